Background: an optimization exercise with open tools, aiming at small area, a short achievable clock period and few clock cycles per item. Do not read the settings as production practice. Function was checked by simulation only, so behaviour that the tests miss may differ from the original. Order is by start time. A run may have started before the one above it ended, and the first run may already hold edits. Some runs may be left out. An edit can pass the tests and still lose a function that they never use. Power is estimated from default activity; no workload was simulated.

<file path="design/flow/config.mk">
export PLATFORM = sky130hd
export DESIGN_NAME = dge_sha256
export DESIGN_NICKNAME = dge_sha256
export VERILOG_FILES = /design/flow/design.v
export SDC_FILE = /design/flow/constraint.sdc
export NUM_CORES = 4
export LEC_CHECK = 0
export CAP_MARGIN = 20
export CORE_MARGIN = 2
export CORE_UTILIZATION = 40
export PLACE_DENSITY = 0.6
export SLEW_MARGIN = 20
</file>
<file path="design/flow/constraint.sdc">
create_clock -name core_clock -period 10.0 [get_ports {clk}]
set_input_delay 2.0000 -clock core_clock [delete_from_list [all_inputs] [get_ports {clk}]]
set_output_delay 2.0000 -clock core_clock [all_outputs]
set_load 0.01 [all_outputs]
</file>
<file path="design/flow/design.v">
module dge_sha256 (
    input  wire         clk,
    input  wire         rst,         
    input  wire         in_valid,
    output wire         in_ready,
    input  wire [63:0]  in_data,
    input  wire         in_first,
    input  wire         in_last,
    output reg          out_valid,
    output wire [255:0] out_digest
);
    localparam [1:0] S_FILL  = 2'd0,
                     S_ROUND = 2'd1,
                     S_FINAL = 2'd2;
    reg [1:0]  state;
    reg [2:0]  qcnt;         
    reg [5:0]  rnd;          
    reg        blk_first;
    reg        blk_last;
    reg [31:0] w [0:15];     
    reg [31:0] a, b, c, d, e, f, g, h;
    reg [31:0] H0, H1, H2, H3, H4, H5, H6, H7;
    assign in_ready = (state == S_FILL);
    wire accept = in_valid && in_ready;
    reg  [31:0] k_t;
    always @(*) begin
        case (rnd)
            6'd0:  k_t = 32'h428a2f98; 6'd1:  k_t = 32'h71374491;
            6'd2:  k_t = 32'hb5c0fbcf; 6'd3:  k_t = 32'he9b5dba5;
            6'd4:  k_t = 32'h3956c25b; 6'd5:  k_t = 32'h59f111f1;
            6'd6:  k_t = 32'h923f82a4; 6'd7:  k_t = 32'hab1c5ed5;
            6'd8:  k_t = 32'hd807aa98; 6'd9:  k_t = 32'h12835b01;
            6'd10: k_t = 32'h243185be; 6'd11: k_t = 32'h550c7dc3;
            6'd12: k_t = 32'h72be5d74; 6'd13: k_t = 32'h80deb1fe;
            6'd14: k_t = 32'h9bdc06a7; 6'd15: k_t = 32'hc19bf174;
            6'd16: k_t = 32'he49b69c1; 6'd17: k_t = 32'hefbe4786;
            6'd18: k_t = 32'h0fc19dc6; 6'd19: k_t = 32'h240ca1cc;
            6'd20: k_t = 32'h2de92c6f; 6'd21: k_t = 32'h4a7484aa;
            6'd22: k_t = 32'h5cb0a9dc; 6'd23: k_t = 32'h76f988da;
            6'd24: k_t = 32'h983e5152; 6'd25: k_t = 32'ha831c66d;
            6'd26: k_t = 32'hb00327c8; 6'd27: k_t = 32'hbf597fc7;
            6'd28: k_t = 32'hc6e00bf3; 6'd29: k_t = 32'hd5a79147;
            6'd30: k_t = 32'h06ca6351; 6'd31: k_t = 32'h14292967;
            6'd32: k_t = 32'h27b70a85; 6'd33: k_t = 32'h2e1b2138;
            6'd34: k_t = 32'h4d2c6dfc; 6'd35: k_t = 32'h53380d13;
            6'd36: k_t = 32'h650a7354; 6'd37: k_t = 32'h766a0abb;
            6'd38: k_t = 32'h81c2c92e; 6'd39: k_t = 32'h92722c85;
            6'd40: k_t = 32'ha2bfe8a1; 6'd41: k_t = 32'ha81a664b;
            6'd42: k_t = 32'hc24b8b70; 6'd43: k_t = 32'hc76c51a3;
            6'd44: k_t = 32'hd192e819; 6'd45: k_t = 32'hd6990624;
            6'd46: k_t = 32'hf40e3585; 6'd47: k_t = 32'h106aa070;
            6'd48: k_t = 32'h19a4c116; 6'd49: k_t = 32'h1e376c08;
            6'd50: k_t = 32'h2748774c; 6'd51: k_t = 32'h34b0bcb5;
            6'd52: k_t = 32'h391c0cb3; 6'd53: k_t = 32'h4ed8aa4a;
            6'd54: k_t = 32'h5b9cca4f; 6'd55: k_t = 32'h682e6ff3;
            6'd56: k_t = 32'h748f82ee; 6'd57: k_t = 32'h78a5636f;
            6'd58: k_t = 32'h84c87814; 6'd59: k_t = 32'h8cc70208;
            6'd60: k_t = 32'h90befffa; 6'd61: k_t = 32'ha4506ceb;
            6'd62: k_t = 32'hbef9a3f7; default: k_t = 32'hc67178f2;
        endcase
    end
    wire [31:0] big_s0 = {a[1:0], a[31:2]} ^ {a[12:0], a[31:13]} ^ {a[21:0], a[31:22]};
    wire [31:0] big_s1 = {e[5:0], e[31:6]} ^ {e[10:0], e[31:11]} ^ {e[24:0], e[31:25]};
    wire [31:0] ch     = (e & f) ^ (~e & g);
    wire [31:0] maj    = (a & b) ^ (a & c) ^ (b & c);
    wire [31:0] t1     = h + big_s1 + ch + k_t + w[0];
    wire [31:0] t2     = big_s0 + maj;
    wire [31:0] sm_s0  = {w[1][6:0], w[1][31:7]} ^ {w[1][17:0], w[1][31:18]} ^ (w[1] >> 3);
    wire [31:0] sm_s1  = {w[14][16:0], w[14][31:17]} ^ {w[14][18:0], w[14][31:19]} ^ (w[14] >> 10);
    wire [31:0] w_next = sm_s1 + w[9] + sm_s0 + w[0];
    wire first_now = (qcnt == 3'd0) ? in_first : blk_first;
    integer i;
    always @(posedge clk) begin
        if (rst) begin
            state     <= S_FILL;
            qcnt      <= 3'd0;
            rnd       <= 6'd0;
            out_valid <= 1'b0;
        end else begin
            out_valid <= 1'b0;
            case (state)
                S_FILL: begin
                    if (accept) begin
                        for (i = 0; i < 14; i = i + 1)
                            w[i] <= w[i + 2];
                        w[14] <= {in_data[7:0], in_data[15:8], in_data[23:16], in_data[31:24]};
                        w[15] <= {in_data[39:32], in_data[47:40], in_data[55:48], in_data[63:56]};
                        if (qcnt == 3'd0) begin
                            blk_first <= in_first;
                            blk_last  <= in_last;
                        end
                        qcnt <= qcnt + 3'd1;
                        if (qcnt == 3'd7) begin
                            state <= S_ROUND;
                            rnd   <= 6'd0;
                            if (first_now) begin
                                H0 <= 32'h6a09e667; H1 <= 32'hbb67ae85;
                                H2 <= 32'h3c6ef372; H3 <= 32'ha54ff53a;
                                H4 <= 32'h510e527f; H5 <= 32'h9b05688c;
                                H6 <= 32'h1f83d9ab; H7 <= 32'h5be0cd19;
                                a <= 32'h6a09e667; b <= 32'hbb67ae85;
                                c <= 32'h3c6ef372; d <= 32'ha54ff53a;
                                e <= 32'h510e527f; f <= 32'h9b05688c;
                                g <= 32'h1f83d9ab; h <= 32'h5be0cd19;
                            end else begin
                                a <= H0; b <= H1; c <= H2; d <= H3;
                                e <= H4; f <= H5; g <= H6; h <= H7;
                            end
                        end
                    end
                end
                S_ROUND: begin
                    h <= g;
                    g <= f;
                    f <= e;
                    e <= d + t1;
                    d <= c;
                    c <= b;
                    b <= a;
                    a <= t1 + t2;
                    for (i = 0; i < 15; i = i + 1)
                        w[i] <= w[i + 1];
                    w[15] <= w_next;
                    rnd <= rnd + 6'd1;
                    if (rnd == 6'd63)
                        state <= S_FINAL;
                end
                default: begin  
                    H0 <= H0 + a; H1 <= H1 + b; H2 <= H2 + c; H3 <= H3 + d;
                    H4 <= H4 + e; H5 <= H5 + f; H6 <= H6 + g; H7 <= H7 + h;
                    out_valid <= blk_last;
                    state     <= S_FILL;
                    qcnt      <= 3'd0;
                end
            endcase
        end
    end
    assign out_digest = {
        H7[7:0], H7[15:8], H7[23:16], H7[31:24],
        H6[7:0], H6[15:8], H6[23:16], H6[31:24],
        H5[7:0], H5[15:8], H5[23:16], H5[31:24],
        H4[7:0], H4[15:8], H4[23:16], H4[31:24],
        H3[7:0], H3[15:8], H3[23:16], H3[31:24],
        H2[7:0], H2[15:8], H2[23:16], H2[31:24],
        H1[7:0], H1[15:8], H1[23:16], H1[31:24],
        H0[7:0], H0[15:8], H0[23:16], H0[31:24]
    };
endmodule
</file>
<file path="design/flow/run.sh">
#!/bin/bash
# synth_recipe.tcl (not shown) runs the flow's synth.tcl, then flattens the netlist and writes it again
# the make line also repeats each setting of config.mk as NAME=value (left out here)
make -C /OpenROAD-flow-scripts/flow DESIGN_CONFIG=/design/flow/config.mk WORK_HOME=/design/flow/orfs CLKGATE_MAP_FILE= SYNTH_SCRIPT=/design/flow/synth_recipe.tcl finish
</file>
==> results of run 1 <==
==> power groups by stage <==
stage                     logic, mW  clock network [mW]  registers [mW]
after detailed placement       1.61                   0            5.19
final                          1.63                4.69            5.10
after global routing           1.79                4.92            5.10
after global placement         1.59                   0            5.19
after CTS                      1.62                4.77            5.10
after floorplan                1.11                   0            5.18
==> cell families (layout without fill, tap and decap cells) <==
group,count (synthesis),in the layout,share of synthesized area
AO/OA/AOI/OAI,1790,1790,0.149
XOR/XNOR,563,563,0.0681
multiplexers,39,39,0.00586
AND/OR/NAND/NOR,3047,3047,0.174
adder cells (fa/ha/maj),610,610,0.124
buffers and inverters,807,1003,0.0418
flip-flops,1070,1070,0.436
==> cells in the mapped netlist, types with 14 or more instances <==
cell type | instances | area (µm²)
a211o_1 | 19 | 166
a211oi_1 | 38 | 285
a21boi_0 | 27 | 203
a21o_1 | 175 | 1310
a21oi_1 | 591 | 2960
a31oi_1 | 50 | 313
and2_1 | 21 | 131
and3_1 | 35 | 219
buf_1 | 36 | 135
clkbuf_1 | 389 | 1460
dfxtp_1 | 44 | 881
edfxtp_1 | 1026 | 30800
fa_1 | 195 | 3900
ha_1 | 392 | 4900
inv_1 | 369 | 1390
maj3_1 | 23 | 230
mux2_2 | 28 | 315
nand2_1 | 1907 | 7160
nand2b_1 | 59 | 369
nand3_1 | 180 | 901
nand4_1 | 26 | 163
nor2_1 | 519 | 1950
nor2b_1 | 37 | 231
nor3_1 | 160 | 801
o2111ai_1 | 14 | 123
o211ai_1 | 30 | 225
o21a_1 | 63 | 473
o21ai_0 | 527 | 2640
o21bai_1 | 42 | 315
o22ai_1 | 23 | 144
o31ai_1 | 48 | 360
or2_2 | 17 | 106
or3_1 | 31 | 194
xnor2_1 | 384 | 3360
xor2_1 | 178 | 1560
==> worst max-delay path: cells and delay by family (launching register included) <==
kind | cells | cell delay (ns)
AOI/OAI and AO/OA | 9 | 1.72
xor gates and xnor gates | 4 | 1.25
adders and majority gates | 7 | 2.97
buffers and inverters | 2 | 0.14
DFF | 1 | 0.54
and+or+nand+nor | 8 | 1.57
==> routing by layer <==
| metal | vias to the layer above | GRT usage |
|---|---|---|
| li1 | 27819 | - |
| met1 | 29008 | 0.374 |
| met2 | 2531 | 0.447 |
| met3 | 402 | 0.0373 |
| met4 | 6 | 0.126 |
| met5 | - | 0 |
==> cells in the final DEF, fill, tap and decap left out, types with 16 or more instances in the layout <==
cell | netlist | final
or3_1 | 31 | 31
a211o_1 | 19 | 19
xnor2_1 | 384 | 382
maj3_1 | 23 | 23
o31ai_1 | 48 | 48
nand3_1 | 180 | 180
mux2_2 | 28 | 28
and2_1 | 21 | 21
o21bai_1 | 42 | 42
buf_4 | 0 | 52
nor2b_1 | 37 | 37
a21boi_0 | 27 | 27
and3_1 | 35 | 35
clkbuf_1 | 389 | 41
inv_1 | 369 | 367
nand2_1 | 1907 | 1906
a31oi_1 | 50 | 50
nor2_1 | 519 | 517
nand2b_1 | 59 | 58
nor3_1 | 160 | 159
o211ai_1 | 30 | 30
nand4_1 | 26 | 26
clkdlybuf4s50_1 | 0 | 326
ha_1 | 392 | 392
dfxtp_1 | 44 | 44
edfxtp_1 | 1026 | 1026
clkinv_1 | 1 | 22
o21ai_0 | 527 | 527
fa_1 | 195 | 195
a211oi_1 | 38 | 38
a21oi_1 | 591 | 591
clkbuf_16 | 0 | 134
o21a_1 | 63 | 62
a21o_1 | 175 | 175
o22ai_1 | 23 | 23
xor2_1 | 178 | 178
or2_2 | 17 | 16
==> per-stage QoR <==
step / std cells / utilization / TNS, ns / hold WS [ns]
after floorplan: 7926 / - / -6155.14 / 0.454
after global placement: 10253 / 0.432 / 0 / 0.478
final: 10492 / 0.455 / 0 / 0.481
after detailed placement: 10253 / 0.432 / 0 / 0.473
after global routing: 10492 / 0.455 / 0 / 0.517
after CTS: 10492 / 0.455 / 0 / 0.474
==> worst paths after layout <==
path / depth (start not counted) / slack (ns) / to
worst max-delay path: 30 / 1.66 / a[31]
worst min-delay path: 2 / 0.48 / w[12][27]
worst max register to register: 30 / 1.66 / a[31]
worst min register to register: 2 / 0.48 / w[12][27]
==> layout make-up <==
cell class                 count  area (µm²)  share of cell area
clock buffer                 178        3550              0.0432
inverter                     373        1410              0.0172
clock inverter                61         612             0.00745
multi-input combinational   6049       38000               0.463
timing repair buffer         391        3910              0.0476
sequential                  1070       31700               0.386
tap                         2370        2970              0.0361
==> impl_metrics.csv, run 1 <==
group,metric,value,unit
route,wl_per_cell,25.1,µm
sta,relSlewSlack,0.209,
job,cap_violations,0,
floorplanning,die_h,430,µm
power,internal_power,8.22,mW
critical_path,arrival,8.99,ns
route,drt-pass1-iter-count,8,
synthesis,synth_cell_types,93,
sta,grt_setup_unrepaired,"false",
layout,drive_gt1_frac,0.0408,
floorplanning,initial_core_util,0.402,
grt,grt_first_pass_wirelength,382000,µm
sta,finalHoldViolCount,0,
clock_tree,worstSkewPairLatency,0.82,ns
critical_path,cpMostUsedCell,"fa_1",
route,wl_met1,110000,µm
grt,groute.usage.overall,0.278,
placed_design,numPortBuffers,326,
synthesis,synth_area_per_cell,9.17,µm²
critical_path,r2r-start,"e[26]",
synthesis,yosysSeqAreaShare,0.436,
clock_tree,post_cts_buffers,0,
power,powerDensity,139,nW/µm²
synthesis,ys_ff_latch,1070,
critical_path,cpMaxStageDelayCell,"edfxtp_1",
clock_tree,cts-hold-fix-buffers,0,
critical_path,end_kind,"flip-flop",
route,wl_met3,18100,µm
placed_design,pre_cts_ws,1.68,ns
power,p_comb_frac,0.143,
power,peakVddDrop,140,µV
placed_design,dp_hpwl,194000,µm
layout,fill_cells,17331,
sta,finalSetupViolations,0,
floorplanning,coreArea,181000,µm²
sta,tightest_slew,1.19,ns
critical_path,required,10.65,ns
worst_hold_path,worstHoldStart,"w[13][27]",
critical_path,worstPathMaxFanout,6,
synthesis,synth_warnings,2,
sta,finalWorstSetupSlack,1.66,ns
layout,largest_reg_flops,512,
power,sw_frac_of_total,0.279,
route,dr.first_iter.drc_count,6653,
critical_path,crit_type,"reg -> reg",
clock_tree,ctsHtreeMaxLevel,4,
synthesis,synthArstFlopShare,0,
synthesis,synthCells,7926,
power,seqPwrFrac,0.447,
sta,drv_slew,0,
route,drc,0,
critical_path,start_kind,"flip-flop",
clock_tree,cts.path.max_buffers,3,
route,met2_length,122000,µm
synthesis,syn_area,72700,µm²
clock_tree,numCtsBuffers,133,
grt,grt_max_degree,197,
grt,antenna_found_initial,6,
sta,finalCriticalPeriod,8.34,ns
placed_design,post_dp_cell_area,78000,µm²
critical_path,crit_start,"e[26]",
power,power,11.4,mW
layout,max_flop_register,"w",
layout,fin_area,82100,µm²
floorplanning,die_w,430,µm
worst_hold_path,hold_class,"reg -> reg",
placed_design,gp_congestion,0.980,
power,pwr-share-clk,0.411,
route,viasPerCell,5.70,
route,drtAntennaViolNets,0,
critical_path,cpPeakStageDelay,0.54,ns
floorplanning,rows,156,
layout,final_net_count,8674,
layout,syn_to_final_growth,13.1,%
power,p_switching,3.19,mW
grt,first_global_vias,56146,
route,routed_wl,263000,µm
floorplanning,dieArea,185000,µm²
power,p_leak,32.7,nW
synthesis,synth-edff-count,1026,
clock_tree,cts_resized,0,
clock_tree,cts.sink_count,1070,
status,status,"timing/DRC/antenna clean",
route,dr.max_layer_used,"met5",
clock_tree,cts_root_buf,"clkbuf_16",
clock_tree,cts_tree,"done",
synthesis,ys.flop_type,"edfxtp_1",
synthesis,synth_fp_nets,8582,
layout,n_antenna_cell,0,
sta,fmax,120,MHz
floorplanning,num_io_pins,327,
grt,grt_overflow,0,
clock_tree,clkTransAtPathRegs,0.08,ns
sta,skew,0.0614,ns
route,vias,59766,
sta,period_share,0.834,
Testbench counts, summed over its fixed seeds: cycles 34,975, blocks 479.
==> run 2: changes to the inputs <==
==> design/flow/design.v (replaced) <==
module dge_sha256 (
    input  wire         clk,
    input  wire         rst,         
    input  wire         in_valid,
    output wire         in_ready,
    input  wire [63:0]  in_data,
    input  wire         in_first,
    input  wire         in_last,
    output reg          out_valid,
    output wire [255:0] out_digest
);
    localparam [31:0] IV0 = 32'h6a09e667, IV1 = 32'hbb67ae85,
                      IV2 = 32'h3c6ef372, IV3 = 32'ha54ff53a,
                      IV4 = 32'h510e527f, IV5 = 32'h9b05688c,
                      IV6 = 32'h1f83d9ab, IV7 = 32'h5be0cd19;
    reg [6:0]  rc;           
    reg        busy;         
    reg        cur_first;    
    reg        cur_last;     
    reg [3:0]  lcnt;         
    reg [3:0]  lph;          
    reg        pf, pl;       
    reg        hi_pend;      
    reg        rdy;
    reg [31:0] w [0:15];
    reg [31:0] s_hi;
    reg [31:0] a, b, c, d, e, f, g, h;
    reg [31:0] p;            
    reg [31:0] qa0, qa1, qa2, qa3;    
    reg [31:0] qe0, qe1, qe2, qe3;    
    assign in_ready = rdy;
    wire accept = in_valid & rdy & ~rst;
    wire fin   = rc[6];                           
    wire rot   = rc[6] | (rc[5:0] >= 6'd61);      
    wire start = fin & (lcnt == 4'd8) & (lph == 4'd15);
    reg [31:0] k_n;
    always @(*) begin
        case (rc)
            7'd0:  k_n = 32'h71374491; 7'd1:  k_n = 32'hb5c0fbcf;
            7'd2:  k_n = 32'he9b5dba5; 7'd3:  k_n = 32'h3956c25b;
            7'd4:  k_n = 32'h59f111f1; 7'd5:  k_n = 32'h923f82a4;
            7'd6:  k_n = 32'hab1c5ed5; 7'd7:  k_n = 32'hd807aa98;
            7'd8:  k_n = 32'h12835b01; 7'd9:  k_n = 32'h243185be;
            7'd10: k_n = 32'h550c7dc3; 7'd11: k_n = 32'h72be5d74;
            7'd12: k_n = 32'h80deb1fe; 7'd13: k_n = 32'h9bdc06a7;
            7'd14: k_n = 32'hc19bf174; 7'd15: k_n = 32'he49b69c1;
            7'd16: k_n = 32'hefbe4786; 7'd17: k_n = 32'h0fc19dc6;
            7'd18: k_n = 32'h240ca1cc; 7'd19: k_n = 32'h2de92c6f;
            7'd20: k_n = 32'h4a7484aa; 7'd21: k_n = 32'h5cb0a9dc;
            7'd22: k_n = 32'h76f988da; 7'd23: k_n = 32'h983e5152;
            7'd24: k_n = 32'ha831c66d; 7'd25: k_n = 32'hb00327c8;
            7'd26: k_n = 32'hbf597fc7; 7'd27: k_n = 32'hc6e00bf3;
            7'd28: k_n = 32'hd5a79147; 7'd29: k_n = 32'h06ca6351;
            7'd30: k_n = 32'h14292967; 7'd31: k_n = 32'h27b70a85;
            7'd32: k_n = 32'h2e1b2138; 7'd33: k_n = 32'h4d2c6dfc;
            7'd34: k_n = 32'h53380d13; 7'd35: k_n = 32'h650a7354;
            7'd36: k_n = 32'h766a0abb; 7'd37: k_n = 32'h81c2c92e;
            7'd38: k_n = 32'h92722c85; 7'd39: k_n = 32'ha2bfe8a1;
            7'd40: k_n = 32'ha81a664b; 7'd41: k_n = 32'hc24b8b70;
            7'd42: k_n = 32'hc76c51a3; 7'd43: k_n = 32'hd192e819;
            7'd44: k_n = 32'hd6990624; 7'd45: k_n = 32'hf40e3585;
            7'd46: k_n = 32'h106aa070; 7'd47: k_n = 32'h19a4c116;
            7'd48: k_n = 32'h1e376c08; 7'd49: k_n = 32'h2748774c;
            7'd50: k_n = 32'h34b0bcb5; 7'd51: k_n = 32'h391c0cb3;
            7'd52: k_n = 32'h4ed8aa4a; 7'd53: k_n = 32'h5b9cca4f;
            7'd54: k_n = 32'h682e6ff3; 7'd55: k_n = 32'h748f82ee;
            7'd56: k_n = 32'h78a5636f; 7'd57: k_n = 32'h84c87814;
            7'd58: k_n = 32'h8cc70208; 7'd59: k_n = 32'h90befffa;
            7'd60: k_n = 32'ha4506ceb; 7'd61: k_n = 32'hbef9a3f7;
            7'd62: k_n = 32'hc67178f2; default: k_n = 32'h428a2f98;
        endcase
    end
    wire [31:0] big_s0 = {a[1:0], a[31:2]} ^ {a[12:0], a[31:13]} ^ {a[21:0], a[31:22]};
    wire [31:0] big_s1 = {e[5:0], e[31:6]} ^ {e[10:0], e[31:11]} ^ {e[24:0], e[31:25]};
    wire [31:0] ch     = (e & f) ^ (~e & g);
    wire [31:0] maj    = (a & b) ^ (a & c) ^ (b & c);
    wire [31:0] t_s = p ^ ch ^ big_s1;
    wire [31:0] t_c = {(p[30:0] & ch[30:0]) | (p[30:0] & big_s1[30:0]) | (ch[30:0] & big_s1[30:0]), 1'b0};
    wire [31:0] e_s = t_s ^ t_c ^ d;
    wire [31:0] e_c = {(t_s[30:0] & t_c[30:0]) | (t_s[30:0] & d[30:0]) | (t_c[30:0] & d[30:0]), 1'b0};
    wire [31:0] e_new = e_s + e_c;
    wire [31:0] u_s = t_s ^ t_c ^ big_s0;
    wire [31:0] u_c = {(t_s[30:0] & t_c[30:0]) | (t_s[30:0] & big_s0[30:0]) | (t_c[30:0] & big_s0[30:0]), 1'b0};
    wire [31:0] v_s = u_s ^ u_c ^ maj;
    wire [31:0] v_c = {(u_s[30:0] & u_c[30:0]) | (u_s[30:0] & maj[30:0]) | (u_c[30:0] & maj[30:0]), 1'b0};
    wire [31:0] a_new = v_s + v_c;
    wire [31:0] sm_s0 = {w[1][6:0], w[1][31:7]} ^ {w[1][17:0], w[1][31:18]} ^ (w[1] >> 3);
    wire [31:0] sm_s1 = {w[14][16:0], w[14][31:17]} ^ {w[14][18:0], w[14][31:19]} ^ (w[14] >> 10);
    wire [31:0] w_next = sm_s1 + w[9] + sm_s0 + w[0];
    reg  [31:0] iva, ive;
    always @(*) begin
        case (rc[1:0])
            2'd1:    begin iva = IV3; ive = IV7; end    
            2'd2:    begin iva = IV2; ive = IV6; end    
            2'd3:    begin iva = IV1; ive = IV5; end    
            default: begin iva = IV0; ive = IV4; end    
        endcase
    end
    wire [31:0] xa = cur_first ? iva : qa0;
    wire [31:0] xe = cur_first ? ive : qe0;
    wire [31:0] sum_a = xa + (busy ? a : 32'd0);
    wire [31:0] sum_e = xe + (busy ? e : 32'd0);
    wire [31:0] p_op  = fin ? (pf ? IV7 : qe1) : g;
    wire [31:0] p_new = p_op + k_n + w[1];
    wire q0_slot = (rc == 7'd49) | (rc == 7'd53) | (rc == 7'd57) | (rc == 7'd61);
    function can_acc(input [3:0] lc, input [3:0] ph, input [6:0] r);
        can_acc = (lc == 4'd0) ? ((r == 7'd49) | (r == 7'd53) | (r == 7'd57) | (r == 7'd61))
                               : (~lc[3] & (ph == {lc[2:0], 1'b0}));
    endfunction
    wire [31:0] in_lo = {in_data[7:0],   in_data[15:8],  in_data[23:16], in_data[31:24]};
    wire [31:0] in_hi = {in_data[39:32], in_data[47:40], in_data[55:48], in_data[63:56]};
    wire sched_we = busy & (rc <= 7'd47);
    reg [6:0] rc_n;
    reg [3:0] lcnt_n, lph_n;
    always @(*) begin
        if (rst) begin
            rc_n = 7'd61; lcnt_n = 4'd0; lph_n = 4'd0;
        end else begin
            if (fin) rc_n = start ? 7'd0 : 7'd61;
            else     rc_n = rc + 7'd1;
            if (start)       lcnt_n = 4'd0;
            else if (accept) lcnt_n = lcnt + 4'd1;
            else             lcnt_n = lcnt;
            lph_n = (accept & (lcnt == 4'd0)) ? 4'd1 : lph + 4'd1;
        end
    end
    integer i;
    always @(posedge clk) begin
        rc   <= rc_n;
        lcnt <= lcnt_n;
        lph  <= lph_n;
        rdy  <= can_acc(lcnt_n, lph_n, rc_n);
        hi_pend <= accept;
        if (accept & (lcnt == 4'd0)) begin
            pf <= in_first;
            pl <= in_last;
        end
        if (rst) begin
            busy      <= 1'b0;
            cur_first <= 1'b0;
            out_valid <= 1'b0;
        end else begin
            out_valid <= fin & busy & cur_last;
            if (fin) begin
                busy      <= start;
                cur_first <= start & pf;
                cur_last  <= pl;
            end
        end
        for (i = 0; i < 15; i = i + 1)
            w[i] <= w[i + 1];
        if (sched_we)     w[15] <= w_next;
        else if (accept)  w[15] <= in_lo;
        else if (hi_pend) w[15] <= s_hi;
        else              w[15] <= w[0];
        s_hi <= in_hi;
        p <= p_new;
        if (fin) begin
            a <= pf ? IV0 : sum_a; b <= pf ? IV1 : qa3;
            c <= pf ? IV2 : qa2;   d <= pf ? IV3 : qa1;
            e <= pf ? IV4 : sum_e; f <= pf ? IV5 : qe3;
            g <= pf ? IV6 : qe2;   h <= pf ? IV7 : qe1;
        end else begin
            a <= a_new; b <= a; c <= b; d <= c;
            e <= e_new; f <= e; g <= f; h <= g;
        end
        if (rot) begin
            qa0 <= qa1; qa1 <= qa2; qa2 <= qa3; qa3 <= sum_a;
            qe0 <= qe1; qe1 <= qe2; qe2 <= qe3; qe3 <= sum_e;
        end
    end
    wire [31:0] H0 = qa3, H1 = qa2, H2 = qa1, H3 = qa0;
    wire [31:0] H4 = qe3, H5 = qe2, H6 = qe1, H7 = qe0;
    assign out_digest = {
        H7[7:0], H7[15:8], H7[23:16], H7[31:24],
        H6[7:0], H6[15:8], H6[23:16], H6[31:24],
        H5[7:0], H5[15:8], H5[23:16], H5[31:24],
        H4[7:0], H4[15:8], H4[23:16], H4[31:24],
        H3[7:0], H3[15:8], H3[23:16], H3[31:24],
        H2[7:0], H2[15:8], H2[23:16], H2[31:24],
        H1[7:0], H1[15:8], H1[23:16], H1[31:24],
        H0[7:0], H0[15:8], H0[23:16], H0[31:24]
    };
endmodule
==> impl_metrics.csv, run 2 <==
group,metric,value,unit
status,status,"failed layout checks",
status,failed_checks,"antenna rules",
synthesis,yosysSeqAreaShare,0.493,
clock_tree,numCtsBuffers,112,
sta,period_share,0.583,
sta,relSlewSlack,0.255,
placed_design,pre_cts_ws,4.10,ns
clock_tree,cts.sink_count,1111,
clock_tree,cts_root_buf,"clkbuf_16",
synthesis,synth_cell_types,77,
route,routed_wl,171000,µm
sta,grt_setup_unrepaired,"false",
floorplanning,die_h,359,µm
route,drtAntennaViolNets,1,
sta,finalHoldViolCount,0,
synthesis,synth_warnings,2,
synthesis,ys_ff_latch,1111,
placed_design,gp_congestion,0.959,
critical_path,cpPeakStageDelay,0.66,ns
floorplanning,dieArea,129000,µm²
sta,tightest_slew,1.11,ns
placed_design,numPortBuffers,326,
synthesis,yosysMostFrequentCell,"dfxtp_1",
critical_path,r2r-start,"rc[6]",
placed_design,place_inst,6414,
layout,drive_gt1_frac,0.0669,
critical_path,required,10.67,ns
grt,grt_max_degree,146,
worst_hold_path,hold_class,"reg -> reg",
layout,largest_reg_flops,512,
route,dr.first_iter.drc_count,3131,
layout,final_cell_mix,"848 x dfxtp_1, 426 x inv_1, 326 x clkdlybuf4s50_1",
layout,fill_cells,11578,
grt,grt_overflow,0,
synthesis,synth-edff-count,259,
sta,finalWorstSetupSlack,4.17,ns
synthesis,synth_largest_area_cell,"dfxtp_1",
layout,final_net_count,5379,
route,wl_per_cell,25.8,µm
synthesis,ys_top_cells_by_area,"dfxtp_1 34%, edfxtp_1 15%, fa_1 8.7%",
route,drc,0,
clock_tree,worstSkewPairLatency,0.78,ns
critical_path,start_kind,"flip-flop",
synthesis,synthCells,4620,
sta,finalSetupTns,0,ns
floorplanning,coreArea,125000,µm²
layout,layout.cells.non_filler,6637,
sta,finalCriticalPeriod,5.83,ns
route,viasPerCell,5.41,
grt,antenna_found_initial,6,
clock_tree,cts.path.max_buffers,3,
route,vias,35876,
grt,groute.usage.overall,0.263,
clock_tree,clkTransAtPathRegs,0.06,ns
layout,layout_commonest_cell,"dfxtp_1",
route,drt-pass1-iter-count,6,
clock_tree,cts_tree,"done",
critical_path,crit_start,"rc[6]",
grt,grt_first_pass_wirelength,245000,µm
critical_path,worstPathMaxFanout,37,
clock_tree,cts-hold-fix-buffers,0,
synthesis,synth_top_cell_area_share,0.339,
clock_tree,cts_resized,0,
clock_tree,ctsHtreeMaxLevel,3,
critical_path,crit_type,"reg -> reg",
job,cap_violations,0,
floorplanning,die_w,359,µm
sta,finalSetupViolations,0,
sta,skew,0.0784,ns
sta,fmax,172,MHz
floorplanning,initial_core_util,0.402,
synthesis,synthArstFlopShare,0,
critical_path,cpMaxStageDelayCell,"dfxtp_4",
placed_design,dp_hpwl,129000,µm
worst_hold_path,worstHoldStart,"w[8][15]",
sta,drv_slew,0,
critical_path,arrival,6.50,ns
synthesis,synth_area_per_cell,10.9,µm²
floorplanning,num_io_pins,327,
grt,first_global_vias,35124,
synthesis,syn_area,50300,µm²
critical_path,end_kind,"flip-flop",
critical_path,path_cells,"inv_6, nor2_4, buf_4, buf_4, a22o_1, fa_1, ha_1, a21oi_1, nor2b_1, a41oi_1, o311a_1, o31ai_1, o41ai_1, o2111ai_1, a21oi_1, xnor2_1",
synthesis,synthTopCellsByCount,"852 x dfxtp_1, 428 x inv_1, 315 x xnor2_1",
layout,max_flop_register,"w",
layout,syn_to_final_growth,17.7,%
floorplanning,rows,130,
synthesis,ys.flop_type,"dfxtp_1",
synthesis,synth_fp_nets,5121,
clock_tree,post_cts_buffers,0,
## run 2: cells by family after synthesis
logic type | after synthesis | synth area share
muxes | 61 | 0.0128
DFF | 1111 | 0.493
adders and majority gates | 464 | 0.146
xor gates and xnor gates | 419 | 0.0729
and+or+nand+nor | 745 | 0.0703
AOI/OAI and AO/OA | 1147 | 0.154
buffers and inverters | 673 | 0.0502
## run 2: cell type report
type / count / area (µm²) / area share
Tap cell: 1650 / 2060 / 0.0348
Multi-Input combinational cell: 2836 / 23000 / 0.389
Inverter: 432 / 1630 / 0.0275
Sequential cell: 1111 / 24800 / 0.419
Clock inverter: 61 / 768 / 0.0130
Antenna cell: 10 / 25.0 / 0.000422
Clock buffer: 152 / 3170 / 0.0534
Timing Repair Buffer: 385 / 3730 / 0.0630
## run 2: path summary, 6_finish.rpt
check	slack, ns	endpoint	cells past startpoint
min reg2reg	0.30	w[7][15]	0
max	4.17	p[30]	16
max reg2reg	4.17	p[30]	16
min	0.30	w[7][15]	0
## run 2: metrics by stage
stage / util / hold WS, ns / instance area, µm²
3_5_place_dp: 0.441 / 0.312 / 55300
5_1_grt: 0.473 / 0.295 / 59200
4_1_cts: 0.473 / 0.290 / 59200
6_report: 0.473 / 0.298 / 59200
3_3_place_gp: 0.441 / 0.310 / 55300
2_1_floorplan: - / 0.310 / 50300
## run 2: critical path, delay by kind of cell, from the launching register on
family                     cells  cell delay [ns]
adders and majority gates      2             0.81
buffers and inverters          3             1.25
DFF                            1             0.66
and+or+nand+nor                2             0.60
xor gates and xnor gates       1             0.15
AOI/OAI and AO/OA              8             2.25
## run 2: metal layers
metal,wire length [µm],vias to the layer above,track usage
met5,46,-,0
met2,75900,1451,0.409
met3,11700,288,0.0395
li1,-,16455,-
met4,6770,6,0.0996
met1,76400,17676,0.368
Testbench counts for the RTL of run 2, summed over its fixed seeds: cycles 31,271, blocks 479.
Power of run 2 is not shown: default switching activity piles up to over one toggle a cycle in this logic, so the estimate is an artifact.
==> run 3: changes to the inputs <==
--- a/design/flow/config.mk
+++ b/design/flow/config.mk
@@ -9,4 +9,5 @@
 export CORE_MARGIN = 2
-export CORE_UTILIZATION = 40
-export PLACE_DENSITY = 0.6
+export CORE_UTILIZATION = 60
+export PLACE_DENSITY = 0.72
+export SETUP_SLACK_MARGIN = 5
 export SLEW_MARGIN = 20
==> impl_metrics.csv, run 3 <==
group,metric,value,unit
status,status,"timing/DRC/antenna clean",
sta,finalSetupTns,0,ns
clock_tree,clkTransAtPathRegs,0.07,ns
synthesis,ys_ff_latch,1111,
synthesis,synth_top_cell_area_share,0.339,
layout,final_util,0.708,
synthesis,ys_top_cells_by_area,"dfxtp_1 34%, edfxtp_1 15%, fa_1 8.7%",
critical_path,crit_start,"e[1]",
critical_path,worstPathMaxFanout,6,
layout,max_flop_register,"w",
placed_design,gp_congestion,0.983,
critical_path,critPathBufInv,3,
clock_tree,cts.sink_count,1111,
synthesis,syn_area,50300,µm²
layout,final_net_count,5383,
floorplanning,die_h,294,µm
sta,tightest_slew,1.02,ns
synthesis,synth_fp_nets,5121,
floorplanning,initial_core_util,0.604,
sta,period_share,0.507,
clock_tree,cts_root_buf,"clkbuf_16",
critical_path,r2r-start,"e[1]",
clock_tree,ctsHtreeMaxLevel,3,
route,vias,36546,
critical_path,path_cells,"mux2_2, fa_1, inv_1, fa_1, inv_1, fa_1, ha_1, inv_1, fa_2, nand2b_4, a21oi_2, o211ai_1, a21oi_2, o221ai_2, nand2b_4, o31ai_2, a21oi_2, and3_1, a311o_1",
synthesis,synth-edff-count,259,
critical_path,crit_type,"reg -> reg",
critical_path,cpPeakStageDelay,0.49,ns
layout,drive_gt1_frac,0.0913,
placed_design,dp_hpwl,115000,µm
sta,drv_slew,0,
route,routed_wl,159000,µm
synthesis,synth_warnings,2,
critical_path,critPathTopFamily,"adder cells",
floorplanning,coreArea,83300,µm²
clock_tree,cts_tree,"done",
route,dr.first_iter.drc_count,3342,
worst_hold_path,hold_class,"reg -> reg",
critical_path,arrival,5.65,ns
grt,grt_max_degree,144,
clock_tree,cts.path.max_buffers,3,
synthesis,yosysMostFrequentCell,"dfxtp_1",
route,drt-pass1-iter-count,6,
synthesis,synth_cell_types,77,
grt,first_global_vias,35868,
grt,grt_first_pass_wirelength,232000,µm
clock_tree,worstSkewPairLatency,0.72,ns
synthesis,synthTopCellsByCount,"852 x dfxtp_1, 428 x inv_1, 315 x xnor2_1",
synthesis,yosysSeqAreaShare,0.493,
route,viasPerCell,6.03,
placed_design,numPortBuffers,326,
critical_path,cpMaxStageDelayCell,"fa_1",
worst_hold_path,worstHoldStart,"w[2][18]",
job,cap_violations,0,
synthesis,synthCells,4620,
layout,syn_to_final_growth,17.2,%
clock_tree,numCtsBuffers,107,
synthesis,ys.flop_type,"dfxtp_1",
sta,fmax,197,MHz
route,drtAntennaViolNets,0,
floorplanning,num_io_pins,327,
route,drc,0,
synthesis,synth_largest_area_cell,"dfxtp_1",
grt,grt_overflow,0,
critical_path,end_kind,"flip-flop",
sta,finalSetupViolations,0,
layout,final_cell_mix,"795 x dfxtp_1, 423 x inv_1, 326 x clkdlybuf4s50_1",
floorplanning,die_w,294,µm
grt,groute.usage.overall,0.364,
layout,layout_commonest_cell,"dfxtp_1",
floorplanning,dieArea,86200,µm²
floorplanning,rows,106,
critical_path,start_kind,"flip-flop",
layout,fill_cells,6009,
sta,relSlewSlack,0.321,
grt,antenna_found_initial,7,
route,wl_per_cell,26.2,µm
sta,skew,0.0543,ns
critical_path,required,10.59,ns
sta,finalHoldViolCount,0,
sta,finalCriticalPeriod,5.07,ns
synthesis,synthArstFlopShare,0,
synthesis,synth_area_per_cell,10.9,µm²
sta,grt_setup_unrepaired,"true",
layout,largest_reg_flops,512,
[run 3: metal layers]
| layer | track usage | share of wire | vias to the layer above |
|---|---|---|---|
| met4 | 0.181 | 0.059 | 4 |
| met1 | 0.476 | 0.40 | 17858 |
| met5 | 0 | 0.00015 | - |
| li1 | - | - | 16436 |
| met3 | 0.0545 | 0.077 | 427 |
| met2 | 0.594 | 0.47 | 1821 |
[run 3: final timing paths]
check / endpoint / slack [ns] / cells past startpoint
worst max register to register: a[31] / 4.93 / 19
worst min register to register: w[1][18] / 0.30 / 0
worst min-delay path: w[1][18] / 0.30 / 0
worst max-delay path: a[31] / 4.93 / 19
[run 3: kinds of logic after synthesis]
family	count (synthesis)	share of synthesized area
adders and majority gates	464	0.146
buffers and inverters	673	0.0502
DFF	1111	0.493
and+or+nand+nor	745	0.0703
xor gates and xnor gates	419	0.0729
AOI/OAI and AO/OA	1147	0.154
muxes	61	0.0128
[run 3: metrics by stage]
step / worst slack (ns) / instances / instance area, µm² / hold slack, ns
after global placement: 4.05 / 5832 / 54500 / 0.310
after CTS: 4.93 / 6041 / 58600 / 0.304
after detailed placement: 4.20 / 5833 / 54500 / 0.312
after floorplan: 4.71 / 4620 / 50400 / 0.310
after global routing: 4.83 / 6054 / 59000 / 0.305
final: 4.93 / 6057 / 59000 / 0.302
[run 3: repair_timing]
| action | 4_1_cts | 5_1_grt |
|---|---|---|
| cloned | 2 | 0 |
| hold buffers | 0 | 0 |
| resized for setup | 73 | 82 |
| pin swaps | 9 | 15 |
| setup buffers | 5 | 13 |
| setup endpoints to repair | 43 | 59 |
| hold endpoints to repair | 0 | 0 |
[run 3: cell type report]
cell class                 instances  area (µm²)  area share
clock inverter                    68         838      0.0142
clock buffer                     133        2910      0.0492
timing repair buffer             392        3810      0.0646
inverter                         432        1640      0.0278
multi-input combinational       2838       23500       0.398
tap                             1080        1350      0.0229
sequential                      1111       25000       0.423
antenna                            3        7.51    0.000127
[run 3: worst reg2reg max path, cell delays in order (launching register included)]
cell	delay, ns
dfxtp_4	0.42
mux2_2	0.36
fa_1	0.49
inv_1	0.07
fa_1	0.49
inv_1	0.05
fa_1	0.48
ha_1	0.16
inv_1	0.07
fa_2	0.39
nand2b_4	0.16
a21oi_2	0.19
o211ai_1	0.28
a21oi_2	0.27
o221ai_2	0.14
nand2b_4	0.18
o31ai_2	0.24
a21oi_2	0.09
and3_1	0.17
a311o_1	0.26
Power of run 3 is left out for the same reason.
==> run 4: changes to the inputs <==
--- a/design/flow/design.v
+++ b/design/flow/design.v
@@ -16,2 +16,5 @@
     reg [6:0]  rc;           
+    reg        fin;          
+    reg        addc;         
+    reg        sched_we;     
     reg        busy;         
@@ -22,15 +25,10 @@
     reg        pf, pl;       
-    reg        hi_pend;      
     reg        rdy;
     reg [31:0] w [0:15];
-    reg [31:0] s_hi;
     reg [31:0] a, b, c, d, e, f, g, h;
     reg [31:0] p;            
-    reg [31:0] qa0, qa1, qa2, qa3;    
-    reg [31:0] qe0, qe1, qe2, qe3;    
+    reg [31:0] ra0, ra1, ra2, ra3, ra4;    
+    reg [31:0] re0, re1, re2, re3, re4;    
     assign in_ready = rdy;
     wire accept = in_valid & rdy & ~rst;
-    wire fin   = rc[6];                           
-    wire rot   = rc[6] | (rc[5:0] >= 6'd61);      
-    wire start = fin & (lcnt == 4'd8) & (lph == 4'd15);
     reg [31:0] k_n;
@@ -98,11 +96,12 @@
     end
-    wire [31:0] xa = cur_first ? iva : qa0;
-    wire [31:0] xe = cur_first ? ive : qe0;
-    wire [31:0] sum_a = xa + (busy ? a : 32'd0);
-    wire [31:0] sum_e = xe + (busy ? e : 32'd0);
-    wire [31:0] p_op  = fin ? (pf ? IV7 : qe1) : g;
+    wire        use_iv = cur_first & addc;
+    wire        add_on = busy & addc;
+    wire [31:0] xa = use_iv ? iva : ra0;
+    wire [31:0] xe = use_iv ? ive : re0;
+    wire [31:0] sum_a = xa + (add_on ? a : 32'd0);
+    wire [31:0] sum_e = xe + (add_on ? e : 32'd0);
+    wire [31:0] p_op  = fin ? (pf ? IV7 : re2) : g;
     wire [31:0] p_new = p_op + k_n + w[1];
-    wire q0_slot = (rc == 7'd49) | (rc == 7'd53) | (rc == 7'd57) | (rc == 7'd61);
     function can_acc(input [3:0] lc, input [3:0] ph, input [6:0] r);
-        can_acc = (lc == 4'd0) ? ((r == 7'd49) | (r == 7'd53) | (r == 7'd57) | (r == 7'd61))
+        can_acc = (lc == 4'd0) ? ((r == 7'd50) | (r == 7'd55) | (r == 7'd60))
                                : (~lc[3] & (ph == {lc[2:0], 1'b0}));
@@ -111,3 +110,3 @@
     wire [31:0] in_hi = {in_data[39:32], in_data[47:40], in_data[55:48], in_data[63:56]};
-    wire sched_we = busy & (rc <= 7'd47);
+    wire start = fin & (lph == 4'd14) & ((lcnt == 4'd8) | ((lcnt == 4'd7) & accept));
     reg [6:0] rc_n;
@@ -116,5 +115,5 @@
         if (rst) begin
-            rc_n = 7'd61; lcnt_n = 4'd0; lph_n = 4'd0;
+            rc_n = 7'd60; lcnt_n = 4'd0; lph_n = 4'd0;
         end else begin
-            if (fin) rc_n = start ? 7'd0 : 7'd61;
+            if (fin) rc_n = start ? 7'd0 : 7'd60;
             else     rc_n = rc + 7'd1;
@@ -129,2 +128,4 @@
         rc   <= rc_n;
+        fin  <= rc_n[6];
+        addc <= rc_n[6] | (rc_n[5:0] >= 6'd61);
         lcnt <= lcnt_n;
@@ -132,3 +133,2 @@
         rdy  <= can_acc(lcnt_n, lph_n, rc_n);
-        hi_pend <= accept;
         if (accept & (lcnt == 4'd0)) begin
@@ -141,2 +141,3 @@
             out_valid <= 1'b0;
+            sched_we  <= 1'b0;
         end else begin
@@ -148,16 +149,19 @@
             end
+            sched_we <= (fin ? start : busy) & (rc_n <= 7'd47);
         end
-        for (i = 0; i < 15; i = i + 1)
+        for (i = 0; i < 14; i = i + 1)
             w[i] <= w[i + 1];
-        if (sched_we)     w[15] <= w_next;
-        else if (accept)  w[15] <= in_lo;
-        else if (hi_pend) w[15] <= s_hi;
-        else              w[15] <= w[0];
-        s_hi <= in_hi;
+        if (accept) begin
+            w[14] <= in_lo;
+            w[15] <= in_hi;
+        end else begin
+            w[14] <= w[15];
+            w[15] <= sched_we ? w_next : w[0];
+        end
         p <= p_new;
         if (fin) begin
-            a <= pf ? IV0 : sum_a; b <= pf ? IV1 : qa3;
-            c <= pf ? IV2 : qa2;   d <= pf ? IV3 : qa1;
-            e <= pf ? IV4 : sum_e; f <= pf ? IV5 : qe3;
-            g <= pf ? IV6 : qe2;   h <= pf ? IV7 : qe1;
+            a <= pf ? IV0 : sum_a; b <= pf ? IV1 : ra4;
+            c <= pf ? IV2 : ra3;   d <= pf ? IV3 : ra2;
+            e <= pf ? IV4 : sum_e; f <= pf ? IV5 : re4;
+            g <= pf ? IV6 : re3;   h <= pf ? IV7 : re2;
         end else begin
@@ -166,9 +170,7 @@
         end
-        if (rot) begin
-            qa0 <= qa1; qa1 <= qa2; qa2 <= qa3; qa3 <= sum_a;
-            qe0 <= qe1; qe1 <= qe2; qe2 <= qe3; qe3 <= sum_e;
-        end
+        ra0 <= ra1; ra1 <= ra2; ra2 <= ra3; ra3 <= ra4; ra4 <= sum_a;
+        re0 <= re1; re1 <= re2; re2 <= re3; re3 <= re4; re4 <= sum_e;
     end
-    wire [31:0] H0 = qa3, H1 = qa2, H2 = qa1, H3 = qa0;
-    wire [31:0] H4 = qe3, H5 = qe2, H6 = qe1, H7 = qe0;
+    wire [31:0] H0 = ra4, H1 = ra3, H2 = ra2, H3 = ra1;
+    wire [31:0] H4 = re4, H5 = re3, H6 = re2, H7 = re1;
     assign out_digest = {
==> impl_metrics.csv, run 4 <==
group,metric,value,unit
route,vias,36362,
sta,drv_slew,0,
layout,layout_commonest_cell,"dfxtp_1",
clock_tree,cts_tree,"done",
critical_path,ff2ff_path_depth,15,
synthesis,yosysMostFrequentCell,"dfxtp_1",
grt,grt_overflow,0,
synthesis,synthArstFlopShare,0,
worst_hold_path,hold_class,"reg -> reg",
critical_path,r2r-end,"a[30]",
sta,fmax,199,MHz
critical_path,start_kind,"flip-flop",
route,dr.first_iter.drc_count,3100,
floorplanning,num_io_pins,327,
grt,antenna_found_initial,7,
critical_path,reg2reg_slack,4.97,ns
sta,tightest_slew,0.969,ns
placed_design,gp_congestion,0.980,
synthesis,yosysSeqAreaShare,0.470,
clock_tree,ctsHtreeMaxLevel,3,
job,cap_violations,0,
grt,grt_util_met3,0.0596,
synthesis,synth_area_per_cell,10.3,µm²
grt,first_global_vias,36104,
layout,drive_gt1_frac,0.0771,
layout,final_net_count,5499,
layout,final_util,0.708,
clock_tree,cts.path.max_buffers,3,
placed_design,numPortBuffers,326,
worst_hold_path,worstHoldStart,"w[6][28]",
placed_design,dp_hpwl,113000,µm
grt,grt_max_degree,84,
route,drt-pass1-iter-count,5,
worst_hold_path,whs_endpoint,"w[5][28]",
floorplanning,die_w,289,µm
synthesis,synthCells,4742,
synthesis,synth_fp_nets,5243,
layout,fin_area,57000,µm²
route,drtAntennaViolNets,0,
critical_path,r2r-start,"e[16]",
synthesis,synthTopCellsByCount,"1141 x dfxtp_1, 430 x inv_1, 346 x nand2_1",
grt,grtUsageMet2,0.603,
route,wl_per_cell,25.2,µm
clock_tree,clkTransAtPathRegs,0.07,ns
sta,finalCriticalPeriod,5.03,ns
synthesis,ys_ff_latch,1144,
synthesis,syn_area,48800,µm²
status,status,"timing/DRC/antenna clean",
route,viasPerCell,5.91,
critical_path,end_kind,"flip-flop",
critical_path,worstPathMaxFanout,6,
synthesis,synth_top_cell_area_share,0.468,
layout,final_cell_mix,"1107 x dfxtp_1, 427 x inv_1, 340 x nand2_1",
floorplanning,initial_core_util,0.606,
layout,largest_reg_flops,512,
clock_tree,cts_root_buf,"clkbuf_16",
worst_hold_path,whs_path_depth,0,
sta,period_share,0.503,
synthesis,synth_warnings,2,
synthesis,synth_largest_area_cell,"dfxtp_1",
layout,syn_to_final_growth,16.9,%
grt,grt_first_pass_wirelength,228000,µm
grt,gr-usage-met1,0.476,
sta,relSlewSlack,0.353,
critical_path,crit_start,"e[16]",
sta,grt_setup_unrepaired,"true",
synthesis,synth-edff-count,3,
route,routed_wl,155000,µm
floorplanning,die_h,289,µm
layout,max_flop_register,"w",
sta,finalWorstSetupSlack,4.97,ns
critical_path,required,10.59,ns
synthesis,ys.flop_type,"dfxtp_1",
grt,groute.usage.overall,0.369,
placed_design,pre_cts_ws,2.54,ns
sta,finalSetupTns,0,ns
sta,finalSetupViolations,0,
floorplanning,coreArea,80500,µm²
route,drc,0,
grt,top_usage_layer,"met2",
sta,finalHoldViolCount,0,
synthesis,ys_top_cells_by_area,"dfxtp_1 47%, fa_1 9.0%, xnor2_1 5.5%",
floorplanning,rows,104,
sta,skew,0.0514,ns
clock_tree,cts.sink_count,1144,
critical_path,crit_type,"reg -> reg",
synthesis,synth_cell_types,93,
placed_design,post_dp_cell_area,52800,µm²
critical_path,arrival,5.62,ns
clock_tree,numCtsBuffers,107,
clock_tree,worstSkewPairLatency,0.70,ns
floorplanning,dieArea,83600,µm²
[run 4: cells by family after synthesis]
group                    share of synthesized area
multiplexers                                0.0112
XOR/XNOR                                    0.0748
flip-flops                                   0.470
buffers and inverters                       0.0519
AO/OA/AOI/OAI                                0.153
adder cells (fa/ha/maj)                      0.151
AND/OR/NAND/NOR                             0.0883
[run 4: cell type report]
class / instances / area, µm²
repair inverters: 1 / 5.00
diodes: 3 / 7.51
well taps: 1060 / 1330
multi-input cells: 2933 / 23600
inverters: 432 / 1640
repair buffers: 379 / 3720
fillers: 6026 / 23500
clock inverters: 54 / 722
clock buffers: 144 / 3010
flip-flops and latches: 1144 / 23000
[run 4: worst max path at each step]
stage,endpoint,slack [ns]
global route,a[30],4.83
CTS,a[30],5.00
floorplan,a[29],5.07
detailed placement,flip-flop,2.54
global placement,flip-flop,2.56
finish,a[30],4.97
[run 4: worst max-delay path, cell delays in order, from the launching register on]
cell and delay, ns:
dfxtp_2 0.43, mux2_2 0.40, fa_1 0.50, inv_1 0.09, fa_1 0.48, inv_1 0.05
fa_1 0.50, ha_2 0.32, and3_1 0.25, a221o_1 0.33, a221o_1 0.39, o211a_1 0.32
o31a_1 0.30, o31ai_4 0.23, nor4b_4 0.24, o22ai_1 0.11
[run 4: per-stage QoR]
| step | hold slack, ns | instances |
|---|---|---|
| 2_1_floorplan | 0.310 | 4742 |
| 3_3_place_gp | 0.310 | 5940 |
| 3_5_place_dp | 0.312 | 5940 |
| 4_1_cts | 0.321 | 6145 |
| 5_1_grt | 0.322 | 6147 |
| 6_report | 0.320 | 6150 |
[run 4: per-layer routing]
metal | part of all wire | vias to the layer above
met3 | 0.073 | 390
met5 | 0.00015 | -
met4 | 0.058 | 4
li1 | - | 16590
met1 | 0.40 | 17695
met2 | 0.46 | 1683
[run 4: what timing repair did]
action,4_1_cts,5_1_grt
setup endpoints to repair,57,38
hold buffers,0,0
pin swaps,7,10
gates cloned,1,0
setup buffers,6,2
resized for setup,73,42
Testbench counts for the RTL of run 4, summed over its fixed seeds: cycles 31,263, blocks 479.
Power of run 4 is left out for the same reason.
==> run 5: changes to the inputs <==
--- a/design/flow/design.v
+++ b/design/flow/design.v
@@ -70,2 +70,16 @@
     end
+    function [63:0] c42(input [31:0] x1, input [31:0] x2, input [31:0] x3, input [31:0] x4);
+        reg [31:0] s12, co, t, ci, cr;
+        integer k;
+        begin
+            s12 = x1 ^ x2;
+            for (k = 0; k < 32; k = k + 1)
+                co[k] = s12[k] ? x3[k] : x1[k];
+            t  = s12 ^ (x3 ^ x4);
+            ci = {co[30:0], 1'b0};
+            for (k = 0; k < 32; k = k + 1)
+                cr[k] = t[k] ? ci[k] : x4[k];
+            c42 = {cr[30:0], 1'b0, t ^ ci};
+        end
+    endfunction
     wire [31:0] big_s0 = {a[1:0], a[31:2]} ^ {a[12:0], a[31:13]} ^ {a[21:0], a[31:22]};
@@ -74,15 +88,12 @@
     wire [31:0] maj    = (a & b) ^ (a & c) ^ (b & c);
-    wire [31:0] t_s = p ^ ch ^ big_s1;
-    wire [31:0] t_c = {(p[30:0] & ch[30:0]) | (p[30:0] & big_s1[30:0]) | (ch[30:0] & big_s1[30:0]), 1'b0};
-    wire [31:0] e_s = t_s ^ t_c ^ d;
-    wire [31:0] e_c = {(t_s[30:0] & t_c[30:0]) | (t_s[30:0] & d[30:0]) | (t_c[30:0] & d[30:0]), 1'b0};
-    wire [31:0] e_new = e_s + e_c;
-    wire [31:0] u_s = t_s ^ t_c ^ big_s0;
-    wire [31:0] u_c = {(t_s[30:0] & t_c[30:0]) | (t_s[30:0] & big_s0[30:0]) | (t_c[30:0] & big_s0[30:0]), 1'b0};
-    wire [31:0] v_s = u_s ^ u_c ^ maj;
-    wire [31:0] v_c = {(u_s[30:0] & u_c[30:0]) | (u_s[30:0] & maj[30:0]) | (u_c[30:0] & maj[30:0]), 1'b0};
-    wire [31:0] a_new = v_s + v_c;
+    wire [63:0] e_cs  = c42(p, d, ch, big_s1);
+    wire [31:0] e_new = e_cs[31:0] + e_cs[63:32];
+    wire [31:0] t_s = p ^ ch ^ maj;
+    wire [31:0] t_c = {(p[30:0] & ch[30:0]) | (p[30:0] & maj[30:0]) | (ch[30:0] & maj[30:0]), 1'b0};
+    wire [63:0] a_cs  = c42(t_s, t_c, big_s0, big_s1);
+    wire [31:0] a_new = a_cs[31:0] + a_cs[63:32];
     wire [31:0] sm_s0 = {w[1][6:0], w[1][31:7]} ^ {w[1][17:0], w[1][31:18]} ^ (w[1] >> 3);
     wire [31:0] sm_s1 = {w[14][16:0], w[14][31:17]} ^ {w[14][18:0], w[14][31:19]} ^ (w[14] >> 10);
-    wire [31:0] w_next = sm_s1 + w[9] + sm_s0 + w[0];
+    wire [63:0] w_cs   = c42(w[0], w[9], sm_s0, sm_s1);
+    wire [31:0] w_next = w_cs[31:0] + w_cs[63:32];
     reg  [31:0] iva, ive;
==> design/flow/flow/run.sh (new file) <==
#!/bin/bash
set -e
export SETUP_SLACK_MARGIN=6
bash standard.sh > standard.log 2>&1
==> design/flow/standard.sh (new file) <==
#!/bin/bash
# synth_recipe.tcl (not shown) runs the flow's synth.tcl, then flattens the netlist and writes it again
# the make line also repeats each setting of config.mk as NAME=value (left out here)
make -C /OpenROAD-flow-scripts/flow DESIGN_CONFIG=/design/flow/config.mk WORK_HOME=/design/flow/orfs CLKGATE_MAP_FILE= SYNTH_SCRIPT=/design/flow/synth_recipe.tcl "${@:-finish}"
--- a/design/flow/config.mk
+++ b/design/flow/config.mk
@@ -7,2 +7,3 @@
 export LEC_CHECK = 0
+export ABC_AREA = 1
 export CAP_MARGIN = 20
@@ -11,3 +12,2 @@
 export PLACE_DENSITY = 0.72
-export SETUP_SLACK_MARGIN = 5
 export SLEW_MARGIN = 20
removed: design/flow/run.sh
==> impl_metrics.csv, run 5 <==
group,metric,value,unit
synthesis,synth_fp_nets,6970,
clock_tree,cts_root_buf,"clkbuf_16",
sta,period_share,0.423,
route,wl_per_cell,25.5,µm
route,drt-pass1-iter-count,9,
critical_path,start_kind,"flip-flop",
floorplanning,initial_core_util,0.605,
layout,largest_reg_flops,512,
synthesis,ys.flop_type,"dfxtp_1",
clock_tree,cts-hold-fix-buffers,0,
worst_hold_path,whs_endpoint,"w[3][1]",
synthesis,synthTopCellsByCount,"1434 x nand2_1, 1141 x dfxtp_1, 709 x inv_1",
critical_path,end_kind,"flip-flop",
synthesis,ys_top_cells_by_area,"dfxtp_1 44%, nand2_1 10%, xor2_1 6.3%",
floorplanning,die_h,300,µm
synthesis,synth_top_cell_area_share,0.435,
worst_hold_path,worstHoldStart,"w[4][1]",
placed_design,numPortBuffers,326,
sta,grt_setup_unrepaired,"true",
synthesis,synth_warnings,2,
critical_path,cpPeakStageDelay,0.58,ns
route,routed_wl,211000,µm
floorplanning,rows,108,
placed_design,dp_hpwl,152000,µm
grt,grt_overflow,0,
critical_path,cpMostUsedCell,"nand2_4",
critical_path,ff2ff_path_depth,26,
route,drc,0,
critical_path,worstPathMaxFanout,5,
clock_tree,worstSkewPairLatency,0.74,ns
placed_design,pre_cts_ws,3.46,ns
route,viasPerCell,5.95,
grt,first_global_vias,47555,
sta,finalHoldViolCount,0,
sta,relSlewSlack,0.175,
grt,grt_first_pass_wirelength,298000,µm
placed_design,gp_congestion,1.05,
clock_tree,cts_tree,"done",
grt,groute.usage.overall,0.447,
layout,final_cell_mix,"1388 x nand2_1, 1073 x dfxtp_1, 674 x inv_1",
sta,finalSetupTns,0,ns
critical_path,reg2reg_slack,5.77,ns
critical_path,r2r-end,"a[25]",
synthesis,yosysMostFrequentCell,"nand2_1",
status,status,"timing/DRC/antenna clean",
job,cap_violations,0,
sta,tightest_slew,1.23,ns
critical_path,critPathTopFamily,"simple AND/OR/NAND/NOR gates",
synthesis,synth_largest_area_cell,"dfxtp_1",
clock_tree,numCtsBuffers,108,
sta,fmax,236,MHz
synthesis,synth_area_per_cell,7.93,µm²
layout,final_net_count,7382,
floorplanning,coreArea,86800,µm²
layout,fill_cells,6404,
layout,syn_to_final_growth,20.9,%
floorplanning,die_w,300,µm
sta,skew,0.0582,ns
grt,grt_max_degree,74,
worst_hold_path,hold_class,"reg -> reg",
layout,final_util,0.732,
synthesis,yosysSeqAreaShare,0.437,
layout,drive_gt1_frac,0.107,
critical_path,r2r-start,"a[1]",
synthesis,synthArstFlopShare,0,
clock_tree,ctsHtreeMaxLevel,3,
floorplanning,num_io_pins,327,
synthesis,syn_area,52500,µm²
synthesis,synthCells,6624,
critical_path,required,10.61,ns
grt,antenna_found_initial,11,
critical_path,crit_type,"reg -> reg",
layout,max_flop_register,"w",
sta,finalSetupViolations,0,
clock_tree,cts.path.max_buffers,3,
clock_tree,cts.sink_count,1144,
route,drtAntennaViolNets,0,
floorplanning,dieArea,89900,µm²
clock_tree,clkTransAtPathRegs,0.07,ns
synthesis,ys_ff_latch,1144,
critical_path,critPathBufInv,5,
synthesis,synth-edff-count,3,
sta,finalWorstSetupSlack,5.77,ns
critical_path,cpMaxStageDelayCell,"fa_2",
critical_path,arrival,4.84,ns
route,vias,49272,
synthesis,synth_cell_types,48,
worst_hold_path,whs_path_depth,0,
sta,finalCriticalPeriod,4.23,ns
route,dr.first_iter.drc_count,5683,
sta,drv_slew,0,
layout,layout_commonest_cell,"nand2_1",
run 5: cells by family (layout without fill, tap and decap cells):
kind of cell    after synthesis  count (layout)  synth area share
other cells                   0               7                 0
buf+inv                     867            1361            0.0633
simple gates               2595            2601             0.203
fa+ha+maj                   300             300            0.0801
compound gates             1092            1092             0.112
xor+xnor                    626             626             0.104
flops                      1144            1144             0.437
run 5: what timing repair did:
item	4_1_cts	5_1_grt
gates resized for setup	232	338
pin swaps	34	70
setup buffers	33	54
setup endpoints to repair	184	143
cloned	13	2
run 5: per-stage QoR:
step                      hold WS [ns]  area (µm²)  std cells
after floorplan                  0.310       52500       6624
after global routing             0.321       63500       8281
after detailed placement         0.312       56800       7979
after global placement           0.309       56800       7979
after CTS                        0.319       61900       8223
final                            0.314       63500       8286
run 5: final cells by class:
type,instances,area [µm²],area share
multi-input combinational,4619,27900,0.440
sequential,1144,23100,0.363
timing repair buffer,446,4480,0.0705
clock buffer,143,3030,0.0477
inverter,714,2760,0.0435
tap,1155,1450,0.0228
clock inverter,55,771,0.0121
timing repair inverter,3,25.0,0.000394
antenna,7,17.5,0.000276
run 5: worst max path at each step:
stage / depth (start not counted) / from / slack [ns] / end
floorplan: 14 / rst / 6.02 / flip-flop
global placement: 16 / rst / 3.46 / flip-flop
detailed placement: 16 / rst / 3.46 / flip-flop
CTS: 16 / rc[6] / 6.00 / p[21]
global route: 26 / a[1] / 5.64 / a[25]
finish: 26 / a[1] / 5.77 / a[25]
run 5: worst register-to-register path, cell delays in order, from the launching register on:
cell     delay (ns)
dfxtp_2        0.37
a21oi_1        0.27
a21oi_2        0.08
fa_2           0.58
xor2_2         0.17
xor2_1         0.23
nor2_1         0.09
inv_1          0.11
nand2_2        0.08
nor2_2         0.14
inv_1          0.07
nand2_1        0.12
ha_2           0.23
inv_4          0.04
fa_2           0.37
inv_2          0.10
nand2_4        0.06
o21ai_4        0.19
nand3_2        0.12
nand2_4        0.12
nand2_4        0.08
nand2_4        0.08
nand2_2        0.07
nand3_2        0.08
nand3_2        0.10
nand2_1        0.11
inv_1          0.04
run 5: metal layers:
layer | track usage | routed length, µm
met1 | 0.518 | 74200
met2 | 0.709 | 94100
met3 | 0.110 | 22400
met4 | 0.348 | 20200
met5 | 0.00423 | 115
Testbench counts for the RTL of run 5, summed over its fixed seeds: cycles 31,263, blocks 479.
Power of run 5 is left out for the same reason.
==> run 6: changes to the inputs <==
==> design/flow/flow/run.sh (replaced) <==
#!/bin/bash
set -e
export SETUP_SLACK_MARGIN=6
export BUFFER_PORTS_ARGS="-buffer_cell sky130_fd_sc_hd__buf_1"
bash standard.sh > standard.log 2>&1
--- a/design/flow/config.mk
+++ b/design/flow/config.mk
@@ -11,2 +11,4 @@
 export CORE_UTILIZATION = 60
+export CTS_CLUSTER_DIAMETER = 80
+export CTS_CLUSTER_SIZE = 25
 export PLACE_DENSITY = 0.72
==> impl_metrics.csv, run 6 <==
group,metric,value,unit
synthesis,ys_ff_latch,1144,
synthesis,synth_top_cell_area_share,0.435,
layout,final_net_count,7323,
synthesis,yosysMostFrequentCell,"nand2_1",
synthesis,synthCells,6624,
sta,finalSetupTns,0,ns
floorplanning,die_h,300,µm
critical_path,crit_type,"reg -> reg",
synthesis,synth_comb_area_leader,"simple AND/OR/NAND/NOR gates",
synthesis,syn_area,52500,µm²
route,wl_per_cell,24.5,µm
sta,tightest_slew,1.04,ns
route,routed_wl,200000,µm
clock_tree,ctsHtreeMaxLevel,2,
synthesis,synth_fp_nets,6970,
synthesis,synthArstFlopShare,0,
clock_tree,clkTransAtPathRegs,0.10,ns
synthesis,yosys.area_share.simple,0.203,
critical_path,required,10.62,ns
worst_hold_path,hold_class,"reg -> reg",
floorplanning,num_io_pins,327,
layout,max_flop_register,"w",
clock_tree,worstSkewPairLatency,0.74,ns
clock_tree,cts-hold-fix-buffers,0,
placed_design,numPortBuffers,326,
sta,finalSetupViolations,0,
placed_design,dp_hpwl,151000,µm
synthesis,synthAdderAreaFrac,0.0801,
grt,first_global_vias,45150,
clock_tree,cts.path.max_buffers,3,
floorplanning,rows,108,
sta,skew,0.0419,ns
clock_tree,cts.sink_count,1144,
synthesis,ys.flop_type,"dfxtp_1",
critical_path,arrival,4.65,ns
layout,drive_gt1_frac,0.0840,
route,drt-pass1-iter-count,6,
layout,fill_cells,7099,
synthesis,synth_area_per_cell,7.93,µm²
route,drc,0,
floorplanning,initial_core_util,0.605,
grt,groute.usage.overall,0.425,
synthesis,synth_compound_area_frac,0.112,
floorplanning,coreArea,86800,µm²
synthesis,synth_largest_area_cell,"dfxtp_1",
clock_tree,cts_root_buf,"clkbuf_16",
synthesis,yosysSeqAreaShare,0.437,
sta,drv_slew,0,
status,status,"timing/DRC/antenna clean",
floorplanning,dieArea,89900,µm²
sta,finalHoldViolCount,0,
route,viasPerCell,5.82,
synthesis,synthTopCellsByCount,"1434 x nand2_1, 1141 x dfxtp_1, 709 x inv_1",
layout,syn_to_final_growth,12.6,%
layout,largest_reg_flops,512,
route,dr.first_iter.drc_count,4753,
synthesis,synthMuxAreaShare,0,
grt,antenna_found_initial,12,
job,cap_violations,0,
critical_path,worstPathMaxFanout,39,
synthesis,synth_warnings,2,
route,drtAntennaViolNets,0,
grt,grt_first_pass_wirelength,284000,µm
grt,grt_max_degree,82,
sta,grt_setup_unrepaired,"true",
sta,relSlewSlack,0.308,
sta,fmax,248,MHz
synthesis,synth_cell_types,48,
route,vias,47544,
placed_design,gp_congestion,1.06,
grt,grt_overflow,0,
clock_tree,cts_tree,"done",
critical_path,start_kind,"flip-flop",
synthesis,synth-xor-area-share,0.104,
critical_path,end_kind,"flip-flop",
sta,period_share,0.403,
synthesis,synth-edff-count,3,
floorplanning,die_w,300,µm
sta,finalCriticalPeriod,4.03,ns
layout,layout_commonest_cell,"nand2_1",
layout,final_cell_mix,"1406 x nand2_1, 1075 x dfxtp_1, 682 x inv_1",
clock_tree,numCtsBuffers,61,
synthesis,ys_top_cells_by_area,"dfxtp_1 44%, nand2_1 10%, xor2_1 6.3%",
[run 6: worst paths after layout]
path | end | cells after the start | start | slack, ns
setup / recovery | p[28] | 13 | rc[6] | 5.97
hold / removal | w[11][26] | 0 | w[12][26] | 0.32
setup reg to reg | p[28] | 13 | rc[6] | 5.97
hold reg to reg | w[11][26] | 0 | w[12][26] | 0.32
[run 6: cell families (layout without fill, tap and decap cells)]
logic type               after synthesis  after routing
AO/OA/AOI/OAI                       1092           1092
XOR/XNOR                             626            626
adder cells (fa/ha/maj)              300            300
buffers and inverters                867           1245
flip-flops                          1144           1144
other                                  0              7
AND/OR/NAND/NOR                     2595           2596
[run 6: routing by layer]
layer	wire [µm]	share of wire	vias up	GRT usage
li1	-	-	21855	-
met1	73500	0.37	22478	0.509
met2	91200	0.46	2533	0.692
met3	18600	0.093	668	0.0815
met4	16300	0.081	10	0.290
met5	66	0.00033	-	0
[run 6: repair_timing]
item                       CTS  global route
setup endpoints to repair  154           130
pin swaps                   22            66
cloned                       3             3
resized for setup          194           260
setup buffers               29            49
[run 6: cell type report]
cell class	instances	area [µm²]	area share
repair buffers	441	2360	0.0400
flip-flops and latches	1144	23100	0.390
inverters	714	2750	0.0466
well taps	1155	1450	0.0245
repair inverters	1	7.51	0.000127
clock buffers	64	1560	0.0264
diodes	7	17.5	0.000296
clock inverters	25	394	0.00667
multi-input cells	4614	27500	0.465
[run 6: worst max-delay path: stages, from the launching register on]
cell and delay (ns):
dfxtp_4 0.49, inv_8 0.13, nor2_4 0.27, inv_8 0.14
buf_16 0.22, o22ai_1 0.75, fa_1 0.56, inv_1 0.07
ha_1 0.28, a21oi_1 0.25, o221ai_1 0.20, a21oi_1 0.15
nand2_1 0.08, xor2_1 0.24
[run 6: stage by stage]
step           worst slack [ns]  utilization  cell area (µm²)  hold WS [ns]  instances
2_1_floorplan              6.02            -            52500         0.310       6624
3_3_place_gp               4.17        0.632            54900         0.310       7985
3_5_place_dp               4.15        0.632            54900         0.312       7985
4_1_cts                    5.95        0.665            57700         0.321       8106
5_1_grt                    5.85        0.681            59100         0.322       8158
6_report                   5.97        0.681            59100         0.322       8165
Power of run 6 is left out for the same reason.
==> run 7: changes to the inputs <==
--- a/design/flow/design.v
+++ b/design/flow/design.v
@@ -70,2 +70,44 @@
     end
+    function [31:0] add_ks(input [31:0] x, input [31:0] y);
+        reg [31:0] gg, pp, g2, p2;
+        integer i, dd;
+        begin
+            gg = x & y; pp = x ^ y;
+            for (dd = 1; dd < 32; dd = dd * 2) begin
+                g2 = gg; p2 = pp;
+                for (i = dd; i < 32; i = i + 1) begin
+                    g2[i] = gg[i] | (pp[i] & gg[i - dd]);
+                    p2[i] = pp[i] & pp[i - dd];
+                end
+                gg = g2; pp = p2;
+            end
+            add_ks = x ^ y ^ {gg[30:0], 1'b0};
+        end
+    endfunction
+    function [31:0] add_sk(input [31:0] x, input [31:0] y);
+        reg [31:0] gg, pp, g2, p2;
+        integer i, l, j;
+        begin
+            gg = x & y; pp = x ^ y;
+            for (l = 0; l < 5; l = l + 1) begin
+                g2 = gg; p2 = pp;
+                for (i = 0; i < 32; i = i + 1) begin
+                    if ((i >> l) & 1) begin
+                        j = ((i >> l) << l) - 1;
+                        g2[i] = gg[i] | (pp[i] & gg[j]);
+                        p2[i] = pp[i] & pp[j];
+                    end
+                end
+                gg = g2; pp = p2;
+            end
+            add_sk = x ^ y ^ {gg[30:0], 1'b0};
+        end
+    endfunction
+    function [63:0] c32(input [31:0] x1, input [31:0] x2, input [31:0] x3);
+        reg [31:0] mj;
+        begin
+            mj  = (x1 & x2) | (x1 & x3) | (x2 & x3);
+            c32 = {mj[30:0], 1'b0, x1 ^ x2 ^ x3};
+        end
+    endfunction
     function [63:0] c42(input [31:0] x1, input [31:0] x2, input [31:0] x3, input [31:0] x4);
@@ -89,3 +131,3 @@
     wire [63:0] e_cs  = c42(p, d, ch, big_s1);
-    wire [31:0] e_new = e_cs[31:0] + e_cs[63:32];
+    wire [31:0] e_new = add_sk(e_cs[31:0], e_cs[63:32]);
     wire [31:0] t_s = p ^ ch ^ maj;
@@ -93,3 +135,3 @@
     wire [63:0] a_cs  = c42(t_s, t_c, big_s0, big_s1);
-    wire [31:0] a_new = a_cs[31:0] + a_cs[63:32];
+    wire [31:0] a_new = add_sk(a_cs[31:0], a_cs[63:32]);
     wire [31:0] sm_s0 = {w[1][6:0], w[1][31:7]} ^ {w[1][17:0], w[1][31:18]} ^ (w[1] >> 3);
@@ -97,3 +139,3 @@
     wire [63:0] w_cs   = c42(w[0], w[9], sm_s0, sm_s1);
-    wire [31:0] w_next = w_cs[31:0] + w_cs[63:32];
+    wire [31:0] w_next = add_sk(w_cs[31:0], w_cs[63:32]);
     reg  [31:0] iva, ive;
@@ -111,6 +153,7 @@
     wire [31:0] xe = use_iv ? ive : re0;
-    wire [31:0] sum_a = xa + (add_on ? a : 32'd0);
-    wire [31:0] sum_e = xe + (add_on ? e : 32'd0);
+    wire [31:0] sum_a = add_sk(xa, add_on ? a : 32'd0);
+    wire [31:0] sum_e = add_sk(xe, add_on ? e : 32'd0);
     wire [31:0] p_op  = fin ? (pf ? IV7 : re2) : g;
-    wire [31:0] p_new = p_op + k_n + w[1];
+    wire [63:0] p_cs  = c32(p_op, k_n, w[1]);
+    wire [31:0] p_new = add_sk(p_cs[31:0], p_cs[63:32]);
     function can_acc(input [3:0] lc, input [3:0] ph, input [6:0] r);
==> impl_metrics.csv, run 7 <==
group,metric,value,unit
worst_hold_path,whs_path_depth,0,
synthesis,synth_fp_nets,6703,
clock_tree,cts.path.max_buffers,3,
sta,fmax,254,MHz
sta,tightest_slew,1.16,ns
grt,antenna_found_initial,9,
synthesis,synth_top_cell_area_share,0.447,
clock_tree,ctsHtreeMaxLevel,2,
sta,drv_slew,0,
route,wl_per_cell,21.7,µm
layout,largest_reg_flops,512,
grt,groute.usage.overall,0.376,
layout,syn_to_final_growth,11.2,%
route,drtAntennaViolNets,0,
layout,drive_gt1_frac,0.0729,
critical_path,crit_type,"reg -> reg",
clock_tree,numCtsBuffers,58,
layout,layout_commonest_cell,"nand2_1",
status,status,"timing/DRC/antenna clean",
floorplanning,coreArea,84700,µm²
job,cap_violations,0,
synthesis,synthTopCellsByCount,"1461 x nand2_1, 1141 x dfxtp_1, 808 x inv_1",
grt,grt_max_degree,87,
placed_design,gp_congestion,1.00,
grt,first_global_vias,39071,
synthesis,synthCells,6339,
layout,max_flop_register,"w",
synthesis,syn_area,51100,µm²
floorplanning,initial_core_util,0.603,
route,drc,0,
grt,grt_first_pass_wirelength,243000,µm
grt,top_usage_layer,"met2",
synthesis,ys_ff_latch,1144,
route,routed_wl,169000,µm
placed_design,numPortBuffers,326,
synthesis,yosysSeqAreaShare,0.449,
sta,grt_setup_unrepaired,"true",
synthesis,synth_area_per_cell,8.06,µm²
route,dr.first_iter.drc_count,3882,
sta,skew,0.0362,ns
grt,grt_overflow,0,
synthesis,synth_largest_area_cell,"dfxtp_1",
floorplanning,dieArea,87500,µm²
sta,whs,0.308,ns
clock_tree,clkTransAtPathRegs,0.11,ns
clock_tree,cts_root_buf,"clkbuf_16",
critical_path,end_kind,"flip-flop",
critical_path,required,10.59,ns
synthesis,ys_top_cells_by_area,"dfxtp_1 45%, nand2_1 11%, inv_1 5.9%",
critical_path,worstPathMaxFanout,4,
sta,relSlewSlack,0.228,
floorplanning,num_io_pins,327,
layout,final_cell_mix,"1428 x nand2_1, 1063 x dfxtp_1, 791 x inv_1",
floorplanning,die_h,296,µm
clock_tree,worstSkewPairLatency,0.70,ns
route,drt-pass1-iter-count,6,
sta,finalSetupViolations,0,
synthesis,ys.flop_type,"dfxtp_1",
grt,grt_util_met3,0.0555,
critical_path,arrival,4.53,ns
critical_path,start_kind,"flip-flop",
clock_tree,cts-hold-fix-buffers,0,
floorplanning,rows,107,
floorplanning,die_w,296,µm
route,vias,42661,
clock_tree,cts.sink_count,1144,
clock_tree,cts_tree,"done",
synthesis,synth_cell_types,56,
sta,finalSetupTns,0,ns
synthesis,yosysMostFrequentCell,"nand2_1",
route,viasPerCell,5.45,
grt,grtUsageMet2,0.594,
synthesis,synth-edff-count,3,
sta,finalHoldViolCount,0,
placed_design,dp_hpwl,124000,µm
worst_hold_path,hold_class,"reg -> reg",
layout,final_net_count,7023,
grt,gr-usage-met1,0.500,
synthesis,synthArstFlopShare,0,
critical_path,ff2ff_path_depth,19,
sta,period_share,0.393,
sta,finalCriticalPeriod,3.93,ns
synthesis,synth_warnings,2,
run 7: cell types whose count changed after synthesis, moves of 14 or more:
cell / change
a21oi_1: -209
o21ai_0: -124
inv_1: +99
nor2_1: -86
xor2_1: -75
nand3_1: +49
nand2_1: +27
nand4_1: -26
fa_1: +20
xnor2_1: -16
nor3_1: -14
o21ai_1: +14
run 7: worst max-delay path, cell delays in order, from the launching register on:
cell,delay [ns]
dfxtp_4,0.42
clkinvlp_4,0.23
o21ai_2,0.10
o21ai_1,0.09
fa_1,0.50
xor2_1,0.17
or2_2,0.31
nand2_1,0.06
nand2_1,0.07
nand2_1,0.09
o21ai_0,0.09
ha_1,0.39
nand2_1,0.08
nor2_1,0.10
nand2_1,0.10
nand3_4,0.13
nand2_4,0.10
nand2_8,0.12
fa_2,0.45
o22a_1,0.20
run 7: what timing repair did:
action,4_1_cts,5_1_grt
pin swaps,12,29
endpoints found under the setup margin,168,96
hold endpoints to repair,0,0
setup buffers,20,34
cloned,8,3
resized for setup,145,233
run 7: metrics by stage:
stage               instances   util  setup slack [ns]  cell area [µm²]
CTS                      7783  0.659              6.00            55900
floorplan                6339      -              6.06            51100
finish                   7821  0.671              6.07            56900
detailed placement       7678  0.629              4.45            53300
global placement         7677  0.629              4.41            53300
global route             7820  0.671              5.83            56800
run 7: final timing paths:
| check | slack, ns | end | start |
|---|---|---|---|
| worst min-delay path | 0.31 | w[1][17] | w[2][17] |
| worst max-delay path | 6.07 | a[16] | a[6] |
| worst min register to register | 0.31 | w[1][17] | w[2][17] |
| worst max register to register | 6.07 | a[16] | a[6] |
run 7: cell type report:
| class | count | area [µm²] |
|---|---|---|
| clock buffers | 58 | 1450 |
| inverters | 820 | 3160 |
| flip-flops and latches | 1144 | 23100 |
| fillers | 7149 | 27900 |
| diodes | 1 | 2.50 |
| well taps | 1144 | 1430 |
| repair inverters | 1 | 8.76 |
| repair buffers | 412 | 2300 |
| clock inverters | 19 | 314 |
| multi-input cells | 4222 | 25100 |
run 7: cells by family after synthesis:
group / after synthesis / synth area share
muxes: 4 / 0.000783
and+or+nand+nor: 2575 / 0.209
AOI/OAI and AO/OA: 798 / 0.0877
xor gates and xnor gates: 535 / 0.0917
adders and majority gates: 308 / 0.0877
DFF: 1144 / 0.449
buffers and inverters: 975 / 0.0747
run 7: per-layer routing:
| metal | wire (µm) | vias to the layer above |
|---|---|---|
| met5 | 23 | - |
| met4 | 10600 | 4 |
| met3 | 14300 | 422 |
| met2 | 74900 | 1989 |
| met1 | 69600 | 19723 |
| li1 | - | 20523 |
Testbench counts for the RTL of run 7, summed over its fixed seeds: cycles 31,263, blocks 479.
Power of run 7 is left out for the same reason.
==> run 8: changes to the inputs <==
--- a/design/flow/design.v
+++ b/design/flow/design.v
@@ -70,16 +70,18 @@
     end
-    function [31:0] add_ks(input [31:0] x, input [31:0] y);
-        reg [31:0] gg, pp, g2, p2;
-        integer i, dd;
+    function [31:0] add_bk(input [31:0] x, input [31:0] y);
+        reg [31:0] gg, pp;
+        integer i, l;
         begin
             gg = x & y; pp = x ^ y;
-            for (dd = 1; dd < 32; dd = dd * 2) begin
-                g2 = gg; p2 = pp;
-                for (i = dd; i < 32; i = i + 1) begin
-                    g2[i] = gg[i] | (pp[i] & gg[i - dd]);
-                    p2[i] = pp[i] & pp[i - dd];
-                end
-                gg = g2; pp = p2;
-            end
-            add_ks = x ^ y ^ {gg[30:0], 1'b0};
+            for (l = 0; l < 5; l = l + 1)
+                for (i = 0; i < 32; i = i + 1)
+                    if (((i + 1) % (2 << l)) == 0) begin
+                        gg[i] = gg[i] | (pp[i] & gg[i - (1 << l)]);
+                        pp[i] = pp[i] & pp[i - (1 << l)];
+                    end
+            for (l = 3; l >= 0; l = l - 1)
+                for (i = 0; i < 32; i = i + 1)
+                    if ((i >= 3 * (1 << l) - 1) && (((i + 1 - (1 << l)) % (2 << l)) == 0))
+                        gg[i] = gg[i] | (pp[i] & gg[i - (1 << l)]);
+            add_bk = x ^ y ^ {gg[30:0], 1'b0};
         end
@@ -153,4 +155,4 @@
     wire [31:0] xe = use_iv ? ive : re0;
-    wire [31:0] sum_a = add_sk(xa, add_on ? a : 32'd0);
-    wire [31:0] sum_e = add_sk(xe, add_on ? e : 32'd0);
+    wire [31:0] sum_a = add_bk(xa, add_on ? a : 32'd0);
+    wire [31:0] sum_e = add_bk(xe, add_on ? e : 32'd0);
     wire [31:0] p_op  = fin ? (pf ? IV7 : re2) : g;
==> impl_metrics.csv, run 8 <==
group,metric,value,unit
status,status,"timing/DRC/antenna clean",
floorplanning,die_w,292,µm
clock_tree,cts_tree,"done",
route,wl_met1,64300,µm
clock_tree,numCtsBuffers,57,
critical_path,start_kind,"flip-flop",
placed_design,post_dp_cell_area,52000,µm²
synthesis,ys_top_cells_by_area,"dfxtp_1 46%, nand2_1 9.2%, xor2_1 5.6%",
grt,first_global_vias,38020,
placed_design,gp_congestion,1.01,
synthesis,syn_area,49900,µm²
sta,grt_setup_unrepaired,"true",
critical_path,r2r-start,"c[2]",
synthesis,synthArstFlopShare,0,
layout,layout_commonest_cell,"nand2_1",
layout,syn_to_final_growth,11.9,%
layout,fill_cells,6728,
route,viasPerCell,5.51,
synthesis,synth_cell_types,49,
synthesis,synth_warnings,2,
floorplanning,dieArea,85400,µm²
route,vias,40701,
critical_path,required,10.58,ns
layout,drive_gt1_frac,0.0791,
sta,finalCriticalPeriod,3.97,ns
grt,grt_overflow,0,
clock_tree,cts.path.max_buffers,3,
critical_path,r2r-end,"a[16]",
route,routed_wl,160000,µm
job,cap_violations,0,
floorplanning,num_io_pins,327,
sta,fmax,252,MHz
sta,finalSetupTns,0,ns
critical_path,worstPathMaxFanout,5,
floorplanning,coreArea,82200,µm²
floorplanning,initial_core_util,0.606,
grt,antenna_found_initial,3,
layout,regArea,23100,µm²
critical_path,reg2reg_slack,6.03,ns
synthesis,yosysSeqAreaShare,0.460,
route,wl_per_cell,21.7,µm
synthesis,ys_ff_latch,1144,
layout,final_net_count,6688,
worst_hold_path,hold_class,"reg -> reg",
clock_tree,clkTransAtPathRegs,0.10,ns
route,drc,0,
route,dr.first_iter.drc_count,3301,
critical_path,arrival,4.56,ns
synthesis,synth_area_per_cell,8.35,µm²
clock_tree,cts.sink_count,1144,
layout,largest_reg_flops,512,
floorplanning,die_h,292,µm
clock_tree,cts_root_buf,"clkbuf_16",
layout,max_flop_register,"w",
layout,multi_input_area,24500,µm²
floorplanning,rows,105,
grt,groute.usage.overall,0.363,
sta,skew,0.0320,ns
critical_path,crit_type,"reg -> reg",
clock_tree,ctsHtreeMaxLevel,2,
route,drt-pass1-iter-count,6,
worst_hold_path,worstHoldStart,"w[12][2]",
synthesis,synth_top_cell_area_share,0.458,
sta,whs,0.317,ns
sta,period_share,0.397,
worst_hold_path,whs_path_depth,0,
grt,grt_max_degree,84,
route,drtAntennaViolNets,0,
worst_hold_path,whs_endpoint,"w[11][2]",
synthesis,ys.flop_type,"dfxtp_1",
critical_path,ff2ff_path_depth,20,
synthesis,synth_fp_nets,6357,
sta,tightest_slew,0.886,ns
route,dr.max_layer_used,"met5",
critical_path,end_kind,"flip-flop",
synthesis,synthCells,5971,
layout,final_cell_mix,"1193 x nand2_1, 1052 x dfxtp_1, 716 x inv_1",
route,wl_met3,12600,µm
sta,relSlewSlack,0.409,
route,met2_length,72900,µm
synthesis,synth-edff-count,3,
clock_tree,worstSkewPairLatency,0.70,ns
placed_design,dp_hpwl,117000,µm
synthesis,synthTopCellsByCount,"1221 x nand2_1, 1141 x dfxtp_1, 730 x inv_1",
sta,finalSetupViolations,0,
sta,drv_slew,0,
placed_design,numPortBuffers,326,
synthesis,synth_largest_area_cell,"dfxtp_1",
grt,grt_first_pass_wirelength,233000,µm
sta,finalHoldViolCount,0,
layout,fin_area,55800,µm²
synthesis,yosysMostFrequentCell,"nand2_1",
## run 8: area by class of cell
class / instances / area share
diodes: 1 / 0.0000449
clock buffers: 58 / 0.0256
clock inverters: 18 / 0.00549
inverters: 741 / 0.0508
multi-input cells: 3935 / 0.439
flip-flops and latches: 1144 / 0.414
well taps: 1070 / 0.0240
repair buffers: 423 / 0.0408
## run 8: through the flow
stage / util / cells / setup slack, ns
finish: 0.678 / 7390 / 6.03
global route: 0.678 / 7389 / 5.88
CTS: 0.666 / 7352 / 5.94
detailed placement: 0.633 / 7236 / 4.28
global placement: 0.633 / 7236 / 4.23
floorplan: - / 5971 / 6.06
## run 8: cells by family (layout without fill, tap and decap cells)
group | count (synthesis) | after routing | synth area share
simple gates | 2175 | 2177 | 0.177
flops | 1144 | 1144 | 0.460
buf+inv | 895 | 1240 | 0.0684
compound gates | 842 | 843 | 0.0935
xor+xnor | 582 | 582 | 0.102
fa+ha+maj | 333 | 333 | 0.0993
other cells | 0 | 1 | 0
## run 8: critical path, cell delays in order (launching register included)
cell,delay [ns]
dfxtp_2,0.35
inv_1,0.05
o21ai_1,0.18
o21ai_2,0.11
fa_2,0.60
nand2_1,0.07
inv_2,0.06
nor2_2,0.04
xor2_1,0.18
xnor2_1,0.31
xnor2_1,0.20
inv_1,0.11
ha_4,0.27
nand3_2,0.06
o211ai_1,0.12
nand2_1,0.15
nand3_4,0.15
nand2_4,0.09
nand2_4,0.10
fa_2,0.44
o22a_1,0.21
## run 8: how the worst max path moves through the flow
stage / from / end / slack [ns] / cells past startpoint
after floorplan: rst / flip-flop / 6.06 / 13
after global placement: rst / flip-flop / 4.23 / 16
after detailed placement: rst / flip-flop / 4.28 / 16
after CTS: addc / a[31] / 5.94 / 26
after global routing: rc[0] / e[31] / 5.88 / 24
final: c[2] / a[16] / 6.03 / 20
## run 8: metal layers
layer  up-vias  track usage
met2      1772        0.592
met3       458       0.0530
met1     19056        0.467
met4         2        0.194
met5         -            0
li1      19413            -
## run 8: repair_timing
item                                   in CTS  in global routing
setup buffers                              35                 32
endpoints found under the hold margin       0                  0
setup endpoints to repair                 179                 88
cloned                                      5                  5
pin swaps                                  20                 46
gates resized for setup                   182                224
hold buffers                                0                  0
Testbench counts for the RTL of run 8, summed over its fixed seeds: cycles 31,263, blocks 479.
Power of run 8 is left out for the same reason.

## separate check: timing with driven ports
How much do the figures lean on ideal ports? The routed layouts below were timed once more, with nothing changed but the port constraints.
Step 1 (the two cells are an assumption about what drives the block):
set clk [get_ports {clk}]
set_driving_cell -lib_cell sky130_fd_sc_hd__clkbuf_16 $clk
set_driving_cell -lib_cell sky130_fd_sc_hd__buf_2 [delete_from_list [all_inputs] $clk]
Step 2, shift: input delay + t, output delay - t, t = (earliest + latest rising clock arrival at the registers) / 2. This alone moves slack from input paths to output paths.
Slacks: ideal ports / drivers / drivers and shift; pairs: ideal ports / drivers.
run | t, ns | setup slack, ns | hold slack, ns | worst data-port slew with drivers (ns)
run 1 | 0.869 | 1.658 / 1.658 / 1.658 | 0.481 / 0.481 / 0.481 | 0.06
run 2 | 0.813 | 4.171 / 4.171 / 3.940 | 0.298 / 0.298 / 0.298 | 0.04
run 3 | 0.767 | 4.931 / 4.931 / 4.406 | 0.302 / 0.302 / 0.302 | 0.06
run 4 | 0.748 | 4.965 / 4.965 / 4.391 | 0.320 / 0.320 / 0.320 | 0.05
run 5 | 0.786 | 5.770 / 5.770 / 5.273 | 0.314 / 0.314 / 0.314 | 0.05
run 6 | 0.797 | 5.971 / 5.971 / 5.462 | 0.322 / 0.322 / 0.322 | 0.04
run 7 | 0.758 | 6.066 / 6.066 / 5.378 | 0.308 / 0.308 / 0.308 | 0.04
run 8 | 0.756 | 6.026 / 6.026 / 5.348 | 0.317 / 0.317 / 0.317 | 0.04
The setup slack of run 7, which loses most, moves by 0.000 ns with the drivers and by -0.688 ns with both steps.
